From an optimization exercise on the open Yosys and OpenROAD flow, aimed at small area; shortcuts taken in it are not production practice. At most, simulation tests tie the RTL to the original design; equivalence was not proved. The runs stand in the order in which they began. Some may have run side by side, so a run need not build on the results above it, and the first need not be the original design. Some runs may be left out. An edit can pass the tests and still lose a function that they never use. Only the layout flow was run in runs 3 and 4; the RTL was not checked for function there. No activity file was given, so power comes from the tool's default toggle rates.

<file path="flow/run.sh">
#!/bin/bash
# synth_recipe.tcl (not shown) runs the flow's synth.tcl, then flattens the netlist and writes it again
# the make line also repeats each setting of config.mk as NAME=value (left out here)
make -C /OpenROAD-flow-scripts/flow DESIGN_CONFIG=/design/flow/config.mk WORK_HOME=/design/flow/orfs CLKGATE_MAP_FILE= SYNTH_SCRIPT=/design/flow/synth_recipe.tcl finish
</file>
<file path="flow/config.mk">
export PLATFORM = sky130hd
export DESIGN_NAME = pwm_axis
export DESIGN_NICKNAME = pwm_axis
export VERILOG_FILES = /design/flow/design.v
export SDC_FILE = /design/flow/constraint.sdc
export NUM_CORES = 4
export LEC_CHECK = 0
export CAP_MARGIN = 20
export CORE_MARGIN = 2
export CORE_UTILIZATION = 40
export SLEW_MARGIN = 20
</file>
<file path="flow/constraint.sdc">
create_clock -name core_clock -period 350.0 [get_ports {clk}]
set_input_delay 70.0000 -clock core_clock [delete_from_list [all_inputs] [get_ports {clk}]]
set_output_delay 70.0000 -clock core_clock [all_outputs]
set_load 0.01 [all_outputs]
</file>
<file path="flow/design.v">
module pwm_axis (
    input  wire        clk,
    input  wire        rst,           
    input  wire [15:0] per,           
    input  wire [1:0]  presc,         
    input  wire [6:0]  dith,          
    input  wire        carrdith,      
    input  wire [15:0] seed,          
    input  wire        seed_load,     
    input  wire [5:0]  mode,          
    input  wire [15:0] cmp_u,
    input  wire [15:0] cmp_v,
    input  wire [15:0] cmp_w,
    input  wire [9:0]  dtr_u,
    input  wire [9:0]  dtr_v,
    input  wire [9:0]  dtr_w,
    input  wire [9:0]  dtf_u,
    input  wire [9:0]  dtf_v,
    input  wire [9:0]  dtf_w,
    input  wire [7:0]  minp,
    output wire [2:0]  gh,            
    output wire [2:0]  gl,            
    output wire        pstart,        
    output wire [15:0] cnt,           
    output reg  [15:0] plen           
);
    localparam [1:0] M_OFF = 2'd0, M_LOW = 2'd1, M_PWM = 2'd2, M_PWMH = 2'd3;
    reg  [17:0] tcnt;               
    reg  [1:0]  presc_c;
    reg         first;              
    reg  [6:0]  s;                  
    reg  [2:0]  gh_en, gh_full, gl_en, gl_r3;
    reg  [15:0] sc_u, sc_v, sc_w;   
    reg  [9:0]  dc_u, dc_v, dc_w;   
    wire [17:0] plen_t  = {2'd0, plen} << presc_c;
    wire        preload = first | (tcnt == plen_t - 18'd128);
    wire        last    = (s == 7'd127);
    wire [17:0] cnt_full = tcnt >> presc_c;
    reg  [15:0] lfsr;
    wire [15:0] lfsr_nx = lfsr[0] ? ((lfsr >> 1) ^ 16'hB400) : (lfsr >> 1);
    reg  [15:0] per_r;
    reg  [6:0]  dith_r;
    reg  [15:0] pn;                 
    reg  [1:0]  presc_n;
    reg  [7:0]  minp_r;
    reg  [5:0]  mode_r;
    reg  [15:0] x, c_u, c_v, c_w;   
    reg  [15:0] r;                  
    reg  [9:0]  d_u, d_v, d_w;      
    reg  [9:0]  f_u, f_v, f_w;      
    reg  [2:0]  n_gh_en, n_gh_full, n_gl_en, n_gl_r3;
    wire [2:0]  ph   = s[6:4];
    wire        step = (ph == 3'd1) | (ph == 3'd2) | (ph == 3'd4) | (ph == 3'd5) | (ph == 3'd6);
    wire        rot  = (s[3:0] == 4'd15) & ((ph == 3'd3) | (ph == 3'd4) | (ph == 3'd5) | (ph == 3'd6));
    wire [15:0] b_op = (ph == 3'd1) ? {9'd0, dith_r} : pn;
    wire [16:0] c_op = (ph == 3'd1) ? (17'd1000 + {10'd0, dith_r}) :
                       (ph == 3'd2) ? 17'h10000 : {1'b0, per_r};
    wire [15:0] r_in = (s[3:0] == 4'd0) ? 16'd0 : r;
    wire [17:0] t1   = {1'b0, r_in, 1'b0} + (x[15] ? {2'd0, b_op} : 18'd0);
    wire [18:0] t2   = {1'b0, t1} - {2'd0, c_op};
    wire [18:0] t3   = {1'b0, t1} - {1'b0, c_op, 1'b0};
    wire        dg2  = ~t3[18];
    wire        dg1  = ~dg2 & ~t2[18];
    wire [15:0] r_nx = dg2 ? t3[15:0] : dg1 ? t2[15:0] : t1[15:0];
    wire [15:0] x_st = {x[14:0] + {14'd0, dg2}, dg1};
    wire [15:0] x_nx = step ? x_st : x;
    wire [1:0]  lg   = (ph == 3'd5) ? 2'd0 : (ph == 3'd6) ? 2'd1 : 2'd2;
    wire [9:0]  d_s  = (lg == 2'd0) ? d_u : (lg == 2'd1) ? d_v : d_w;
    wire [9:0]  f_s  = (lg == 2'd0) ? f_u : (lg == 2'd1) ? f_v : f_w;
    wire [1:0]  m_s  = mode_r[2*lg +: 2];
    wire [8:0]  mp   = (minp_r == 8'd0) ? 9'd1 : {1'b0, minp_r};
    wire [18:0] h    = {3'd0, c_w} << presc_n;
    wire [18:0] p_t  = {3'd0, pn} << presc_n;
    wire [10:0] k1   = {1'b0, d_s} + {2'd0, mp};
    wire [10:0] k2   = (m_s == M_PWM) ? ({1'b0, f_s} + {2'd0, mp}) : 11'd1;
    wire        cmp1 = h < {8'd0, k1};
    wire        cmp2 = ({1'b0, h} + {9'd0, k2}) > {1'b0, p_t};
    reg         rg_gh_en, rg_gh_full, rg_gl_en, rg_gl_r3;
    always @(*) begin
        rg_gh_en = 1'b0; rg_gh_full = 1'b0; rg_gl_en = 1'b0; rg_gl_r3 = 1'b0;
        case (m_s)
            M_LOW: rg_gl_en = 1'b1;
            M_PWM: begin
                if (cmp1) rg_gl_en = 1'b1;
                else if (cmp2) begin rg_gh_en = 1'b1; rg_gh_full = 1'b1; end
                else begin rg_gh_en = 1'b1; rg_gl_en = 1'b1; rg_gl_r3 = 1'b1; end
            end
            M_PWMH: begin rg_gh_en = ~cmp1; rg_gh_full = cmp2; end
            default: ;
        endcase
    end
    wire        rg_we = (ph == 3'd5) | (ph == 3'd6) | (ph == 3'd7);
    wire [2:0]  hi_end = gh_en & gh_full;
    wire [2:0]  lo_end = gl_en;
    always @(posedge clk) begin
        if (seed_load)
            lfsr <= seed;
        else if (preload)
            lfsr <= lfsr_nx;
        if (rst)
            lfsr <= 16'd0;
    end
    always @(posedge clk) begin
        if (preload) begin
            per_r   <= per;
            dith_r  <= carrdith ? dith : 7'd0;
            pn      <= lfsr_nx;
            presc_n <= presc;
            minp_r  <= minp;
            mode_r  <= mode;
            x       <= per;
            c_u     <= cmp_u;
            c_v     <= cmp_v;
            c_w     <= cmp_w;
            d_u     <= (mode[1:0] == M_PWM && lo_end[0]) ? dtr_u : 10'd0;
            d_v     <= (mode[3:2] == M_PWM && lo_end[1]) ? dtr_v : 10'd0;
            d_w     <= (mode[5:4] == M_PWM && lo_end[2]) ? dtr_w : 10'd0;
            f_u     <= dtf_u;
            f_v     <= dtf_v;
            f_w     <= dtf_w;
        end else begin
            if (step)
                r <= r_nx;
            if (ph == 3'd3)
                pn <= per_r - x;
            if (rot) begin
                x   <= c_u;
                c_u <= c_v;
                c_v <= c_w;
                c_w <= x_nx;
            end else
                x <= x_nx;
            if (rg_we) begin
                n_gh_en[lg]   <= rg_gh_en;
                n_gh_full[lg] <= rg_gh_full;
                n_gl_en[lg]   <= rg_gl_en;
                n_gl_r3[lg]   <= rg_gl_r3;
            end
        end
    end
    always @(posedge clk) begin
        if (rst) begin
            tcnt    <= 18'd0;
            plen    <= 16'd0;
            presc_c <= 2'd0;
            first   <= 1'b1;
            s       <= 7'd0;
            gh_en   <= 3'd0;
            gl_en   <= 3'd0;
            gh_full <= 3'd0;
            gl_r3   <= 3'd0;
        end else begin
            first <= 1'b0;
            if (preload | (s != 7'd0))
                s <= s + 7'd1;
            if (last) begin
                tcnt    <= 18'd0;
                plen    <= pn;
                presc_c <= presc_n;
                gh_en   <= n_gh_en;
                gh_full <= n_gh_full;
                gl_en   <= n_gl_en;
                gl_r3   <= n_gl_r3;
            end else
                tcnt <= tcnt + 18'd1;
        end
    end
    wire [2:0] x_off;               
    assign x_off[0] = cnt_full >= {2'd0, sc_u};
    assign x_off[1] = cnt_full >= {2'd0, sc_v};
    assign x_off[2] = cnt_full >= {2'd0, sc_w};
    wire [2:0] trig = ~gl_r3 | x_off;
    wire [2:0] dz   = {dc_w == 10'd0, dc_v == 10'd0, dc_u == 10'd0};
    wire [2:0] hs_ok = {tcnt >= {8'd0, d_w}, tcnt >= {8'd0, d_v}, tcnt >= {8'd0, d_u}};
    wire [2:0] ld_f = n_gl_r3 | hi_end;
    always @(posedge clk) begin
        if (last) begin
            sc_u <= c_u;
            sc_v <= c_v;
            sc_w <= c_w;
            dc_u <= ld_f[0] ? f_u : 10'd0;
            dc_v <= ld_f[1] ? f_v : 10'd0;
            dc_w <= ld_f[2] ? f_w : 10'd0;
        end else begin
            if (trig[0] & ~dz[0]) dc_u <= dc_u - 10'd1;
            if (trig[1] & ~dz[1]) dc_v <= dc_v - 10'd1;
            if (trig[2] & ~dz[2]) dc_w <= dc_w - 10'd1;
        end
    end
    assign gh = gh_en & hs_ok & (gh_full | ~x_off);
    assign gl = gl_en & trig & dz;
    assign pstart = (tcnt == 18'd0);
    assign cnt    = cnt_full[15:0];
endmodule
</file>
==> impl_metrics.toml, run 1 <==
[run_status]
status = "complete, no violations"

[critical_path]
cp.arrival_ps = 4630
startpoint = "presc_c[1]"
r2r_start = "s[4]"
crit_end = "gh[0]"
cp_max_fo = 53
critPathRequiredTime_ps = 280000
crit_path_start_kind = "register"
reg2reg_setup_slack_ps = 342390
regToRegEndpoint = "c_w[15]"
critPathKind = "register to primary output"
reg2reg_depth = 25
critPathCaptureType = "primary output"

[synthesis]
synth.cell_area_sq_um = 24100
synth_seq_area_share_pct = 40.8
netlist_instances = 2423
synth_fp_nets = 2810
ys_ff_latch = 357
syn_area_per_cell_sq_um = 9.96
ys_warn_count = 1
synth-edff-count = 269
synth_cell_types = 73
synthArstFlopShare_pct = 0
synth_flop_cell = "edfxtp_1"

[floorplanning]
start_util_pct = 40.2
rows = 90
die_area_sq_um = 62300
die_y_microns = 250
core-area_sq_um = 60000
chipWidth_microns = 250
io_pins = 206

[grt]
grtUsageTotal_pct = 21.3
top_usage_layer = "met2"
antenna_found_initial = 1
grt_pass1_vias = 18060
grt_max_degree = 79
use_met3_pct = 2.84
grt.met2_usage_pct = 35.5
grt_pass1_wl_microns = 104000
gr-total-overflow = 0
grtUsageMet1_pct = 28.7

[timing]
clock_skew_ps = 25.6
grt_setup_unrepaired = "false"
clock.fmax_mhz = 13.4
fin_crit_sh_pct = 21.3
whs_ps = 447
worstMarginPinSlew_ps = 1020
max_slew_margin_pct = 31.8
maxSlewViolCount = 0
finalSetupViolations = 0
fin_setup_tns_ps = 0
hold_violations = 0
min_period_ps = 74630

[place]
hpwl_microns = 51800
routabilityCongestion = 0.893
io_buffers = 205

[detailed_routing]
vias = 18413
wl_microns = 67500
drtPass1Iterations = 5
routedWlPerCell_microns = 19.8
detail_route.drc_violations = 0
dr.first_iter.drc_count = 1193
via_per_inst = 5.42
ant_nets = 0

[cts]
numCtsBuffers = 43
cts_resized = 0
ctsHoldBuffers = 0
clock_latency_ps = 590
clockBufferDepth = 3
post-cts-setup-buffers = 0
cts_max_level = 2
clk_pin_slew_ps = 60
cts_root_buf = "clkbuf_16"
clock-sinks = 357
cts_tree = "built"

[run]
maxCapViolCount = 0

[finish]
fillerInstances = 5596
largest_reg_flops = 18
syn_to_final_growth_pct = 17.6
drive_above_1_share_pct = 8.75
regMostFlops = "tcnt"
fin_nets = 2970

[power_and_ir_drop]
p_leak_uw = 0.0115
ir_drop_uv = 3.58
powerDensity_nw_per_um2 = 5.14

[hold_path]
hold_depth = 0
hp-class = "register to register"
-- Yosys cell counts, types with 56 or more instances --
| cell | count | area share, % |
|---|---|---|
| clkbuf_1 | 81 | 1.3 |
| mux2i_1 | 56 | 2.3 |
| dfxtp_1 | 88 | 7.3 |
| inv_1 | 160 | 2.5 |
| xor2_1 | 59 | 2.1 |
| ha_1 | 213 | 11 |
| edfxtp_1 | 269 | 33 |
| nor2_1 | 169 | 2.6 |
| o21ai_0 | 122 | 2.5 |
| xnor2_1 | 104 | 3.8 |
| nand2_1 | 242 | 3.8 |
| mux2_2 | 68 | 3.2 |
| a21oi_1 | 177 | 3.7 |
-- power by group --
part	switching, uW	internal [uW]
logic	24.3	21.1
registers	3.13	50.7
clock network	19.0	27.7
-- stage by stage --
| stage | std cells | power, uW | worst slack, ps | util (%) | cell area (sq um) |
|---|---|---|---|---|---|
| 5_1_grt | 3400 | 155 | 275080 | 47.3 | 28400 |
| 3_3_place_gp | 3320 | 98.8 | 276030 | 44.8 | 26900 |
| 3_5_place_dp | 3320 | 99.8 | 275980 | 44.8 | 26900 |
| 6_report | 3400 | 146 | 275370 | 47.3 | 28400 |
| 2_1_floorplan | 2423 | 88.2 | 275830 | - | 24100 |
| 4_1_cts | 3399 | 147 | 275350 | 47.2 | 28400 |
-- area by class of cell --
class / count / area, sq um / area share (%)
Timing Repair Buffer: 228 / 2220 / 7.83
Antenna cell: 1 / 2.50 / 0.00882
Tap cell: 782 / 978 / 3.45
Clock inverter: 26 / 353 / 1.24
Sequential cell: 357 / 9840 / 34.7
Clock buffer: 53 / 1120 / 3.96
Inverter: 164 / 619 / 2.18
Multi-Input combinational cell: 1789 / 13200 / 46.6
-- worst min path at each step --
stage	startpoint	to	slack, ps
floorplan	c_v[0]	sc_v[0]	420
global placement	c_v[6]	sc_v[6]	430
detailed placement	c_v[8]	sc_v[8]	430
CTS	c_v[6]	sc_v[6]	440
global route	c_v[3]	sc_v[3]	460
finish	c_v[8]	sc_v[8]	450
-- cells by family after synthesis --
kind of cell             after synthesis  share of synthesized area (%)
AND/OR/NAND/NOR                      713                           14.1
AO/OA/AOI/OAI                        530                           14.0
flip-flops                           357                           40.8
buffers and inverters                277                           4.51
adder cells (fa/ha/maj)              220                           11.6
XOR/XNOR                             163                           5.92
multiplexers                         163                           9.14
-- worst max-delay path, cell delays in order (launching register included) --
cell and delay, ps:
dfxtp_2 310, buf_4 500, mux4_2 490, ha_1 340, a21o_1 180, a21o_1 170
a21o_1 180, a21o_1 170, a211o_1 310, o41ai_1 330, buf_4 200, o21ai_0 110
a21oi_1 190, clkdlybuf4s50_1 570
-- placed cells by master, fill, tap and decap left out, types with 24 or more instances in the layout --
cell               n
xor2_1            59
ha_1             213
and2_1            49
a21o_1            51
o21a_1            27
nand2_1          241
o21ai_0          121
mux4_2            39
edfxtp_1         269
a21oi_1          177
a211oi_1          24
inv_1            160
nor2_1           169
nand3_1           33
xnor2_1          104
nor2b_1           55
clkbuf_16         43
dfxtp_1           86
mux2_2            68
nor3_1            42
clkdlybuf4s50_1  204
mux2i_1           56
-- routing by layer --
| layer | share of wire (%) | wire, microns | up-vias |
|---|---|---|---|
| met5 | 0 | 0 | - |
| met4 | 3.0 | 2020 | 0 |
| met3 | 5.1 | 3420 | 102 |
| met2 | 47 | 31800 | 489 |
| met1 | 45 | 30200 | 8775 |
| li1 | - | - | 9047 |
==> run 2, diff against run 1 <==
==> flow/design.v (replaced) <==
module pwm_add #(parameter W = 8) (
    input  wire [W-1:0] a,
    input  wire [W-1:0] b,
    input  wire         ci,
    output wire [W-1:0] s,
    output wire         co
);
    wire [W:0] c;
    assign c[0] = ci;
    genvar i;
    generate
        for (i = 0; i < W; i = i + 1) begin : g
            assign s[i]   = a[i] ^ b[i] ^ c[i];
            assign c[i+1] = (a[i] & b[i]) | (c[i] & (a[i] ^ b[i]));
        end
    endgenerate
    assign co = c[W];
endmodule
module pwm_ge #(parameter W = 8) (
    input  wire [W-1:0] a,
    input  wire [W-1:0] b,
    output wire         ge
);
    wire [W:0] c;
    assign c[0] = 1'b1;
    genvar i;
    generate
        for (i = 0; i < W; i = i + 1) begin : g
            wire nb = ~b[i];
            assign c[i+1] = (a[i] & nb) | (a[i] & c[i]) | (nb & c[i]);
        end
    endgenerate
    assign ge = c[W];
endmodule
module pwm_axis (
    input  wire        clk,
    input  wire        rst,           
    input  wire [15:0] per,           
    input  wire [1:0]  presc,         
    input  wire [6:0]  dith,          
    input  wire        carrdith,      
    input  wire [15:0] seed,          
    input  wire        seed_load,     
    input  wire [5:0]  mode,          
    input  wire [15:0] cmp_u,
    input  wire [15:0] cmp_v,
    input  wire [15:0] cmp_w,
    input  wire [9:0]  dtr_u,
    input  wire [9:0]  dtr_v,
    input  wire [9:0]  dtr_w,
    input  wire [9:0]  dtf_u,
    input  wire [9:0]  dtf_v,
    input  wire [9:0]  dtf_w,
    input  wire [7:0]  minp,
    output wire [2:0]  gh,            
    output wire [2:0]  gl,            
    output wire        pstart,        
    output reg  [15:0] cnt,           
    output reg  [15:0] plen           
);
    localparam [1:0] M_OFF = 2'd0, M_LOW = 2'd1, M_PWM = 2'd2, M_PWMH = 2'd3;
    reg  [2:0]  sub;                
    reg  [1:0]  presc_c;
    reg         first;              
    reg  [6:0]  s;                  
    reg  [2:0]  gh_en, gh_full, gl_en, gl_r3;
    reg  [15:0] sc_u, sc_v, sc_w;   
    reg  [9:0]  dc_u, dc_v, dc_w;   
    wire [2:0]  smask    = {presc_c == 2'd3, presc_c[1], presc_c != 2'd0};
    wire        sub_wrap = &(sub | ~smask);
    wire [15:0] pre_k    = 16'd128 >> presc_c;
    wire        preload  = first | ((cnt + pre_k) == plen && sub == 3'd0);
    wire        last     = &s;
    reg  [15:0] lfsr;
    wire [15:0] lfsr_nx = {lfsr[0], lfsr[15], lfsr[14] ^ lfsr[0], lfsr[13] ^ lfsr[0],
                           lfsr[12], lfsr[11] ^ lfsr[0], lfsr[10:1]};
    reg  [15:0] per_r;
    reg  [6:0]  dith_r;
    reg  [15:0] pn;                 
    reg  [1:0]  presc_n;
    reg  [7:0]  minp_r;
    reg  [5:0]  mode_r;
    reg  [15:0] x, c_u, c_v, c_w;   
    reg  [15:0] r;                  
    reg  [9:0]  d_u, d_v, d_w;      
    reg  [9:0]  f_u, f_v, f_w;      
    reg  [2:0]  n_gh_en, n_gh_full, n_gl_en, n_gl_r3;
    wire [2:0]  ph    = s[6:4];
    wire        ph_a  = (ph == 3'd1);
    wire        ph_b  = (ph == 3'd2);
    wire        ph_c  = (ph == 3'd3);
    wire        ph_d  = (ph == 3'd4) | (ph == 3'd5) | (ph == 3'd6);
    wire        step  = ph_a | ph_b | ph_d;
    wire        rot   = (s[3:0] == 4'd15) & (ph_c | ph_d);
    wire        abit  = x[15] | ph_c;
    wire [15:0] b_op  = ph_a ? {9'd0, dith_r} : ph_c ? per_r : pn;
    wire [10:0] c1000;
    pwm_add #(11) u_c1000 (.a(11'd1000), .b({4'd0, dith_r}), .ci(1'b0), .s(c1000), .co());
    wire [16:0] c_op  = ph_a ? {6'd0, c1000} : ph_b ? 17'h10000 : ph_c ? {1'b0, x} : {1'b0, per_r};
    wire [15:0] r_in  = (s[3:0] == 4'd0 || ph_c) ? 16'd0 : r;
    wire [17:0] t2, t3;
    wire        ge1, ge2;
    wire [17:0] u1  = {r_in, 1'b0} ;
    wire [17:0] v1  = {2'd0, abit ? b_op : 16'd0};
    wire [17:0] s1;
    pwm_add #(18) u_s1 (.a(u1), .b(v1), .ci(1'b0), .s(s1), .co());
    pwm_add #(18) u_t2 (.a(s1), .b(~{1'b0, c_op}), .ci(1'b1), .s(t2), .co(ge1));
    pwm_add #(18) u_t3 (.a(s1), .b(~{c_op, 1'b0}), .ci(1'b1), .s(t3), .co(ge2));
    wire        dg2   = ge2;
    wire        dg1   = ge1 & ~ge2;
    wire [15:0] r_nx  = dg2 ? t3[15:0] : dg1 ? t2[15:0] : s1[15:0];
    wire [14:0] x_inc;
    pwm_add #(15) u_xi (.a(x[14:0]), .b(15'd0), .ci(dg2), .s(x_inc), .co());
    wire [15:0] x_st  = {x_inc, dg1};
    wire [15:0] x_nx  = step ? x_st : x;
    wire [1:0]  lg   = (ph == 3'd5) ? 2'd0 : (ph == 3'd6) ? 2'd1 : 2'd2;
    wire [9:0]  d_s  = (lg == 2'd0) ? d_u : (lg == 2'd1) ? d_v : d_w;
    wire [9:0]  f_s  = (lg == 2'd0) ? f_u : (lg == 2'd1) ? f_v : f_w;
    wire [1:0]  m_s  = mode_r[2*lg +: 2];
    wire [7:0]  m1   = (minp_r == 8'd0) ? 8'd0 : minp_r - 8'd1;
    wire [10:0] k1, k2;
    pwm_add #(11) u_k1 (.a({1'b0, d_s}), .b({3'd0, m1}), .ci(1'b0), .s(k1), .co());
    pwm_add #(11) u_k2 (.a({1'b0, (m_s == M_PWM) ? f_s : 10'd0}),
                        .b((m_s == M_PWM) ? {3'd0, m1} : 11'd0), .ci(1'b0), .s(k2), .co());
    wire [10:0] k1s  = k1 >> presc_n;
    wire [10:0] k2s  = k2 >> presc_n;
    wire        cmp1;
    pwm_ge #(16) u_cmp1 (.a({5'd0, k1s}), .b(c_w), .ge(cmp1));
    wire [15:0] sck;
    wire        sck_c;
    pwm_add #(16) u_sck (.a(c_w), .b({5'd0, k2s}), .ci(1'b0), .s(sck), .co(sck_c));
    wire        cmp2_l;
    pwm_ge #(16) u_cmp2 (.a(sck), .b(pn), .ge(cmp2_l));
    wire        cmp2 = sck_c | cmp2_l;
    reg         rg_gh_en, rg_gh_full, rg_gl_en, rg_gl_r3;
    always @(*) begin
        rg_gh_en = 1'b0; rg_gh_full = 1'b0; rg_gl_en = 1'b0; rg_gl_r3 = 1'b0;
        case (m_s)
            M_LOW: rg_gl_en = 1'b1;
            M_PWM: begin
                if (cmp1) rg_gl_en = 1'b1;
                else if (cmp2) begin rg_gh_en = 1'b1; rg_gh_full = 1'b1; end
                else begin rg_gh_en = 1'b1; rg_gl_en = 1'b1; rg_gl_r3 = 1'b1; end
            end
            M_PWMH: begin rg_gh_en = ~cmp1; rg_gh_full = cmp2; end
            default: ;
        endcase
    end
    wire        rg_we = (ph == 3'd5) | (ph == 3'd6) | (ph == 3'd7);
    wire [2:0]  hi_end = gh_en & gh_full;
    wire [2:0]  lo_end = gl_en;
    always @(posedge clk) begin
        if (rst)
            lfsr <= 16'd0;
        else if (seed_load)
            lfsr <= seed;
        else if (preload)
            lfsr <= lfsr_nx;
    end
    always @(posedge clk) begin
        if (preload) begin
            per_r   <= per;
            dith_r  <= carrdith ? dith : 7'd0;
            pn      <= lfsr_nx;
            presc_n <= presc;
            minp_r  <= minp;
            mode_r  <= mode;
            x       <= per;
            c_u     <= cmp_u;
            c_v     <= cmp_v;
            c_w     <= cmp_w;
            d_u     <= (mode[1:0] == M_PWM && lo_end[0]) ? dtr_u : 10'd0;
            d_v     <= (mode[3:2] == M_PWM && lo_end[1]) ? dtr_v : 10'd0;
            d_w     <= (mode[5:4] == M_PWM && lo_end[2]) ? dtr_w : 10'd0;
            f_u     <= dtf_u;
            f_v     <= dtf_v;
            f_w     <= dtf_w;
        end else begin
            if (step)
                r <= r_nx;
            if (ph_c)
                pn <= t2[15:0];
            if (rot) begin
                x   <= c_u;
                c_u <= c_v;
                c_v <= c_w;
                c_w <= x_nx;
            end else
                x <= x_nx;
            if (rg_we) begin
                n_gh_en[lg]   <= rg_gh_en;
                n_gh_full[lg] <= rg_gh_full;
                n_gl_en[lg]   <= rg_gl_en;
                n_gl_r3[lg]   <= rg_gl_r3;
            end
        end
    end
    always @(posedge clk) begin
        if (rst) begin
            cnt     <= 16'd0;
            sub     <= 3'd0;
            plen    <= 16'd0;
            presc_c <= 2'd0;
            first   <= 1'b1;
            s       <= 7'd0;
            gh_en   <= 3'd0;
            gl_en   <= 3'd0;
        end else begin
            first <= 1'b0;
            if (preload | (s != 7'd0))
                s <= s + 7'd1;
            if (last) begin
                cnt     <= 16'd0;
                sub     <= 3'd0;
                plen    <= pn;
                presc_c <= presc_n;
                gh_en   <= n_gh_en;
                gl_en   <= n_gl_en;
            end else if (sub_wrap) begin
                sub <= 3'd0;
                cnt <= cnt + 16'd1;
            end else
                sub <= sub + 3'd1;
        end
    end
    wire [2:0] x_off;               
    pwm_ge #(16) u_xu (.a(cnt), .b(sc_u), .ge(x_off[0]));
    pwm_ge #(16) u_xv (.a(cnt), .b(sc_v), .ge(x_off[1]));
    pwm_ge #(16) u_xw (.a(cnt), .b(sc_w), .ge(x_off[2]));
    wire [2:0] trig = ~gl_r3 | x_off;
    wire [2:0] dz   = {dc_w == 10'd0, dc_v == 10'd0, dc_u == 10'd0};
    wire [12:0] tk  = {cnt[9:0], 3'd0} >> (2'd3 - presc_c);
    wire [9:0]  tlo = tk[9:0] | {7'd0, sub};
    wire        tbig = (cnt >> (4'd10 - {2'd0, presc_c})) != 16'd0;
    wire [2:0] hs_ge;
    pwm_ge #(10) u_hu (.a(tlo), .b(d_u), .ge(hs_ge[0]));
    pwm_ge #(10) u_hv (.a(tlo), .b(d_v), .ge(hs_ge[1]));
    pwm_ge #(10) u_hw (.a(tlo), .b(d_w), .ge(hs_ge[2]));
    wire [2:0] hs_ok = hs_ge | {3{tbig}};
    wire [2:0] ld_f = n_gl_r3 | hi_end;
    always @(posedge clk) begin
        if (last) begin
            sc_u    <= c_u;
            sc_v    <= c_v;
            sc_w    <= c_w;
            gh_full <= n_gh_full;
            gl_r3   <= n_gl_r3;
            dc_u    <= ld_f[0] ? f_u : 10'd0;
            dc_v    <= ld_f[1] ? f_v : 10'd0;
            dc_w    <= ld_f[2] ? f_w : 10'd0;
        end else begin
            if (trig[0] & ~dz[0]) dc_u <= dc_u - 10'd1;
            if (trig[1] & ~dz[1]) dc_v <= dc_v - 10'd1;
            if (trig[2] & ~dz[2]) dc_w <= dc_w - 10'd1;
        end
    end
    assign gh = gh_en & hs_ok & (gh_full | ~x_off);
    assign gl = gl_en & trig & dz;
    assign pstart = (cnt == 16'd0) & (sub == 3'd0);
endmodule
==> run 2 against run 1 <==
Cell count down 17%. Synthesized cell count fell by 21%. Design area shrank 13%. Via count shrank 16%. Worst hold slack worse by 1.8 ps. Critical endpoint is now gh[1]. Largest cell class is now flip-flops and latches. Largest power group unchanged. Highest routed layer unchanged.
==> impl_metrics.toml, run 2 <==
[cts]
clk_pin_slew_ps = 60
cts_root_buf = "clkbuf_16"
clock-sinks = 358
ctsHoldBuffers = 0
clockBufferDepth = 3
cts_max_level = 2
cts_resized = 0
numCtsBuffers = 42
clock_latency_ps = 580
post-cts-setup-buffers = 0
cts_tree = "built"

[hold_path]
hp-class = "register to register"

[synthesis]
synth_cell_types = 81
synthSimpleGateAreaFrac_pct = 13.6
synth.top_cells.by_area = "edfxtp_1 40%, dfxtp_1 8.1%, fa_1 6.6%, nand2_1 4.2%, ha_1 3.5%"
yosys.area.top_type = "edfxtp_1"
synth.cell_area_sq_um = 20600
synth_commonest_cells = "275 x edfxtp_1, 229 x nand2_1, 161 x nor2_1"
synth_seq_area_share_pct = 48.2
synthAdderAreaFrac_pct = 11.3
yosysMostFrequentCell = "edfxtp_1"
synth_xor_area_share_pct = 2.77
synth-edff-count = 275
ys_warn_count = 1
synth_flop_cell = "edfxtp_1"
synth_fp_nets = 2215
synth_compound_area_share_pct = 12.6
synth_comb_area_leader = "simple AND/OR/NAND/NOR gates"
synth.top_cell.area_share_pct = 40.1
muxShareOfSynthArea_pct = 7.59
synthArstFlopShare_pct = 0
netlist_instances = 1923
ys_ff_latch = 358
syn_area_per_cell_sq_um = 10.7

[floorplanning]
io_pins = 206
die_area_sq_um = 53300
start_util_pct = 40.3
chipWidth_microns = 231
die_y_microns = 231
rows = 83
core-area_sq_um = 51100

[detailed_routing]
ant_nets = 0
detail_route.drc_violations = 0
vias = 15538
routedWlPerCell_microns = 21.7
dr.first_iter.drc_count = 1402
wl_microns = 61200
drtPass1Iterations = 6
via_per_inst = 5.52

[critical_path]
critPathCaptureType = "primary output"
critPathBufInv = 1
crit_path_start_kind = "register"
slowest_delay_ps = 800
crit_path_top_delay_cell = "dfxtp_1"
critPathKind = "register to primary output"
reg2reg_setup_slack_ps = 337050
critPathRequiredTime_ps = 280000
crit_chain = "mux2_1 > mux2i_1 > a31oi_1 > o311ai_2 > a41oi_1 > a2111oi_2 > a211oi_1 > maj3_2 > o221a_1 > clkdlybuf4s50_1"
path_delay_family = "compound AO/OA/AOI/OAI gates"
cp_max_fo = 19
cp.arrival_ps = 4230

[finish]
syn_to_final_growth_pct = 20.4
fin_nets = 2392
drive_above_1_share_pct = 7.27
most-common-layout-cells = "275 x edfxtp_1, 228 x nand2_1, 204 x clkdlybuf4s50_1"
layout_commonest_cell = "edfxtp_1"

[run_status]
status = "complete, no violations"

[timing]
max_slew_margin_pct = 33.7
hold_violations = 0
min_period_ps = 74240
fin_crit_sh_pct = 21.2
clock.fmax_mhz = 13.5
grt_setup_unrepaired = "false"
finalSetupViolations = 0
worstMarginPinSlew_ps = 995
maxSlewViolCount = 0
fin_setup_tns_ps = 0
clock_skew_ps = 28.7

[grt]
use_met3_pct = 3.47
grt_max_degree = 77
antenna_found_initial = 2
grt_pass1_wl_microns = 92600
grt.met2_usage_pct = 37.0
grt_pass1_vias = 15467
top_usage_layer = "met2"
gr-total-overflow = 0
grtUsageTotal_pct = 22.9
grtUsageMet1_pct = 31.8

[power_and_ir_drop]
p_leak_uw = 0.00901
powerDensity_nw_per_um2 = 5.57
ir_drop_uv = 3.55
power_uw = 138

[place]
io_buffers = 205
routabilityCongestion = 0.905
hpwl_microns = 46200

[run]
maxCapViolCount = 0
run 2: final timing paths:
check | from | end | depth (start not counted)
min | c_v[7] | sc_v[7] | 0
max reg2reg | s[4] | c_w[15] | 45
max | presc_c[0] | gh[1] | 10
min reg2reg | c_v[7] | sc_v[7] | 0
run 2: cell type report:
type	count	area [sq um]
tap	680	851
sequential	358	9920
multi-input combinational	1361	9880
timing repair buffer	228	2220
antenna	2	5.00
clock inverter	29	322
inverter	109	413
fill	4716	26300
clock buffer	48	1160
run 2: logic make-up after synthesis:
family / after synthesis
multiplexers: 138
adder cells (fa/ha/maj): 149
AO/OA/AOI/OAI: 405
AND/OR/NAND/NOR: 604
XOR/XNOR: 65
flip-flops: 358
buffers and inverters: 204
run 2: through the flow:
| step | hold WS, ps | instance area, sq um | std cells | setup WS [ps] | utilization, % |
|---|---|---|---|---|---|
| after global placement | 429 | 23300 | 2736 | 276380 | 45.5 |
| final | 445 | 24800 | 2815 | 275770 | 48.5 |
| after detailed placement | 434 | 23300 | 2736 | 276380 | 45.5 |
| after CTS | 442 | 24700 | 2813 | 275740 | 48.4 |
| after global routing | 455 | 24800 | 2815 | 275540 | 48.5 |
| after floorplan | 422 | 20600 | 1923 | 277420 | - |
run 2: metal layers:
metal / part of all wire, % / vias up / routed length, microns
met5: 0 / - / 0
met4: 2.9 / 0 / 1770
met3: 6.2 / 93 / 3780
met2: 46 / 515 / 28400
met1: 44 / 7677 / 27200
li1: - / 7253 / -
run 2: power by group:
group | internal, uW | switching (uW)
clock network | 28.3 | 18.7
logic | 16.6 | 20.6
registers | 50.1 | 3.57
total | 95.1 | 42.8
==> run 3, diff against run 2 <==
--- a/flow/design.v
+++ b/flow/design.v
@@ -85,53 +85,76 @@
     reg  [9:0]  d_u, d_v, d_w;      
     reg  [9:0]  f_u, f_v, f_w;      
     reg  [2:0]  n_gh_en, n_gh_full, n_gl_en, n_gl_r3;
-    wire [2:0]  ph    = s[6:4];
-    wire        ph_a  = (ph == 3'd1);
-    wire        ph_b  = (ph == 3'd2);
-    wire        ph_c  = (ph == 3'd3);
-    wire        ph_d  = (ph == 3'd4) | (ph == 3'd5) | (ph == 3'd6);
-    wire        step  = ph_a | ph_b | ph_d;
-    wire        rot   = (s[3:0] == 4'd15) & (ph_c | ph_d);
-    wire        abit  = x[15] | ph_c;
-    wire [15:0] b_op  = ph_a ? {9'd0, dith_r} : ph_c ? per_r : pn;
+    wire [1:0]  ph    = s[6:5];
+    wire [4:0]  k     = s[4:0];
+    wire        ph0   = (ph == 2'd0);
+    wire        op_a  = ph0 & ((s[4] == 1'b0 && s[3:0] != 4'd0) || k == 5'd16);
+    wire        op_b  = ph0 & (k >= 5'd17) & (k <= 5'd29);
+    wire        op_c  = ph0 & (k == 5'd30);
+    wire        op_d  = ~ph0 & ~k[4];
+    wire        rg    = ~ph0 & k[4] & (k[3:0] < 4'd12);
+    wire [3:0]  m     = k[3:0];
+    wire        m0    = rg & (m == 4'd0);
+    wire        m4    = rg & (m == 4'd4);
+    wire        m5    = rg & (m == 4'd5);
+    wire        m6    = rg & (m == 4'd6);
+    wire        m10   = rg & (m == 4'd10);
+    wire        m11   = rg & (m == 4'd11);
+    wire        m_dbl = rg & ((m >= 4'd1 && m <= 4'd3) || (m >= 4'd7 && m <= 4'd9));
+    wire [1:0]  dbl_i = (m >= 4'd7) ? m[1:0] - 2'd3 : m[1:0] - 2'd1;    
+    wire        dbl_on = m_dbl & (dbl_i < presc_n);
+    wire        step  = op_a | op_b | op_d;
+    wire        rot   = (k == 5'd31) & (ph != 2'd3);
+    wire        r_clr = (op_a & s[3:0] == 4'd1 & ~s[4]) | (op_b & k == 5'd17) | (op_d & k == 5'd0) |
+                        op_c | m0 | m6;
+    wire [1:0]  lg    = ph - 2'd1;
+    wire [9:0]  d_s   = (lg == 2'd0) ? d_u : (lg == 2'd1) ? d_v : d_w;
+    wire [9:0]  f_s   = (lg == 2'd0) ? f_u : (lg == 2'd1) ? f_v : f_w;
+    wire [1:0]  m_s   = mode_r[2*lg +: 2];
+    wire        pwm_s = (m_s == M_PWM);
+    wire [7:0]  mp    = {minp_r[7:1], minp_r[0] | (minp_r == 8'd0)};
+    wire [7:0]  mp2   = pwm_s ? mp : 8'd1;
+    wire        abit  = op_b ? x[12] : ((x[15] & (op_a | op_d)) | op_c | m0 | m6);
+    wire [15:0] b_op  = ({16{op_a}} & {9'd0, dith_r}) | ({16{op_b | op_d | m0}} & pn) |
+                        ({16{op_c}} & per_r) | ({16{m6}} & x);
     wire [10:0] c1000;
     pwm_add #(11) u_c1000 (.a(11'd1000), .b({4'd0, dith_r}), .ci(1'b0), .s(c1000), .co());
-    wire [16:0] c_op  = ph_a ? {6'd0, c1000} : ph_b ? 17'h10000 : ph_c ? {1'b0, x} : {1'b0, per_r};
-    wire [15:0] r_in  = (s[3:0] == 4'd0 || ph_c) ? 16'd0 : r;
+    wire [16:0] c_op  = ({17{op_a}} & {6'd0, c1000}) | {op_b, 16'd0} |
+                        ({17{op_c}} & {4'd0, x[12:0]}) | ({17{op_d}} & {1'b0, per_r}) |
+                        ({17{m0}} & {1'b0, x}) | ({17{m4 & pwm_s}} & {7'd0, f_s}) |
+                        ({17{m5}} & {8'd0, mp2, 1'b0}) | ({17{m11}} & {8'd0, mp, 1'b0}) |
+                        ({17{m10}} & {7'd0, d_s});
+    wire [15:0] r_in  = r_clr ? 16'd0 : r;
     wire [17:0] t2, t3;
     wire        ge1, ge2;
-    wire [17:0] u1  = {r_in, 1'b0} ;
-    wire [17:0] v1  = {2'd0, abit ? b_op : 16'd0};
     wire [17:0] s1;
-    pwm_add #(18) u_s1 (.a(u1), .b(v1), .ci(1'b0), .s(s1), .co());
+    pwm_add #(18) u_s1 (.a({1'b0, r_in, 1'b0}), .b({2'd0, abit ? b_op : 16'd0}), .ci(1'b0), .s(s1), .co());
     pwm_add #(18) u_t2 (.a(s1), .b(~{1'b0, c_op}), .ci(1'b1), .s(t2), .co(ge1));
     pwm_add #(18) u_t3 (.a(s1), .b(~{c_op, 1'b0}), .ci(1'b1), .s(t3), .co(ge2));
-    wire        dg2   = ge2;
-    wire        dg1   = ge1 & ~ge2;
+    wire        dg2   = ge2 & ~m0;
+    wire        dg1   = ge1 & ~dg2;
     wire [15:0] r_nx  = dg2 ? t3[15:0] : dg1 ? t2[15:0] : s1[15:0];
+    wire        r_we  = ~(m_dbl & ~dbl_on);
     wire [14:0] x_inc;
     pwm_add #(15) u_xi (.a(x[14:0]), .b(15'd0), .ci(dg2), .s(x_inc), .co());
     wire [15:0] x_st  = {x_inc, dg1};
     wire [15:0] x_nx  = step ? x_st : x;
-    wire [1:0]  lg   = (ph == 3'd5) ? 2'd0 : (ph == 3'd6) ? 2'd1 : 2'd2;
-    wire [9:0]  d_s  = (lg == 2'd0) ? d_u : (lg == 2'd1) ? d_v : d_w;
-    wire [9:0]  f_s  = (lg == 2'd0) ? f_u : (lg == 2'd1) ? f_v : f_w;
-    wire [1:0]  m_s  = mode_r[2*lg +: 2];
-    wire [7:0]  m1   = (minp_r == 8'd0) ? 8'd0 : minp_r - 8'd1;
-    wire [10:0] k1, k2;
-    pwm_add #(11) u_k1 (.a({1'b0, d_s}), .b({3'd0, m1}), .ci(1'b0), .s(k1), .co());
-    pwm_add #(11) u_k2 (.a({1'b0, (m_s == M_PWM) ? f_s : 10'd0}),
-                        .b((m_s == M_PWM) ? {3'd0, m1} : 11'd0), .ci(1'b0), .s(k2), .co());
-    wire [10:0] k1s  = k1 >> presc_n;
-    wire [10:0] k2s  = k2 >> presc_n;
-    wire        cmp1;
-    pwm_ge #(16) u_cmp1 (.a({5'd0, k1s}), .b(c_w), .ge(cmp1));
-    wire [15:0] sck;
-    wire        sck_c;
-    pwm_add #(16) u_sck (.a(c_w), .b({5'd0, k2s}), .ci(1'b0), .s(sck), .co(sck_c));
-    wire        cmp2_l;
-    pwm_ge #(16) u_cmp2 (.a(sck), .b(pn), .ge(cmp2_l));
-    wire        cmp2 = sck_c | cmp2_l;
+    reg         dec, val, t_cmp2;
+    wire        ovf   = (m_dbl & dbl_on & s1[16]) | ((m4 | m10) & t3[16]);
+    wire        cmp1  = dec ? val : ~ge2;
+    always @(posedge clk) begin
+        if (m0) begin
+            dec <= ~ge1; val <= 1'b1;
+        end else if (m6) begin
+            dec <= 1'b0;
+        end else if (~dec & (m4 | m10) & ~ge2) begin
+            dec <= 1'b1; val <= 1'b1;
+        end else if (~dec & ovf) begin
+            dec <= 1'b1; val <= 1'b0;
+        end
+        if (m5)
+            t_cmp2 <= dec ? val : ~ge2;
+    end
     reg         rg_gh_en, rg_gh_full, rg_gl_en, rg_gl_r3;
     always @(*) begin
         rg_gh_en = 1'b0; rg_gh_full = 1'b0; rg_gl_en = 1'b0; rg_gl_r3 = 1'b0;
@@ -139,14 +162,14 @@
             M_LOW: rg_gl_en = 1'b1;
             M_PWM: begin
                 if (cmp1) rg_gl_en = 1'b1;
-                else if (cmp2) begin rg_gh_en = 1'b1; rg_gh_full = 1'b1; end
+                else if (t_cmp2) begin rg_gh_en = 1'b1; rg_gh_full = 1'b1; end
                 else begin rg_gh_en = 1'b1; rg_gl_en = 1'b1; rg_gl_r3 = 1'b1; end
             end
-            M_PWMH: begin rg_gh_en = ~cmp1; rg_gh_full = cmp2; end
+            M_PWMH: begin rg_gh_en = ~cmp1; rg_gh_full = t_cmp2; end
             default: ;
         endcase
     end
-    wire        rg_we = (ph == 3'd5) | (ph == 3'd6) | (ph == 3'd7);
+    wire        rg_we = m11;
     wire [2:0]  hi_end = gh_en & gh_full;
     wire [2:0]  lo_end = gl_en;
     always @(posedge clk) begin
@@ -176,9 +199,9 @@
             f_v     <= dtf_v;
             f_w     <= dtf_w;
         end else begin
-            if (step)
+            if (r_we)
                 r <= r_nx;
-            if (ph_c)
+            if (op_c)
                 pn <= t2[15:0];
             if (rot) begin
                 x   <= c_u;
@@ -240,9 +263,9 @@
     wire [2:0] ld_f = n_gl_r3 | hi_end;
     always @(posedge clk) begin
         if (last) begin
-            sc_u    <= c_u;
-            sc_v    <= c_v;
-            sc_w    <= c_w;
+            sc_u    <= c_v;
+            sc_v    <= c_w;
+            sc_w    <= x;
             gh_full <= n_gh_full;
             gl_r3   <= n_gl_r3;
             dc_u    <= ld_f[0] ? f_u : 10'd0;
--- a/flow/config.mk
+++ b/flow/config.mk
@@ -8,4 +8,7 @@
 export CAP_MARGIN = 20
 export CORE_MARGIN = 2
 export CORE_UTILIZATION = 40
+export CTS_BUF_LIST = sky130_fd_sc_hd__clkbuf_8
+export CTS_CLUSTER_DIAMETER = 60
+export CTS_CLUSTER_SIZE = 20
 export SLEW_MARGIN = 20
==> run 3 against run 2 <==
Still clean. Sequential cell count up 3. Critical endpoint is now gh[2]. Register-to-register slack worse by 250 ps. Synthesized cell count decreased by 4.6%.
==> impl_metrics.toml, run 3 <==
[critical_path]
crit_path_start_kind = "register"
critPathCaptureType = "primary output"
cp.arrival_ps = 4390
critPathRequiredTime_ps = 280000
critPathKind = "register to primary output"
cp_max_fo = 23

[finish]
fin_nets = 2258
syn_to_final_growth_pct = 17.6
layout_commonest_cell = "edfxtp_1"
fillerInstances = 4526
stdcell_count = 2684
final_core_util_pct = 47.4
drive_above_1_share_pct = 7.83
most-common-layout-cells = "277 x edfxtp_1, 224 x nand2_1, 204 x clkdlybuf4s50_1"

[place]
io_buffers = 205
hpwl_microns = 43900
dp_cells = 2620
routabilityCongestion = 0.874

[timing]
grt_setup_unrepaired = "false"
clock.fmax_mhz = 13.4
fin_crit_sh_pct = 21.3
maxSlewViolCount = 0
whs_ps = 443
fin_setup_tns_ps = 0
clock_skew_ps = 43.4
max_slew_margin_pct = 31.6
min_period_ps = 74390
finalSetupViolations = 0
worstMarginPinSlew_ps = 1020
hold_violations = 0

[synthesis]
yosys.area.top_type = "edfxtp_1"
ys_warn_count = 1
syn_area_per_cell_sq_um = 10.7
synth_cell_types = 76
synth.top_cells.by_area = "edfxtp_1 42%, dfxtp_1 8.6%, nand2_1 4.3%, fa_1 4.1%, ha_1 3.7%"
yosysMostFrequentCell = "edfxtp_1"
synth.top_cell.area_share_pct = 42.4
synth_seq_area_share_pct = 50.9
synth_commonest_cells = "277 x edfxtp_1, 224 x nand2_1, 137 x nor2_1"
synthArstFlopShare_pct = 0
ys_ff_latch = 361
netlist_instances = 1834
synth_flop_cell = "edfxtp_1"
synth_fp_nets = 2099
synth.cell_area_sq_um = 19600
synth-edff-count = 277

[cts]
numCtsBuffers = 35
cts_resized = 0
cts_tree = "built"
clk_pin_slew_ps = 110
ctsHoldBuffers = 0
cts_root_buf = "clkbuf_8"
clock-sinks = 361
post-cts-setup-buffers = 0
clockBufferDepth = 3
clock_latency_ps = 640
cts_max_level = 2

[power_and_ir_drop]
power.switching_uw = 44.4
ir_drop_uv = 3.11
power_frac_clock_pct = 24.3
powerDensity_nw_per_um2 = 5.53
p_leak_uw = 0.00813
power_uw = 128
power_frac_comb_pct = 31.0
p_int_uw = 83.4
p_sw_share_pct = 34.7
seq_power_share_pct = 44.7

[detailed_routing]
ant_nets = 0
drtPass1Iterations = 7
wl_microns = 58300
via_per_inst = 5.54
routedWlPerCell_microns = 21.7
detail_route.drc_violations = 0
vias = 14867
dr.first_iter.drc_count = 1495

[floorplanning]
io_pins = 206
die_area_sq_um = 50900
die_y_microns = 226
core-area_sq_um = 48700
start_util_pct = 40.3
chipWidth_microns = 226
rows = 81

[run_status]
status = "complete, no violations"

[grt]
grt_pass1_vias = 14553
grt_max_degree = 172
gr-total-overflow = 0
grtUsageTotal_pct = 23.0
antenna_found_initial = 2
grt_pass1_wl_microns = 88300

[run]
maxCapViolCount = 0

[hold_path]
hp-class = "register to register"
-- run 3: cell types whose count changed after synthesis, sizes merged, moves of 10 or more --
cell / previous run / this run
a2111oi: 3 / 15
a211oi: 27 / 11
a21oi: 138 / 107
a222oi: 0 / 22
a31oi: 21 / 8
buf: 37 / 25
clkbuf: 58 / 74
fa: 68 / 40
mux2: 68 / 51
nor2: 161 / 137
nor2b: 31 / 17
o21ai: 85 / 118
o221ai: 4 / 14
xnor2: 39 / 49
-- run 3: critical path: stages (launching register included) --
cell             delay, ps
dfxtp_1                860
inv_1                  390
ha_1                   440
a21oi_1                 80
o211ai_1               190
a21oi_1                 60
o21ai_0                510
a311oi_1               120
and3_1                 180
a211oi_1               340
clkdlybuf4s50_1        610
-- run 3: kinds of logic after synthesis --
group / share of synthesized area, %
adder cells (fa/ha/maj): 8.89
buffers and inverters: 4.21
flip-flops: 50.9
AND/OR/NAND/NOR: 13.5
multiplexers: 5.68
AO/OA/AOI/OAI: 13.5
XOR/XNOR: 3.26
-- run 3: final cells by class --
class                   count  area, sq um  area share [%]
flip-flops and latches    361        10000            43.3
multi-input cells        1269         8830            38.2
repair buffers            221         2180            9.44
well taps                 664          831            3.60
clock buffers              37          509            2.21
inverters                 105          395            1.71
clock inverters            26          342            1.48
diodes                      1         2.50          0.0108
-- run 3: power by group through the flow --
stage / logic [uW] / registers (uW) / clock network (uW)
finish: 39.6 / 57.1 / 31.1
CTS: 40.1 / 56.9 / 31.9
global route: 45.2 / 57.4 / 33.1
floorplan: 28.5 / 55.1 / 0
detailed placement: 39.7 / 57.9 / 0
global placement: 38.6 / 57.9 / 0
-- run 3: metrics by stage --
step | area, sq um | worst slack [ps]
2_1_floorplan | 19600 | 277550
3_3_place_gp | 22200 | 276360
3_5_place_dp | 22200 | 276290
4_1_cts | 23100 | 275590
5_1_grt | 23100 | 275280
6_report | 23100 | 275610
-- run 3: final timing paths --
check             startpoint        to  slack (ps)  cells after the start
setup reg to reg        s[5]     x[15]      336800                     54
hold / removal       c_v[15]  sc_u[15]         440                      0
setup / recovery  presc_c[0]     gh[2]      275610                     10
hold reg to reg      c_v[15]  sc_u[15]         440                      0
-- run 3: per-layer routing --
metal,GRT usage (%),routed length [microns],vias to the layer above
met2,36.6,26600,524
met4,6.11,1450,0
met3,3.36,3620,90
met5,0,0,-
li1,-,-,6942
met1,33.0,26700,7311
==> run 4, diff against run 3 <==
--- a/flow/design.v
+++ b/flow/design.v
@@ -64,7 +64,8 @@
     reg         first;              
     reg  [6:0]  s;                  
     reg  [2:0]  gh_en, gh_full, gl_en, gl_r3;
-    reg  [15:0] sc_u, sc_v, sc_w;   
+    reg  [6:0]  hl_u, hl_v, hl_w;   
+    reg  [2:0]  xs;                 
     reg  [9:0]  dc_u, dc_v, dc_w;   
     wire [2:0]  smask    = {presc_c == 2'd3, presc_c[1], presc_c != 2'd0};
     wire        sub_wrap = &(sub | ~smask);
@@ -246,10 +247,21 @@
                 sub <= sub + 3'd1;
         end
     end
-    wire [2:0] x_off;               
-    pwm_ge #(16) u_xu (.a(cnt), .b(sc_u), .ge(x_off[0]));
-    pwm_ge #(16) u_xv (.a(cnt), .b(sc_v), .ge(x_off[1]));
-    pwm_ge #(16) u_xw (.a(cnt), .b(sc_w), .ge(x_off[2]));
+    wire [2:0] x_ge;
+    pwm_ge #(16) u_xu (.a(cnt), .b(c_v), .ge(x_ge[0]));
+    pwm_ge #(16) u_xv (.a(cnt), .b(c_w), .ge(x_ge[1]));
+    pwm_ge #(16) u_xw (.a(cnt), .b(x),   .ge(x_ge[2]));
+    wire       win  = (s != 7'd0);
+    wire [2:0] x_eq = {cnt[6:0] == hl_w, cnt[6:0] == hl_v, cnt[6:0] == hl_u};
+    wire [2:0] x_off = win ? (xs | x_eq) : x_ge;
+    always @(posedge clk) begin
+        xs <= x_off;
+        if (preload) begin
+            hl_u <= c_v[6:0];
+            hl_v <= c_w[6:0];
+            hl_w <= x[6:0];
+        end
+    end
     wire [2:0] trig = ~gl_r3 | x_off;
     wire [2:0] dz   = {dc_w == 10'd0, dc_v == 10'd0, dc_u == 10'd0};
     wire [12:0] tk  = {cnt[9:0], 3'd0} >> (2'd3 - presc_c);
@@ -263,9 +275,6 @@
     wire [2:0] ld_f = n_gl_r3 | hi_end;
     always @(posedge clk) begin
         if (last) begin
-            sc_u    <= c_v;
-            sc_v    <= c_w;
-            sc_w    <= x;
             gh_full <= n_gh_full;
             gl_r3   <= n_gl_r3;
             dc_u    <= ld_f[0] ? f_u : 10'd0;
==> flow/flow/run.sh (new file) <==
#!/bin/bash
# Own layout flow: the standard flow (standard synthesis, floorplan, power grid and tap
# cells unchanged), with single-drive port buffers and a clock tree of small buffers without
# dummy loads. Each make run writes its full output to a log file in the work folder.
set -euo pipefail
export BUFFER_PORTS_ARGS="-buffer_cell sky130_fd_sc_hd__buf_1"
export CTS_ARGS="-sink_clustering_enable -repair_clock_nets -dont_use_dummy_load -buf_list sky130_fd_sc_hd__clkbuf_8 -sink_clustering_size 16 -sink_clustering_max_diameter 50"
bash standard.sh synth > synth.log 2>&1
bash standard.sh finish > layout.log 2>&1
==> flow/standard.sh (new file) <==
#!/bin/bash
# synth_recipe.tcl (not shown) runs the flow's synth.tcl, then flattens the netlist and writes it again
# the make line also repeats each setting of config.mk as NAME=value (left out here)
make -C /OpenROAD-flow-scripts/flow DESIGN_CONFIG=/design/flow/config.mk WORK_HOME=/design/flow/orfs CLKGATE_MAP_FILE= SYNTH_SCRIPT=/design/flow/synth_recipe.tcl "${@:-finish}"
--- a/flow/config.mk
+++ b/flow/config.mk
@@ -8,7 +8,4 @@
 export CAP_MARGIN = 20
 export CORE_MARGIN = 2
 export CORE_UTILIZATION = 40
-export CTS_BUF_LIST = sky130_fd_sc_hd__clkbuf_8
-export CTS_CLUSTER_DIAMETER = 60
-export CTS_CLUSTER_SIZE = 20
 export SLEW_MARGIN = 20
removed: flow/run.sh
==> run 4 against run 3 <==
Die area fell by 3.2%. Maximum frequency increased by 0.54%. Cell count fell by 4.4%. Synthesized cell count decreased by 2.3%. First-iteration DRC count grew 6.8%. Highest routed layer is now met5. Worst setup slack better by 400 ps. Critical path depth is the same. Core utilization shrank 2.9 points. Design area is 10% lower. Combinational power decreased by 23%.
==> impl_metrics.toml, run 4 <==
[run_status]
status = "complete, no violations"

[timing]
maxSlewViolCount = 0
clock.fmax_mhz = 13.5
fin_setup_tns_ps = 0
grt_setup_unrepaired = "false"
max_slew_margin_pct = 30.1
clock_skew_ps = 59.6
min_period_ps = 73980
worstMarginPinSlew_ps = 1040
hold_violations = 0
whs_ps = 456
fin_crit_sh_pct = 21.1
finalSetupViolations = 0

[finish]
fin_nets = 2226
seqCellArea_sq_um = 9250
num_antenna_cells = 0
drive_above_1_share_pct = 7.55
syn_to_final_growth_pct = 9.46
multi_input_area_sq_um = 8970
fillerInstances = 4490
design_area_sq_um = 20800
most-common-layout-cells = "250 x edfxtp_1, 204 x buf_1, 203 x nand2_1"
layout_commonest_cell = "edfxtp_1"
stdcell_count = 2566

[cts]
cts_root_buf = "clkbuf_8"
ctsHoldBuffers = 0
cts_max_level = 2
clock_latency_ps = 630
numCtsBuffers = 42
cts_resized = 0
cts_tree = "built"
clk_pin_slew_ps = 100
post-cts-setup-buffers = 0
clock-sinks = 337
clockBufferDepth = 3

[place]
place_area_sq_um = 20200
routabilityCongestion = 0.916
dp_cells = 2523
hpwl_microns = 43100
io_buffers = 205

[grt]
grt_pass1_wl_microns = 86000
gr-total-overflow = 0
grtUsageTotal_pct = 23.1
grt_pass1_vias = 14448
antenna_found_initial = 1
grt_max_degree = 97

[floorplanning]
die_y_microns = 222
rows = 79
start_util_pct = 40.6
chipWidth_microns = 222
io_pins = 206
die_area_sq_um = 49200
core-area_sq_um = 46800

[detailed_routing]
drtPass1Iterations = 8
vias = 14586
wl_microns = 57400
ant_nets = 0
routedWlPerCell_microns = 22.4
dr.first_iter.drc_count = 1596
via_per_inst = 5.68
detail_route.drc_violations = 0

[critical_path]
critPathCaptureType = "primary output"
crit_path_top_delay_cell = "nor4_4"
critPathRequiredTime_ps = 280000
critPathKind = "register to primary output"
slowest_delay_ps = 520
cp_max_fo = 10
cp.arrival_ps = 3980
crit_chain = "inv_1 > ha_1 > or3b_1 > nor4_4 > nand4_1 > o31ai_2 > o21ai_1 > a2111oi_0 > or2_1 > buf_1"
crit_path_start_kind = "register"

[synthesis]
ys_warn_count = 1
syn_area_per_cell_sq_um = 10.6
synth.cell_area_sq_um = 19000
synth-edff-count = 250
yosys.area.top_type = "edfxtp_1"
synth.top_cell.area_share_pct = 39.5
netlist_instances = 1791
synth_flop_cell = "edfxtp_1"
synth_fp_nets = 2056
synth.top_cells.by_area = "edfxtp_1 40%, dfxtp_1 9.2%, fa_1 4.2%, nand2_1 4.0%, ha_1 3.8%"
synth_cell_types = 80
synth_seq_area_share_pct = 48.7
ys_ff_latch = 337
synthArstFlopShare_pct = 0
yosysMostFrequentCell = "edfxtp_1"
synth_commonest_cells = "250 x edfxtp_1, 203 x nand2_1, 136 x nor2_1"

[power_and_ir_drop]
p_leak_uw = 0.00728
ir_drop_uv = 3.24
powerDensity_nw_per_um2 = 5.26
power_uw = 109

[hold_path]
hp-class = "register to register"

[run]
maxCapViolCount = 0
-- run 4: cell count changes after synthesis, sizes merged, moves of 7 or more --
cell	before	now
o221ai	14	7
nand3	15	22
xor2	24	37
edfxtp	277	250
buf	25	39
clkbuf	74	52
and3	15	8
o21ai	118	104
xnor2	49	56
nand2	224	204
-- run 4: cell families (layout without fill, tap and decap cells) --
logic type                 Yosys count  after routing  share of synthesized area, %
AOI/OAI and AO/OA                  396            396                          14.2
xor gates and xnor gates            93             93                          4.29
buffers and inverters              190            358                          4.24
muxes                               99             99                          5.54
and+or+nand+nor                    557            557                          13.9
DFF                                337            337                          48.7
adders and majority gates          119            119                          9.15
-- run 4: through the flow --
step | worst slack (ps) | utilization [%]
2_1_floorplan | 277470 | -
3_3_place_gp | 276710 | 43.2
3_5_place_dp | 276600 | 43.2
4_1_cts | 275960 | 44.4
5_1_grt | 275780 | 44.5
6_report | 276020 | 44.5
-- run 4: final cells by class --
| class | instances | share of cell area, % |
|---|---|---|
| flip-flops and latches | 337 | 44.5 |
| clock buffers | 42 | 2.78 |
| multi-input cells | 1264 | 43.1 |
| repair buffers | 217 | 4.14 |
| inverters | 99 | 1.79 |
| well taps | 607 | 3.65 |
-- run 4: path summary, 6_finish.rpt --
check / startpoint / endpoint / slack, ps / cells past startpoint
worst max-delay path: s[0] / gh[2] / 276020 / 10
worst min-delay path: n_gh_full[2] / gh_full[2] / 460 / 0
worst max register to register: s[5] / x[15] / 336070 / 52
worst min register to register: n_gh_full[2] / gh_full[2] / 460 / 0
-- run 4: report_power, final --
group	internal (uW)	switching [uW]	leakage, uW	total [uW]
registers	49.3	4.90	0.00318	54.2
logic	12.8	17.8	0.00380	30.6
clock network	10.6	13.9	0.000302	24.6
total	72.7	36.7	0.00728	109
-- run 4: worst max-delay path, delay by kind of cell (launching register included) --
kind                       cells  cell delay (ps)
DFF                            1              400
buffers and inverters          2              310
AOI/OAI and AO/OA              3              990
and+or+nand+nor                4             1390
adders and majority gates      1              280
-- run 4: per-layer routing --
metal / global-route usage (%) / vias to the layer above / share of wire, %
met4: 9.24 / 2 / 3.6
met3: 4.61 / 114 / 7.2
met1: 31.9 / 7131 / 45
met5: 0 / - / 0.016
met2: 35.6 / 560 / 44
li1: - / 6779 / -
==> run 5, diff against run 4 <==
--- a/flow/design.v
+++ b/flow/design.v
@@ -114,16 +114,16 @@
     wire [1:0]  m_s   = mode_r[2*lg +: 2];
     wire        pwm_s = (m_s == M_PWM);
     wire [7:0]  mp    = {minp_r[7:1], minp_r[0] | (minp_r == 8'd0)};
-    wire [7:0]  mp2   = pwm_s ? mp : 8'd1;
+    wire [7:0]  mp_c  = (m5 & ~pwm_s) ? 8'd1 : mp;
     wire        abit  = op_b ? x[12] : ((x[15] & (op_a | op_d)) | op_c | m0 | m6);
     wire [15:0] b_op  = ({16{op_a}} & {9'd0, dith_r}) | ({16{op_b | op_d | m0}} & pn) |
                         ({16{op_c}} & per_r) | ({16{m6}} & x);
     wire [10:0] c1000;
     pwm_add #(11) u_c1000 (.a(11'd1000), .b({4'd0, dith_r}), .ci(1'b0), .s(c1000), .co());
     wire [16:0] c_op  = ({17{op_a}} & {6'd0, c1000}) | {op_b, 16'd0} |
-                        ({17{op_c}} & {4'd0, x[12:0]}) | ({17{op_d}} & {1'b0, per_r}) |
-                        ({17{m0}} & {1'b0, x}) | ({17{m4 & pwm_s}} & {7'd0, f_s}) |
-                        ({17{m5}} & {8'd0, mp2, 1'b0}) | ({17{m11}} & {8'd0, mp, 1'b0}) |
+                        ({17{op_c | m0}} & {1'b0, x[15:13] & {3{m0}}, x[12:0]}) | ({17{op_d}} & {1'b0, per_r}) |
+                        ({17{m4 & pwm_s}} & {7'd0, f_s}) |
+                        ({17{m5 | m11}} & {8'd0, mp_c, 1'b0}) |
                         ({17{m10}} & {7'd0, d_s});
     wire [15:0] r_in  = r_clr ? 16'd0 : r;
     wire [17:0] t2, t3;
@@ -140,7 +140,8 @@
     pwm_add #(15) u_xi (.a(x[14:0]), .b(15'd0), .ci(dg2), .s(x_inc), .co());
     wire [15:0] x_st  = {x_inc, dg1};
     wire [15:0] x_nx  = step ? x_st : x;
-    reg         dec, val, t_cmp2;
+    reg         dec, val;
+    wire        t_cmp2 = n_gh_full[lg];
     wire        ovf   = (m_dbl & dbl_on & s1[16]) | ((m4 | m10) & t3[16]);
     wire        cmp1  = dec ? val : ~ge2;
     always @(posedge clk) begin
@@ -153,8 +154,6 @@
         end else if (~dec & ovf) begin
             dec <= 1'b1; val <= 1'b0;
         end
-        if (m5)
-            t_cmp2 <= dec ? val : ~ge2;
     end
     reg         rg_gh_en, rg_gh_full, rg_gl_en, rg_gl_r3;
     always @(*) begin
@@ -173,14 +172,9 @@
     wire        rg_we = m11;
     wire [2:0]  hi_end = gh_en & gh_full;
     wire [2:0]  lo_end = gl_en;
-    always @(posedge clk) begin
-        if (rst)
-            lfsr <= 16'd0;
-        else if (seed_load)
-            lfsr <= seed;
-        else if (preload)
-            lfsr <= lfsr_nx;
-    end
+    always @(posedge clk)
+        if (rst | seed_load | preload)
+            lfsr <= {16{~rst}} & (seed_load ? seed : lfsr_nx);
     always @(posedge clk) begin
         if (preload) begin
             per_r   <= per;
@@ -211,9 +205,10 @@
                 c_w <= x_nx;
             end else
                 x <= x_nx;
+            if (m5)
+                n_gh_full[lg] <= dec ? val : ~ge2;
             if (rg_we) begin
                 n_gh_en[lg]   <= rg_gh_en;
-                n_gh_full[lg] <= rg_gh_full;
                 n_gl_en[lg]   <= rg_gl_en;
                 n_gl_r3[lg]   <= rg_gl_r3;
             end
==> run 5 against run 4 <==
Die area shrank 0.49%. Via count shrank 1.1%. Synthesized cell count shrank 1.3%. Maximum frequency grew 0.26%. Design area shrank 0.14%. Critical path type unchanged. Largest cell class unchanged.
==> impl_metrics.toml, run 5 <==
[cts]
clock_latency_ps = 640
cts_tree = "built"
cts_resized = 0
ctsHoldBuffers = 0
clk_pin_slew_ps = 60
numCtsBuffers = 40
cts_max_level = 2
post-cts-setup-buffers = 0
clockBufferDepth = 3
clock-sinks = 336
cts_root_buf = "clkbuf_8"

[detailed_routing]
dr.first_iter.drc_count = 1510
routedWlPerCell_microns = 22.4
wl_microns = 57200
detail_route.drc_violations = 0
drtPass1Iterations = 8
via_per_inst = 5.66
vias = 14429
ant_nets = 0

[grt]
antenna_found_initial = 1
grt_max_degree = 71
grtUsageTotal_pct = 23.0
gr-total-overflow = 0
grt_pass1_vias = 14189
grt_pass1_wl_microns = 86300

[synthesis]
synth_seq_area_share_pct = 49.6
netlist_instances = 1768
synthArstFlopShare_pct = 0
ys_warn_count = 1
synth.cell_area_sq_um = 18900
synth_commonest_cells = "265 x edfxtp_1, 189 x nand2_1, 134 x nor2_1"
yosys.area.top_type = "edfxtp_1"
yosysMostFrequentCell = "edfxtp_1"
synth_cell_types = 71
synth_fp_nets = 2033
synth-edff-count = 265
synth.top_cells.by_area = "edfxtp_1 42%, dfxtp_1 7.5%, fa_1 4.2%, ha_1 3.8%, nand2_1 3.8%"
synth_flop_cell = "edfxtp_1"
ys_ff_latch = 336
synth.top_cell.area_share_pct = 42.1
syn_area_per_cell_sq_um = 10.7

[timing]
finalSetupViolations = 0
clock_skew_ps = 63.7
fin_crit_sh_pct = 21.1
max_slew_margin_pct = 33.4
hold_violations = 0
clock.fmax_mhz = 13.6
grt_setup_unrepaired = "false"
min_period_ps = 73790
maxSlewViolCount = 0
worstMarginPinSlew_ps = 998
fin_setup_tns_ps = 0

[place]
hpwl_microns = 43100
dp_cells = 2509
place_area_sq_um = 20200
io_buffers = 205
routabilityCongestion = 0.926

[critical_path]
crit_chain = "inv_1 > ha_1 > a211o_1 > o21ai_0 > nand4_1 > a21oi_1 > o21ai_0 > a31o_2 > o221ai_1 > a31oi_1 > buf_1"
cp_max_fo = 21
critPathRequiredTime_ps = 280000
crit_path_start_kind = "register"
slowest_delay_ps = 830
critPathCaptureType = "primary output"
cp.arrival_ps = 3790
crit_top_cell = "o21ai_0"
critPathKind = "register to primary output"
crit_path_top_delay_cell = "dfxtp_1"

[power_and_ir_drop]
p_leak_uw = 0.00739
ir_drop_uv = 3.39
powerDensity_nw_per_um2 = 6.34
power_uw = 132

[floorplanning]
core-area_sq_um = 46600
chipWidth_microns = 221
rows = 79
start_util_pct = 40.6
die_y_microns = 221
die_area_sq_um = 49000
io_pins = 206

[finish]
design_area_sq_um = 20800
drive_above_1_share_pct = 7.62
fin_nets = 2209
most-common-layout-cells = "265 x edfxtp_1, 204 x buf_1, 189 x nand2_1"
stdcell_count = 2550
fillerInstances = 4420
syn_to_final_growth_pct = 9.85
layout_commonest_cell = "edfxtp_1"

[hold_path]
hp-class = "register to register"

[run]
maxCapViolCount = 0

[run_status]
status = "complete, no violations"
==> run 5: cell types whose count changed after synthesis, moves of 6 or more <==
cell	change
mux2i_1	+13
o21ai_0	-11
edfxtp_1	+15
nand4_1	+7
a2111oi_2	-8
clkbuf_1	+9
mux2_2	+12
buf_2	-8
maj3_1	-11
nand2_1	-14
dfxtp_1	-16
a21oi_1	+6
==> run 5: critical path, delay by kind of cell (launching register included) <==
family          cells  cell delay [ps]
buf+inv             2              470
flops               1              830
compound gates      7             1390
simple gates        1              120
fa+ha+maj           1              390
==> run 5: worst paths after layout <==
path | start | to | slack [ps] | depth (start not counted)
max | presc_c[0] | gh[1] | 276210 | 11
min | gl_en[1] | gl_en[1] | 480 | 2
max reg2reg | s[5] | x[14] | 336180 | 52
min reg2reg | gl_en[1] | gl_en[1] | 480 | 2
==> run 5: cell families after synthesis <==
family	after synthesis	synth area share (%)
buffers and inverters	190	3.99
xor gates and xnor gates	91	4.22
muxes	125	7.03
AOI/OAI and AO/OA	373	12.7
and+or+nand+nor	541	13.6
DFF	336	49.6
adders and majority gates	112	8.85
==> run 5: stage by stage <==
| stage | util, % | hold WS (ps) | setup WS (ps) |
|---|---|---|---|
| global route | 44.6 | 507 | 275920 |
| CTS | 44.6 | 477 | 276190 |
| detailed placement | 43.4 | 460 | 276860 |
| finish | 44.6 | 479 | 276210 |
| floorplan | - | 426 | 277520 |
| global placement | 43.4 | 458 | 276880 |
==> run 5: per-layer routing <==
metal  vias up  wire length (microns)  GRT usage (%)
li1       6725                      -              -
met1      7015                  25200           32.8
met2       597                  25600           35.2
met3        92                   4630           4.55
met4         0                   1810           7.58
met5         -                      0              0
==> run 5: power breakdown <==
part | total [uW] | switching [uW] | internal, uW
combinational | 46.8 | 26.9 | 19.9
clock | 24.2 | 14.1 | 10.2
sequential | 60.6 | 7.77 | 52.8
==> run 5: layout make-up <==
type	instances	area [sq um]	share of cell area, %
multi-input cells	1242	8780	42.3
diodes	1	2.50	0.0121
well taps	607	759	3.66
flip-flops and latches	336	9380	45.2
inverters	102	385	1.86
repair buffers	222	898	4.33
clock buffers	40	551	2.65
==> run 6, diff against run 5 <==
==> flow/flow/run.sh (replaced) <==
#!/bin/bash
# Own layout flow: the standard flow (floorplan, power grid, tap cells, placement and
# routing unchanged) with three changes:
#  - synthesis is the standard flow's synthesis script with only ABC's mapping script replaced by an
#    area-oriented one (flow/area.abc); registers, their names and cell types are untouched;
#  - ports are buffered with single-drive buffers;
#  - the clock tree uses small buffers and no dummy loads.
# Each make run writes its full output to a log file in the work folder.
set -euo pipefail
W=$PWD
sed 's|^  log_cmd abc {\*}\$abc_args$|  log_cmd abc {*}[lreplace $abc_args 1 1 $::env(MY_ABC_SCRIPT)]|' \
    "$FLOW_HOME/scripts/synth.tcl" > "$W/synth_area.tcl"
grep -q 'MY_ABC_SCRIPT' "$W/synth_area.tcl"
sed "s|source \$::env(SCRIPTS_DIR)/synth.tcl|source $W/synth_area.tcl|" "$W/synth_recipe.tcl" > "$W/synth_recipe_area.tcl"
grep -q "source $W/synth_area.tcl" "$W/synth_recipe_area.tcl"
export MY_ABC_SCRIPT="$W/flow/area.abc"
export BUFFER_PORTS_ARGS="-buffer_cell sky130_fd_sc_hd__buf_1"
export CTS_ARGS="-sink_clustering_enable -repair_clock_nets -dont_use_dummy_load -buf_list sky130_fd_sc_hd__clkbuf_8 -sink_clustering_size 16 -sink_clustering_max_diameter 50"
bash standard.sh "SYNTH_SCRIPT=$W/synth_recipe_area.tcl" synth > synth.log 2>&1
bash standard.sh finish > layout.log 2>&1
==> flow/flow/area.abc (new file) <==
&get -n
&st
&dch
&nf -R 1000 -p
&put
strash
dch -f
map -a
mfs2
&get -n
&st
&syn2
&if -g -K 6
&synch2
&nf -R 1000 -p
&st
&dch -f
&nf -R 1000 -p
&put
strash
dch -f
map -a
mfs2
&get -n
&st
&dch -f
&nf -R 1000 -p
&put
==> run 6 against run 5 <==
Count of clock-buffer cells in the layout grew 2. Core utilization grew 1.3 points. First-iteration DRC count shrank 3.5%. Via count shrank 2.6%. Synthesized cell count shrank 7.9%. Critical path type unchanged. Cell count shrank 2.4%. Worst hold slack lost 2.7 ps. Worst setup slack lost 330 ps. Still clean. Global-route usage grew 0.48 points. Critical path depth grew 6. Sequential share of layout area grew 1.1 points. Highest routed layer unchanged.
==> impl_metrics.toml, run 6 <==
[finish]
fin_nets = 2163
syn_to_final_growth_pct = 13.0
stdcell_count = 2490
layout_commonest_cell = "edfxtp_1"
drive_above_1_share_pct = 3.74
most-common-layout-cells = "265 x edfxtp_1, 204 x buf_1, 193 x nand2_1"
final_core_util_pct = 45.9

[floorplanning]
chipWidth_microns = 216
die_area_sq_um = 46600
rows = 77
die_y_microns = 216
start_util_pct = 40.6
core-area_sq_um = 44200
io_pins = 206

[cts]
ctsHoldBuffers = 0
cts_max_level = 2
clock_latency_ps = 630
numCtsBuffers = 42
cts_resized = 0
clk_pin_slew_ps = 70
post-cts-setup-buffers = 0
cts_tree = "built"
cts_root_buf = "clkbuf_8"
clockBufferDepth = 3
clock-sinks = 336

[critical_path]
crit_end = "gl[1]"
regToRegEndpoint = "c_w[15]"
reg2reg_setup_slack_ps = 336470
cp.arrival_ps = 4120
critPathKind = "register to primary output"
critPathCaptureType = "primary output"
r2r_start = "s[5]"
startpoint = "cnt[1]"
critPathRequiredTime_ps = 280000
crit_path_start_kind = "register"
cp_max_fo = 12
reg2reg_depth = 53

[grt]
top_usage_layer = "met2"
grtUsageTotal_pct = 23.5
grt.met2_usage_pct = 36.5
use_met3_pct = 3.44
grt_max_degree = 123
antenna_found_initial = 2
gr-total-overflow = 0
grt_pass1_vias = 13824
grt_pass1_wl_microns = 83600
grtUsageMet1_pct = 34.0

[detailed_routing]
routedWlPerCell_microns = 22.1
detail_route.drc_violations = 0
via_per_inst = 5.65
ant_nets = 0
drtPass1Iterations = 8
dr.first_iter.drc_count = 1457
vias = 14060
wl_microns = 55000

[timing]
grt_setup_unrepaired = "false"
finalSetupViolations = 0
fin_crit_sh_pct = 21.2
whs_ps = 476
clock.fmax_mhz = 13.5
worstMarginPinSlew_ps = 1020
fin_setup_tns_ps = 0
clock_skew_ps = 54.5
maxSlewViolCount = 0
worst_slack_ps = 275880
max_slew_margin_pct = 32.0
hold_violations = 0
min_period_ps = 74120

[power_and_ir_drop]
p_sw_share_pct = 37.0
power.switching_uw = 49.1
p_leak_uw = 0.00696
seq_power_share_pct = 45.5
power_frac_comb_pct = 35.9
p_int_uw = 83.6
ir_drop_uv = 2.83
powerDensity_nw_per_um2 = 6.54
power_frac_clock_pct = 18.6

[synthesis]
synthArstFlopShare_pct = 0
synth.top_cells.by_area = "edfxtp_1 44%, dfxtp_1 7.9%, fa_1 4.5%, nand2_1 4.1%, ha_1 4.0%"
synth-edff-count = 265
yosysMostFrequentCell = "edfxtp_1"
synth.cell_area_sq_um = 17900
synth_flop_cell = "edfxtp_1"
synth.top_cell.area_share_pct = 44.3
ys_ff_latch = 336
ys_warn_count = 1
synth_commonest_cells = "265 x edfxtp_1, 194 x nand2_1, 128 x nor2_1"
synth_cell_types = 58
synth_seq_area_share_pct = 52.3
netlist_instances = 1628
syn_area_per_cell_sq_um = 11.0
yosys.area.top_type = "edfxtp_1"
synth_fp_nets = 1893

[place]
hpwl_microns = 41200
preCtsSetupSlack_ps = 276520
io_buffers = 205
dp_cells = 2446
routabilityCongestion = 0.931

[run_status]
status = "complete, no violations"

[run]
maxCapViolCount = 0

[hold_path]
hp-class = "register to register"
## run 6: cell type report
cell class / instances / area, sq um
diodes: 2 / 5.00
clock buffers: 42 / 578
fillers: 4152 / 23900
inverters: 94 / 355
multi-input cells: 1198 / 8280
flip-flops and latches: 336 / 9380
well taps: 592 / 741
repair buffers: 226 / 941
## run 6: metal layers
layer | up-vias | wire (microns)
met4 | 0 | 1520
met1 | 6844 | 24700
met3 | 88 | 4040
met5 | - | 0
met2 | 562 | 24700
li1 | 6566 | -
## run 6: cells by family after synthesis
logic type | Yosys count | synth area share (%)
AO/OA/AOI/OAI | 437 | 15.3
XOR/XNOR | 74 | 3.61
adder cells (fa/ha/maj) | 101 | 8.67
buffers and inverters | 94 | 1.97
flip-flops | 336 | 52.3
multiplexers | 99 | 5.80
AND/OR/NAND/NOR | 487 | 12.4
## run 6: worst min path at each step
stage	start	end	cells after the start
after floorplan	n_gl_r3[2]	gl_r3[2]	0
after global placement	c_w[3]	hl_v[3]	0
after detailed placement	n_gl_r3[2]	gl_r3[2]	0
after CTS	val	val	2
after global routing	c_w[3]	hl_v[3]	0
final	c_w[3]	hl_v[3]	0
## run 6: per-stage QoR
stage | power (uW) | instance area (sq um)
floorplan | 91.8 | 17900
global placement | 107 | 19700
detailed placement | 108 | 19700
CTS | 133 | 20300
global route | 142 | 20300
finish | 133 | 20300
## run 6: power groups by stage
stage               Clock [uW]  Sequential (uW)  Combinational [uW]
floorplan                    0             58.0                33.8
global placement             0             60.8                45.8
detailed placement           0             60.9                47.0
CTS                       25.3             60.1                47.5
global route              26.7             61.0                54.3
finish                    24.7             60.4                47.6
## run 6: critical path, cell delays in order (launching register included)
cell,delay (ps)
dfxtp_1,640
clkinv_1,340
o21ai_0,260
nor2_1,60
o22ai_1,190
maj3_1,220
o21ai_0,90
a222oi_1,270
o21ai_0,140
o221ai_1,120
a211oi_1,130
o22ai_1,140
nand2_1,70
o211ai_1,90
o31ai_1,220
nand2_1,200
and3_1,180
buf_1,160
==> run 7, diff against run 6 <==
--- a/flow/design.v
+++ b/flow/design.v
@@ -63,7 +63,7 @@
     reg  [1:0]  presc_c;
     reg         first;              
     reg  [6:0]  s;                  
-    reg  [2:0]  gh_en, gh_full, gl_en, gl_r3;
+    reg  [2:0]  gh_en, gh_full, gl_en;    
     reg  [6:0]  hl_u, hl_v, hl_w;   
     reg  [2:0]  xs;                 
     reg  [9:0]  dc_u, dc_v, dc_w;   
@@ -80,12 +80,11 @@
     reg  [15:0] pn;                 
     reg  [1:0]  presc_n;
     reg  [7:0]  minp_r;
-    reg  [5:0]  mode_r;
     reg  [15:0] x, c_u, c_v, c_w;   
     reg  [15:0] r;                  
     reg  [9:0]  d_u, d_v, d_w;      
     reg  [9:0]  f_u, f_v, f_w;      
-    reg  [2:0]  n_gh_en, n_gh_full, n_gl_en, n_gl_r3;
+    reg  [2:0]  n_gh_en, n_gh_full, n_gl_en;   
     wire [1:0]  ph    = s[6:5];
     wire [4:0]  k     = s[4:0];
     wire        ph0   = (ph == 2'd0);
@@ -111,8 +110,8 @@
     wire [1:0]  lg    = ph - 2'd1;
     wire [9:0]  d_s   = (lg == 2'd0) ? d_u : (lg == 2'd1) ? d_v : d_w;
     wire [9:0]  f_s   = (lg == 2'd0) ? f_u : (lg == 2'd1) ? f_v : f_w;
-    wire [1:0]  m_s   = mode_r[2*lg +: 2];
-    wire        pwm_s = (m_s == M_PWM);
+    wire        pwm_s = n_gh_en[lg] & n_gl_en[lg];
+    wire        pwmh_s = n_gh_en[lg] & ~n_gl_en[lg];
     wire [7:0]  mp    = {minp_r[7:1], minp_r[0] | (minp_r == 8'd0)};
     wire [7:0]  mp_c  = (m5 & ~pwm_s) ? 8'd1 : mp;
     wire        abit  = op_b ? x[12] : ((x[15] & (op_a | op_d)) | op_c | m0 | m6);
@@ -126,15 +125,17 @@
                         ({17{m5 | m11}} & {8'd0, mp_c, 1'b0}) |
                         ({17{m10}} & {7'd0, d_s});
     wire [15:0] r_in  = r_clr ? 16'd0 : r;
-    wire [17:0] t2, t3;
-    wire        ge1, ge2;
     wire [17:0] s1;
     pwm_add #(18) u_s1 (.a({1'b0, r_in, 1'b0}), .b({2'd0, abit ? b_op : 16'd0}), .ci(1'b0), .s(s1), .co());
-    pwm_add #(18) u_t2 (.a(s1), .b(~{1'b0, c_op}), .ci(1'b1), .s(t2), .co(ge1));
-    pwm_add #(18) u_t3 (.a(s1), .b(~{c_op, 1'b0}), .ci(1'b1), .s(t3), .co(ge2));
-    wire        dg2   = ge2 & ~m0;
+    wire        ge1, ge2;
+    pwm_ge #(18) u_ge1 (.a(s1), .b({1'b0, c_op}), .ge(ge1));
+    pwm_ge #(18) u_ge2 (.a(s1), .b({c_op, 1'b0}), .ge(ge2));
+    wire        dg2   = ge2 & ~m0 & ~op_c;
     wire        dg1   = ge1 & ~dg2;
-    wire [15:0] r_nx  = dg2 ? t3[15:0] : dg1 ? t2[15:0] : s1[15:0];
+    wire [17:0] sub_v = ({18{dg1 | op_c}} & {1'b0, c_op}) | ({18{dg2}} & {c_op, 1'b0});
+    wire [17:0] t_nx;
+    pwm_add #(18) u_sub (.a(s1), .b(~sub_v), .ci(1'b1), .s(t_nx), .co());
+    wire [15:0] r_nx  = t_nx[15:0];
     wire        r_we  = ~(m_dbl & ~dbl_on);
     wire [14:0] x_inc;
     pwm_add #(15) u_xi (.a(x[14:0]), .b(15'd0), .ci(dg2), .s(x_inc), .co());
@@ -142,7 +143,7 @@
     wire [15:0] x_nx  = step ? x_st : x;
     reg         dec, val;
     wire        t_cmp2 = n_gh_full[lg];
-    wire        ovf   = (m_dbl & dbl_on & s1[16]) | ((m4 | m10) & t3[16]);
+    wire        ovf   = (m_dbl & dbl_on & s1[16]) | ((m4 | m10) & t_nx[16]);
     wire        cmp1  = dec ? val : ~ge2;
     always @(posedge clk) begin
         if (m0) begin
@@ -155,21 +156,9 @@
             dec <= 1'b1; val <= 1'b0;
         end
     end
-    reg         rg_gh_en, rg_gh_full, rg_gl_en, rg_gl_r3;
-    always @(*) begin
-        rg_gh_en = 1'b0; rg_gh_full = 1'b0; rg_gl_en = 1'b0; rg_gl_r3 = 1'b0;
-        case (m_s)
-            M_LOW: rg_gl_en = 1'b1;
-            M_PWM: begin
-                if (cmp1) rg_gl_en = 1'b1;
-                else if (t_cmp2) begin rg_gh_en = 1'b1; rg_gh_full = 1'b1; end
-                else begin rg_gh_en = 1'b1; rg_gl_en = 1'b1; rg_gl_r3 = 1'b1; end
-            end
-            M_PWMH: begin rg_gh_en = ~cmp1; rg_gh_full = t_cmp2; end
-            default: ;
-        endcase
-    end
-    wire        rg_we = m11;
+    wire        rg_gh_en = ~cmp1;
+    wire        rg_gl_en = pwm_s & (cmp1 | ~t_cmp2);
+    wire        rg_we = m11 & n_gh_en[lg];
     wire [2:0]  hi_end = gh_en & gh_full;
     wire [2:0]  lo_end = gl_en;
     always @(posedge clk)
@@ -182,7 +171,8 @@
             pn      <= lfsr_nx;
             presc_n <= presc;
             minp_r  <= minp;
-            mode_r  <= mode;
+            n_gh_en <= {mode[5], mode[3], mode[1]};
+            n_gl_en <= {mode[5] ^ mode[4], mode[3] ^ mode[2], mode[1] ^ mode[0]};
             x       <= per;
             c_u     <= cmp_u;
             c_v     <= cmp_v;
@@ -197,7 +187,7 @@
             if (r_we)
                 r <= r_nx;
             if (op_c)
-                pn <= t2[15:0];
+                pn <= t_nx[15:0];
             if (rot) begin
                 x   <= c_u;
                 c_u <= c_v;
@@ -210,7 +200,6 @@
             if (rg_we) begin
                 n_gh_en[lg]   <= rg_gh_en;
                 n_gl_en[lg]   <= rg_gl_en;
-                n_gl_r3[lg]   <= rg_gl_r3;
             end
         end
     end
@@ -257,7 +246,7 @@
             hl_w <= x[6:0];
         end
     end
-    wire [2:0] trig = ~gl_r3 | x_off;
+    wire [2:0] trig = ~gh_en | x_off;
     wire [2:0] dz   = {dc_w == 10'd0, dc_v == 10'd0, dc_u == 10'd0};
     wire [12:0] tk  = {cnt[9:0], 3'd0} >> (2'd3 - presc_c);
     wire [9:0]  tlo = tk[9:0] | {7'd0, sub};
@@ -267,11 +256,10 @@
     pwm_ge #(10) u_hv (.a(tlo), .b(d_v), .ge(hs_ge[1]));
     pwm_ge #(10) u_hw (.a(tlo), .b(d_w), .ge(hs_ge[2]));
     wire [2:0] hs_ok = hs_ge | {3{tbig}};
-    wire [2:0] ld_f = n_gl_r3 | hi_end;
+    wire [2:0] ld_f = (n_gh_en & n_gl_en) | hi_end;
     always @(posedge clk) begin
         if (last) begin
             gh_full <= n_gh_full;
-            gl_r3   <= n_gl_r3;
             dc_u    <= ld_f[0] ? f_u : 10'd0;
             dc_v    <= ld_f[1] ? f_v : 10'd0;
             dc_w    <= ld_f[2] ? f_w : 10'd0;
==> run 7 against run 6 <==
Sequential share of layout area decreased by 0.47 points. Critical path depth unchanged. Register-to-register slack got worse by 4700 ps. Non-clock buffer count unchanged. Via count about the same. Worst setup slack got worse by 620 ps. Die area decreased by 2.8%. Clock power decreased by 4%. Design area decreased by 2.9%. Cell count decreased by 0.32%.
==> impl_metrics.toml, run 7 <==
[run_status]
status = "complete, no violations"

[detailed_routing]
dr.first_iter.drc_count = 1359
vias = 14061
drtPass1Iterations = 8
ant_nets = 0
routedWlPerCell_microns = 21.7
wl_microns = 53800
detail_route.drc_violations = 0
via_per_inst = 5.67

[synthesis]
muxShareOfSynthArea_pct = 5.59
synth_commonest_cells = "253 x edfxtp_1, 213 x nand2_1, 140 x nor2_1"
synth.top_cell.area_share_pct = 43.6
ys_warn_count = 1
synth_flop_cell = "edfxtp_1"
synth_comb_area_leader = "compound AO/OA/AOI/OAI gates"
yosys.area.top_type = "edfxtp_1"
synth_seq_area_share_pct = 51.8
synth.top_cells.by_area = "edfxtp_1 44%, dfxtp_1 8.2%, nand2_1 4.6%, ha_1 3.6%, o21ai_0 3.5%"
synth_xor_area_share_pct = 3.47
synth-edff-count = 253
synth_cell_types = 56
yosysMostFrequentCell = "edfxtp_1"
synthAdderAreaFrac_pct = 7.44
ys_ff_latch = 324
synth.cell_area_sq_um = 17400
synth_fp_nets = 1877
synthArstFlopShare_pct = 0
netlist_instances = 1630
synthSimpleGateAreaFrac_pct = 13.8
syn_area_per_cell_sq_um = 10.7
synth_compound_area_share_pct = 16.1

[timing]
worstMarginPinSlew_ps = 1150
finalSetupViolations = 0
max_slew_margin_pct = 23.1
hold_violations = 0
clock_skew_ps = 80.0
fin_setup_tns_ps = 0
grt_setup_unrepaired = "false"
clock.fmax_mhz = 13.4
min_period_ps = 74740
maxSlewViolCount = 0
fin_crit_sh_pct = 21.4

[cts]
cts_max_level = 2
clk_pin_slew_ps = 70
post-cts-setup-buffers = 0
cts_root_buf = "clkbuf_8"
clock-sinks = 324
clock_latency_ps = 640
numCtsBuffers = 41
cts_resized = 0
ctsHoldBuffers = 0
clockBufferDepth = 3
cts_tree = "built"

[finish]
multi_input_area_sq_um = 8130
design_area_sq_um = 19700
drive_above_1_share_pct = 3.53
seqCellArea_sq_um = 9020
most-common-layout-cells = "253 x edfxtp_1, 212 x nand2_1, 204 x buf_1"
stdcell_count = 2482
fin_nets = 2146
fillerInstances = 4099
num_antenna_cells = 0
final_core_util_pct = 45.7
syn_to_final_growth_pct = 13.0
layout_commonest_cell = "edfxtp_1"

[floorplanning]
die_area_sq_um = 45300
rows = 76
chipWidth_microns = 213
io_pins = 206
die_y_microns = 213
core-area_sq_um = 43100
start_util_pct = 40.5

[grt]
grtUsageTotal_pct = 23.9
grt_max_degree = 166
antenna_found_initial = 0
grt_pass1_wl_microns = 81000
gr-total-overflow = 0
grt_pass1_vias = 13637

[critical_path]
cp.arrival_ps = 4740
critPathKind = "register to primary output"
critPathBufInv = 2
cp_max_fo = 10
crit_path_top_delay_cell = "dfxtp_1"
path_delay_family = "compound AO/OA/AOI/OAI gates"
crit_path_start_kind = "register"
crit_chain = "clkinv_1 > maj3_1 > maj3_1 > a21oi_1 > o2bb2ai_1 > maj3_1 > a21oi_1 > o21ai_0 > o211a_1 > a211oi_1 > o41ai_1 > o21ai_0 > a21boi_0 > o32ai_1 > and2_0 > nor2_1 > buf_1"
crit_top_cell = "maj3_1"
slowest_delay_ps = 600
critPathCaptureType = "primary output"
critPathRequiredTime_ps = 280000

[place]
routabilityCongestion = 0.896
dp_cells = 2441
place_area_sq_um = 19100
hpwl_microns = 40100
io_buffers = 205

[power_and_ir_drop]
p_leak_uw = 0.00676
ir_drop_uv = 3.68
powerDensity_nw_per_um2 = 5.80

[run]
maxCapViolCount = 0

[hold_path]
hp-class = "register to register"
-- run 7: path summary, 6_finish.rpt --
path	slack, ps	depth (start not counted)	from	endpoint
setup reg to reg	331820	54	s[5]	dec
hold / removal	460	0	c_v[0]	hl_u[0]
setup / recovery	275260	17	cnt[1]	gl[2]
hold reg to reg	460	0	c_v[0]	hl_u[0]
-- run 7: where the power goes --
| part | leakage [uW] | internal [uW] | switching (uW) |
|---|---|---|---|
| clock | 0.000295 | 10.4 | 13.4 |
| sequential | 0.00311 | 49.9 | 5.96 |
| combinational | 0.00335 | 14.5 | 20.0 |
-- run 7: cells by family (layout without fill, tap and decap cells) --
family                     Yosys count  in the layout
AOI/OAI and AO/OA                  443            443
xor gates and xnor gates            69             69
adders and majority gates           87             87
muxes                               92             92
buffers and inverters               84            351
and+or+nand+nor                    531            531
DFF                                324            324
-- run 7: layer usage --
layer	vias to the layer above	GRT usage [%]	part of all wire, %	wire [microns]
li1	6649	-	-	-
met1	6754	32.9	43	23400
met2	567	38.0	46	24700
met3	91	3.91	7.3	3950
met4	0	8.71	3.2	1750
met5	-	0	0	0
-- run 7: cell type report --
type	count	area share, %
Multi-Input combinational cell	1222	41.3
Inverter	84	1.60
Sequential cell	324	45.8
Timing Repair Buffer	226	4.78
Clock buffer	41	2.86
Tap cell	585	3.72
-- run 7: stage by stage --
| stage | hold WS [ps] | setup WS (ps) | total power [uW] |
|---|---|---|---|
| after floorplan | 434 | 276630 | 78.1 |
| after global placement | 444 | 276000 | 90.2 |
| after detailed placement | 455 | 275930 | 90.6 |
| after CTS | 463 | 275280 | 115 |
| after global routing | 489 | 274900 | 121 |
| final | 461 | 275260 | 114 |
==> run 8, diff against run 7 <==
--- a/flow/flow/run.sh
+++ b/flow/flow/run.sh
@@ -15,6 +15,6 @@
 grep -q "source $W/synth_area.tcl" "$W/synth_recipe_area.tcl"
 export MY_ABC_SCRIPT="$W/flow/area.abc"
 export BUFFER_PORTS_ARGS="-buffer_cell sky130_fd_sc_hd__buf_1"
-export CTS_ARGS="-sink_clustering_enable -repair_clock_nets -dont_use_dummy_load -buf_list sky130_fd_sc_hd__clkbuf_8 -sink_clustering_size 16 -sink_clustering_max_diameter 50"
+export CTS_ARGS="-sink_clustering_enable -repair_clock_nets -dont_use_dummy_load -buf_list sky130_fd_sc_hd__clkbuf_8 -sink_clustering_size 20 -sink_clustering_max_diameter 45"
 bash standard.sh "SYNTH_SCRIPT=$W/synth_recipe_area.tcl" synth > synth.log 2>&1
 bash standard.sh finish > layout.log 2>&1
--- a/flow/flow/area.abc
+++ b/flow/flow/area.abc
@@ -26,3 +26,12 @@
 &dch -f
 &nf -R 1000 -p
 &put
+strash
+dch -f
+map -a
+mfs2
+&get -n
+&st
+&dch -f
+&nf -R 1000 -p
+&put
--- a/flow/config.mk
+++ b/flow/config.mk
@@ -7,5 +7,5 @@
 export LEC_CHECK = 0
 export CAP_MARGIN = 20
 export CORE_MARGIN = 2
-export CORE_UTILIZATION = 40
+export CORE_UTILIZATION = 60
 export SLEW_MARGIN = 20
==> run 8 against run 7 <==
Still clean on timing, DRC and antenna. Sequential power fell by 5.5%. Synthesized area fell by 0.89%. Clock power fell by 5%. Worst hold slack improved by 23 ps. Global-route usage rose by 9.1 points. Core utilization rose by 22 points. Count of clock-buffer cells in the layout fell by 2. Total power fell by 6.3%. Via count rose by 0.46%. Critical path depth fell by 1.
==> impl_metrics.toml, run 8 <==
[synthesis]
ys_warn_count = 1
synth_cell_types = 57
synthArstFlopShare_pct = 0
yosysMostFrequentCell = "edfxtp_1"
synth-edff-count = 253
synth_fp_nets = 1816
syn_area_per_cell_sq_um = 11.0
netlist_instances = 1569
ys_ff_latch = 324
synth.top_cell.area_share_pct = 44.0
synth_flop_cell = "edfxtp_1"
synth_seq_area_share_pct = 52.2
synth.top_cells.by_area = "edfxtp_1 44%, dfxtp_1 8.2%, a21oi_1 3.7%, ha_1 3.6%, fa_1 3.5%"
synth_commonest_cells = "253 x edfxtp_1, 149 x nor2_1, 135 x nand2_1"
synth.cell_area_sq_um = 17300
yosys.area.top_type = "edfxtp_1"

[floorplanning]
die_y_microns = 174
core-area_sq_um = 28500
chipWidth_microns = 174
die_area_sq_um = 30200
start_util_pct = 60.5
rows = 62
io_pins = 206

[critical_path]
cp_max_fo = 13
regToRegEndpoint = "val"
critPathCaptureType = "primary output"
crit_path_start_kind = "register"
reg2reg_setup_slack_ps = 330930
reg2reg_depth = 58
r2r_start = "s[5]"
cp.arrival_ps = 4870
critPathKind = "register to primary output"
critPathRequiredTime_ps = 280000

[detailed_routing]
routedWlPerCell_microns = 22.6
ant_nets = 0
detail_route.drc_violations = 0
vias = 14126
drtPass1Iterations = 8
dr.first_iter.drc_count = 2026
wl_microns = 50200
via_per_inst = 6.37

[power_and_ir_drop]
p_leak_uw = 0.00662
power_uw = 107
powerDensity_nw_per_um2 = 5.55
ir_drop_uv = 5.42

[cts]
cts_max_level = 2
cts_tree = "built"
clk_pin_slew_ps = 60
clockBufferDepth = 3
clock_latency_ps = 570
ctsHoldBuffers = 0
numCtsBuffers = 39
clock-sinks = 324
cts_root_buf = "clkbuf_8"
cts_resized = 0
post-cts-setup-buffers = 0

[timing]
clock_skew_ps = 40.2
max_slew_margin_pct = 22.1
maxSlewViolCount = 0
whs_ps = 484
finalSetupViolations = 0
grt_setup_unrepaired = "false"
hold_violations = 0
worstMarginPinSlew_ps = 1170
min_period_ps = 74870
worst_slack_ps = 275130
clock.fmax_mhz = 13.4
fin_setup_tns_ps = 0
fin_crit_sh_pct = 21.4

[finish]
syn_to_final_growth_pct = 11.7
most-common-layout-cells = "253 x edfxtp_1, 205 x buf_1, 147 x nor2_1"
drive_above_1_share_pct = 3.65
fillerInstances = 2280
stdcell_count = 2219
layout_commonest_cell = "edfxtp_1"
fin_nets = 2083

[hold_path]
worstHoldStart = "c_w[0]"
hp-class = "register to register"
worst_hold_path.endpoint = "hl_v[0]"
hold_depth = 0

[grt]
gr-total-overflow = 0
grt_max_degree = 133
grt_pass1_wl_microns = 76300
antenna_found_initial = 1
grt_pass1_vias = 13096
grtUsageTotal_pct = 33.0

[run]
maxCapViolCount = 0

[place]
dp_cells = 2179
preCtsSetupSlack_ps = 275750
io_buffers = 205
hpwl_microns = 37200
routabilityCongestion = 0.972

[run_status]
status = "complete, no violations"
[run 8: changes by cell type in the layout (fill, tap and decap cells not counted), sizes merged, moves of 5 or more]
cell    change
nor2        +9
nor4        -7
a31oi       -5
nor3        +6
o21ai      -14
nand2      -78
a22o       +13
a21oi      +13
nand3       -9
xnor2       -7
a211oi      -5
[run 8: critical path, cell delays in order, from the launching register on]
cell and delay (ps):
dfxtp_1 450, clkinv_1 390, maj3_1 480, maj3_1 360, maj3_1 370, maj3_1 370
maj3_1 350, a21oi_1 110, o2bb2ai_1 100, a21oi_1 130, o31ai_1 90, a21boi_0 180
a2bb2oi_1 180, o22ai_1 190, nand2_1 220, and3_1 190, buf_1 150
[run 8: logic make-up after synthesis]
kind of cell | synth area share (%)
adder cells (fa/ha/maj) | 7.74
multiplexers | 5.51
XOR/XNOR | 2.99
buffers and inverters | 1.85
AO/OA/AOI/OAI | 17.6
flip-flops | 52.2
AND/OR/NAND/NOR | 12.1
[run 8: worst max path at each step]
stage / start / endpoint / slack, ps / cells past startpoint
detailed placement: cnt[1] / gl[2] / 275750 / 16
CTS: cnt[1] / gl[2] / 275170 / 16
floorplan: cnt[1] / gl[2] / 276350 / 15
global route: cnt[1] / gl[2] / 274880 / 16
finish: cnt[1] / gl[2] / 275130 / 16
global placement: cnt[1] / gl[2] / 275850 / 16
[run 8: per-stage QoR]
| stage | area, sq um | util (%) |
|---|---|---|
| after CTS | 19300 | 67.5 |
| after detailed placement | 18700 | 65.7 |
| after global routing | 19300 | 67.6 |
| after global placement | 18700 | 65.7 |
| final | 19300 | 67.6 |
| after floorplan | 17300 | - |
[run 8: final cells by class]
type                       count  area, sq um  share of cell area, %
sequential                   324         9020                   46.7
multi-input combinational   1160         7990                   41.4
timing repair buffer         226          940                   4.87
clock buffer                  39          537                   2.78
tap                          384          480                   2.49
inverter                      85          322                   1.67
antenna                        1         2.50                 0.0130
[run 8: report_power, final]
part           switching (uW)  internal [uW]
clock network            12.6           9.91
logic                    18.7           13.0
registers                4.69           48.1
total                    36.1           71.0
[run 8: layer usage]
metal	vias up	GRT usage, %	part of all wire, %
met3	86	5.09	10
met5	-	0	0
met4	0	8.02	2.2
li1	6518	-	-
met1	6722	49.1	42
met2	800	51.2	45
==> run 9, diff against run 8 <==
--- a/flow/flow/run.sh
+++ b/flow/flow/run.sh
@@ -15,6 +15,6 @@
 grep -q "source $W/synth_area.tcl" "$W/synth_recipe_area.tcl"
 export MY_ABC_SCRIPT="$W/flow/area.abc"
 export BUFFER_PORTS_ARGS="-buffer_cell sky130_fd_sc_hd__buf_1"
-export CTS_ARGS="-sink_clustering_enable -repair_clock_nets -dont_use_dummy_load -buf_list sky130_fd_sc_hd__clkbuf_8 -sink_clustering_size 20 -sink_clustering_max_diameter 45"
+export CTS_ARGS="-sink_clustering_enable -repair_clock_nets -dont_use_dummy_load -buf_list {sky130_fd_sc_hd__clkbuf_4 sky130_fd_sc_hd__clkbuf_8} -sink_clustering_size 16 -sink_clustering_max_diameter 35"
 bash standard.sh "SYNTH_SCRIPT=$W/synth_recipe_area.tcl" synth > synth.log 2>&1
 bash standard.sh finish > layout.log 2>&1
--- a/flow/config.mk
+++ b/flow/config.mk
@@ -5,7 +5,7 @@
 export SDC_FILE = /design/flow/constraint.sdc
 export NUM_CORES = 4
 export LEC_CHECK = 0
-export CAP_MARGIN = 20
+export CAP_MARGIN = 0
 export CORE_MARGIN = 2
 export CORE_UTILIZATION = 60
-export SLEW_MARGIN = 20
+export SLEW_MARGIN = 0
==> run 9 against run 8 <==
Worst hold slack worse by 30 ps. Total power is 5.2% higher. Cell count grew 0.81%. Count of clock-buffer cells in the layout grew 18. Worst setup slack worse by 46 ps. Maximum frequency hardly changed. First-iteration DRC count is 0.74% lower. Register-to-register slack worse by 100 ps. Combinational power hardly changed. Global-route usage is 0.21 points higher. Critical endpoint unchanged. Highest routed layer is now met5.
==> impl_metrics.toml, run 9 <==
[run_status]
status = "complete, no violations"

[finish]
stdcell_count = 2237
most-common-layout-cells = "253 x edfxtp_1, 205 x buf_1, 147 x nor2_1"
drive_above_1_share_pct = 4.59
syn_to_final_growth_pct = 13.1
fin_nets = 2101
layout_commonest_cell = "edfxtp_1"

[cts]
clk_pin_slew_ps = 50
clock_latency_ps = 630
numCtsBuffers = 57
post-cts-setup-buffers = 0
cts_max_level = 2
cts_root_buf = "clkbuf_8"
clockBufferDepth = 3
clock-sinks = 324
cts_tree = "built"
ctsHoldBuffers = 0
cts_resized = 0

[synthesis]
synth_xor_area_share_pct = 2.99
synth.top_cell.area_share_pct = 44.0
ys_ff_latch = 324
yosysMostFrequentCell = "edfxtp_1"
synth_commonest_cells = "253 x edfxtp_1, 149 x nor2_1, 135 x nand2_1"
syn_area_per_cell_sq_um = 11.0
synthAdderAreaFrac_pct = 7.74
synth_flop_cell = "edfxtp_1"
synth_seq_area_share_pct = 52.2
netlist_instances = 1569
synthArstFlopShare_pct = 0
synth.cell_area_sq_um = 17300
ys_warn_count = 1
synth_compound_area_share_pct = 17.6
synth.top_cells.by_area = "edfxtp_1 44%, dfxtp_1 8.2%, a21oi_1 3.7%, ha_1 3.6%, fa_1 3.5%"
yosys.area.top_type = "edfxtp_1"
synth-edff-count = 253
muxShareOfSynthArea_pct = 5.51
synth_comb_area_leader = "compound AO/OA/AOI/OAI gates"
synth_fp_nets = 1816
synthSimpleGateAreaFrac_pct = 12.1
synth_cell_types = 57

[floorplanning]
start_util_pct = 60.5
die_y_microns = 174
die_area_sq_um = 30200
io_pins = 206
chipWidth_microns = 174
core-area_sq_um = 28500
rows = 62

[timing]
min_period_ps = 74920
worst_slack_ps = 275090
max_slew_margin_pct = 20.8
worstMarginPinSlew_ps = 1190
finalSetupViolations = 0
fin_setup_tns_ps = 0
maxSlewViolCount = 0
clock.fmax_mhz = 13.3
hold_violations = 0
clock_skew_ps = 87.9
fin_crit_sh_pct = 21.4
grt_setup_unrepaired = "false"

[power_and_ir_drop]
ir_drop_uv = 4.84
powerDensity_nw_per_um2 = 5.77
power_uw = 113
p_leak_uw = 0.00675

[critical_path]
cp.arrival_ps = 4910
crit_path_top_delay_cell = "maj3_1"
slowest_delay_ps = 470
critPathCaptureType = "primary output"
critPathBufInv = 2
cp_max_fo = 13
critPathRequiredTime_ps = 280000
crit_chain = "clkinv_1 > maj3_1 > maj3_1 > maj3_1 > maj3_1 > maj3_1 > a21oi_1 > o2bb2ai_1 > a21oi_1 > o31ai_1 > a21boi_0 > a2bb2oi_1 > o22ai_1 > nand2_1 > and3_1 > buf_1"
crit_path_start_kind = "register"
path_delay_family = "adder cells"
crit_top_cell = "maj3_1"
critPathKind = "register to primary output"

[detailed_routing]
vias = 14264
wl_microns = 50500
dr.first_iter.drc_count = 2011
detail_route.drc_violations = 0
ant_nets = 0
routedWlPerCell_microns = 22.6
via_per_inst = 6.38
drtPass1Iterations = 6

[place]
routabilityCongestion = 0.972
hpwl_microns = 37200
preCtsSetupSlack_ps = 275750
dp_cells = 2179
io_buffers = 205

[grt]
gr-total-overflow = 0
grtUsageTotal_pct = 33.2
grt_pass1_wl_microns = 76600
grt_pass1_vias = 13320
antenna_found_initial = 1
grt_max_degree = 133

[run]
maxCapViolCount = 0

[hold_path]
hp-class = "register to register"
## run 9: cell counts after synthesis
No cell type changed its count.
## run 9: logic make-up after synthesis
logic type | after synthesis
muxes | 90
xor gates and xnor gates | 59
adders and majority gates | 91
and+or+nand+nor | 454
buffers and inverters | 85
DFF | 324
AOI/OAI and AO/OA | 466
## run 9: power by group
part / switching (uW) / internal (uW) / total [uW]
clock network: 13.8 / 14.2 / 28.0
registers: 4.71 / 48.2 / 52.9
logic: 18.8 / 13.0 / 31.8
total: 37.3 / 75.4 / 113
## run 9: per-layer routing
layer  vias up  wire length [microns]  track usage, %
li1       6552                      -               -
met1      6781                  21300            47.7
met2       813                  22200            50.0
met3       116                   5290            7.28
met4         2                   1660            11.7
met5         -                     65            1.60
## run 9: cell type report
cell class / instances / area, sq um
Tap cell: 384 / 480
Clock buffer: 57 / 785
Inverter: 85 / 322
Antenna cell: 1 / 2.50
Fill cell: 2254 / 9020
Timing Repair Buffer: 226 / 940
Sequential cell: 324 / 9020
Multi-Input combinational cell: 1160 / 7980
## run 9: worst paths after layout
path | startpoint | slack, ps | cells past startpoint | end
setup / recovery | cnt[1] | 275090 | 16 | gl[2]
hold / removal | pn[8] | 450 | 1 | plen[8]
setup reg to reg | s[5] | 330830 | 58 | val
hold reg to reg | pn[8] | 450 | 1 | plen[8]
## run 9: metrics by stage
stage                     instance area (sq um)  utilization [%]  hold WS [ps]
after floorplan                           17300                -           437
after global placement                    18700             65.7           458
after detailed placement                  18700             65.7           474
after CTS                                 19500             68.4           462
after global routing                      19500             68.4           489
final                                     19500             68.4           454
==> run 10, diff against run 9 <==
--- a/flow/flow/run.sh
+++ b/flow/flow/run.sh
@@ -15,6 +15,6 @@
 grep -q "source $W/synth_area.tcl" "$W/synth_recipe_area.tcl"
 export MY_ABC_SCRIPT="$W/flow/area.abc"
 export BUFFER_PORTS_ARGS="-buffer_cell sky130_fd_sc_hd__buf_1"
-export CTS_ARGS="-sink_clustering_enable -repair_clock_nets -dont_use_dummy_load -buf_list {sky130_fd_sc_hd__clkbuf_4 sky130_fd_sc_hd__clkbuf_8} -sink_clustering_size 16 -sink_clustering_max_diameter 35"
+export CTS_ARGS="-sink_clustering_enable -repair_clock_nets -dont_use_dummy_load -buf_list sky130_fd_sc_hd__clkbuf_8 -sink_clustering_size 20 -sink_clustering_max_diameter 55"
 bash standard.sh "SYNTH_SCRIPT=$W/synth_recipe_area.tcl" synth > synth.log 2>&1
 bash standard.sh finish > layout.log 2>&1
--- a/flow/flow/area.abc
+++ b/flow/flow/area.abc
@@ -1,3 +1,7 @@
+&get -n
+&st
+&deepsyn -T 90
+&put
 &get -n
 &st
 &dch
--- a/flow/config.mk
+++ b/flow/config.mk
@@ -5,7 +5,7 @@
 export SDC_FILE = /design/flow/constraint.sdc
 export NUM_CORES = 4
 export LEC_CHECK = 0
-export CAP_MARGIN = 0
+export CAP_MARGIN = 20
 export CORE_MARGIN = 2
 export CORE_UTILIZATION = 60
-export SLEW_MARGIN = 0
+export SLEW_MARGIN = 20
==> run 10 against run 9 <==
First-iteration DRC count down 14%. Maximum frequency about the same. Via count up 0.51%. Highest routed layer is now met4. Critical path depth up 3. Design area down 3.1%. Total power down 1.8%. Synthesized cell count up 4.3%. Global-route usage up 0.36 points. Sequential power up 5.9%. Core utilization down 0.68 points.
==> impl_metrics.toml, run 10 <==
[detailed_routing]
routedWlPerCell_microns = 22.5
vias = 14337
drtPass1Iterations = 7
dr.first_iter.drc_count = 1723
ant_nets = 0
wl_microns = 51000
via_per_inst = 6.33
detail_route.drc_violations = 0

[synthesis]
synth-edff-count = 253
ys_warn_count = 1
netlist_instances = 1636
synthAdderAreaFrac_pct = 7.81
yosysMostFrequentCell = "nor2_1"
synth_compound_area_share_pct = 17.3
syn_area_per_cell_sq_um = 10.5
synth_comb_area_leader = "compound AO/OA/AOI/OAI gates"
muxShareOfSynthArea_pct = 1.87
synth_cell_types = 57
yosys.area.top_type = "edfxtp_1"
synth_fp_nets = 1883
synth_commonest_cells = "255 x nor2_1, 253 x edfxtp_1, 178 x nand2_1"
synth.cell_area_sq_um = 17100
synthSimpleGateAreaFrac_pct = 15.5
synth.top_cells.by_area = "edfxtp_1 44%, dfxtp_1 8.3%, nor2_1 5.6%, nand2_1 3.9%, ha_1 3.7%"
synth_seq_area_share_pct = 52.7
synth_flop_cell = "edfxtp_1"
ys_ff_latch = 324
synth_xor_area_share_pct = 3.02
synthArstFlopShare_pct = 0
synth.top_cell.area_share_pct = 44.4

[cts]
post-cts-setup-buffers = 0
cts_max_level = 1
clockBufferDepth = 3
cts_tree = "built"
ctsHoldBuffers = 0
cts_root_buf = "clkbuf_8"
clk_pin_slew_ps = 100
clock-sinks = 324
cts_resized = 0
numCtsBuffers = 30
clock_latency_ps = 650

[finish]
layout_commonest_cell = "edfxtp_1"
drive_above_1_share_pct = 2.92
fillerInstances = 2264
most-common-layout-cells = "253 x edfxtp_1, 252 x nor2_1, 204 x buf_1"
fin_nets = 2135
syn_to_final_growth_pct = 10.6
stdcell_count = 2264
num_antenna_cells = 0

[place]
dp_cells = 2234
io_buffers = 205
routabilityCongestion = 0.982
hpwl_microns = 37500

[grt]
grt_max_degree = 81
grtUsageTotal_pct = 33.5
antenna_found_initial = 0
gr-total-overflow = 0
grt_pass1_wl_microns = 78200
grt_pass1_vias = 13892

[timing]
hold_violations = 0
fin_crit_sh_pct = 21.4
grt_setup_unrepaired = "false"
fin_setup_tns_ps = 0
maxSlewViolCount = 0
worstMarginPinSlew_ps = 1070
min_period_ps = 74910
finalSetupViolations = 0
clock.fmax_mhz = 13.3
clock_skew_ps = 81.6
max_slew_margin_pct = 28.2

[floorplanning]
start_util_pct = 61.2
die_y_microns = 173
rows = 61
chipWidth_microns = 173
core-area_sq_um = 27900
io_pins = 206
die_area_sq_um = 29900

[run]
maxCapViolCount = 0

[critical_path]
critPathCaptureType = "primary output"
critPathRequiredTime_ps = 280000
crit_path_start_kind = "register"
critPathKind = "register to primary output"
cp_max_fo = 12
cp.arrival_ps = 4910

[power_and_ir_drop]
powerDensity_nw_per_um2 = 5.85
p_leak_uw = 0.00665
ir_drop_uv = 4.11
power_uw = 111

[hold_path]
hp-class = "register to register"

[run_status]
status = "complete, no violations"
[run 10: logic make-up (layout without fill, tap and decap cells)]
family	count (synthesis)	in the layout
AND/OR/NAND/NOR	605	605
AO/OA/AOI/OAI	445	445
flip-flops	324	324
adder cells (fa/ha/maj)	91	91
buffers and inverters	80	330
XOR/XNOR	59	59
multiplexers	32	32
[run 10: power breakdown]
| group | leakage (uW) | internal (uW) | switching [uW] |
|---|---|---|---|
| registers | 0.00310 | 50.1 | 5.93 |
| logic | 0.00332 | 14.4 | 20.6 |
| clock network | 0.000216 | 7.59 | 12.2 |
| total | 0.00665 | 72.0 | 38.7 |
[run 10: critical path, stage by stage, from the launching register on]
cell and delay, ps:
dfxtp_1 620, clkinv_1 300, maj3_1 420, maj3_1 370, maj3_1 370, maj3_1 370, a21oi_1 140, o2bb2ai_1 90
a21boi_0 180, o2bb2ai_1 80, o221ai_1 70, nand2_1 80, o221ai_1 70, a21oi_1 100, a21o_1 160, o221ai_1 80
a31oi_1 300, nand2_1 220, and3_1 170, buf_1 150
[run 10: layout make-up]
type                       instances  area [sq um]  share of cell area [%]
clock buffer                      30           413                    2.18
inverter                          80           305                    1.61
multi-input combinational       1232          7830                    41.4
sequential                       324          9020                    47.7
tap                              378           473                    2.50
timing repair buffer             220           883                    4.67
[run 10: metal layers]
metal	GRT usage (%)	wire (microns)	share of wire [%]	vias to the layer above
met5	0	0	0	-
met3	7.50	5100	10	124
met2	50.0	21900	43	775
met1	47.6	21600	42	6787
met4	14.2	2380	4.7	0
li1	-	-	-	6651
[run 10: final timing paths]
| path | to | slack [ps] | startpoint | cells after the start |
|---|---|---|---|---|
| worst min register to register | gh_full[2] | 480 | n_gh_full[2] | 0 |
| worst min-delay path | gh_full[2] | 480 | n_gh_full[2] | 0 |
| worst max-delay path | gl[1] | 275090 | cnt[1] | 19 |
| worst max register to register | dec | 331950 | s[5] | 54 |
[run 10: stage by stage]
| step | util (%) | hold slack (ps) | setup WS [ps] | cell area (sq um) |
|---|---|---|---|---|
| floorplan | - | 435 | 276430 | 17100 |
| global placement | 66.2 | 447 | 275820 | 18500 |
| detailed placement | 66.2 | 455 | 275700 | 18500 |
| finish | 67.7 | 475 | 275090 | 18900 |
| CTS | 67.7 | 470 | 275070 | 18900 |
| global route | 67.7 | 493 | 274800 | 18900 |
==> run 11, diff against run 10 <==
--- a/flow/design.v
+++ b/flow/design.v
@@ -246,30 +246,27 @@
             hl_w <= x[6:0];
         end
     end
+    wire [2:0] dz   = {dc_w == 10'd0, dc_v == 10'd0, dc_u == 10'd0};
+    reg  [2:0] dd;                  
+    wire [2:0] d_ok = dd | dz;
     wire [2:0] trig = ~gh_en | x_off;
-    wire [2:0] dz   = {dc_w == 10'd0, dc_v == 10'd0, dc_u == 10'd0};
-    wire [12:0] tk  = {cnt[9:0], 3'd0} >> (2'd3 - presc_c);
-    wire [9:0]  tlo = tk[9:0] | {7'd0, sub};
-    wire        tbig = (cnt >> (4'd10 - {2'd0, presc_c})) != 16'd0;
-    wire [2:0] hs_ge;
-    pwm_ge #(10) u_hu (.a(tlo), .b(d_u), .ge(hs_ge[0]));
-    pwm_ge #(10) u_hv (.a(tlo), .b(d_v), .ge(hs_ge[1]));
-    pwm_ge #(10) u_hw (.a(tlo), .b(d_w), .ge(hs_ge[2]));
-    wire [2:0] hs_ok = hs_ge | {3{tbig}};
-    wire [2:0] ld_f = (n_gh_en & n_gl_en) | hi_end;
-    always @(posedge clk) begin
+    wire [2:0] rld  = gh_en & d_ok & ~x_off & {3{~win}};
+    wire [2:0] dcn  = ~dz & (~gh_en | ~dd | x_off);
+    wire [2:0] ld_e = hi_end & ~n_gh_en;
+    always @(posedge clk) begin
+        dd <= last ? 3'd0 : d_ok;
         if (last) begin
             gh_full <= n_gh_full;
-            dc_u    <= ld_f[0] ? f_u : 10'd0;
-            dc_v    <= ld_f[1] ? f_v : 10'd0;
-            dc_w    <= ld_f[2] ? f_w : 10'd0;
+            dc_u    <= n_gh_en[0] ? d_u : ld_e[0] ? f_u : 10'd0;
+            dc_v    <= n_gh_en[1] ? d_v : ld_e[1] ? f_v : 10'd0;
+            dc_w    <= n_gh_en[2] ? d_w : ld_e[2] ? f_w : 10'd0;
         end else begin
-            if (trig[0] & ~dz[0]) dc_u <= dc_u - 10'd1;
-            if (trig[1] & ~dz[1]) dc_v <= dc_v - 10'd1;
-            if (trig[2] & ~dz[2]) dc_w <= dc_w - 10'd1;
-        end
-    end
-    assign gh = gh_en & hs_ok & (gh_full | ~x_off);
+            if (rld[0]) dc_u <= f_u; else if (dcn[0]) dc_u <= dc_u - 10'd1;
+            if (rld[1]) dc_v <= f_v; else if (dcn[1]) dc_v <= dc_v - 10'd1;
+            if (rld[2]) dc_w <= f_w; else if (dcn[2]) dc_w <= dc_w - 10'd1;
+        end
+    end
+    assign gh = gh_en & d_ok & (gh_full | ~x_off);
     assign gl = gl_en & trig & dz;
     assign pstart = (cnt == 16'd0) & (sub == 3'd0);
 endmodule
==> run 11 against run 10 <==
Sequential power up 3.8%. Combinational power up 12%. Total power up 5.9%. Critical path depth up 3. Core utilization down 0.22 points. Largest cell class unchanged. Highest routed layer unchanged.
==> impl_metrics.toml, run 11 <==
[critical_path]
r2r_start = "s[5]"
critPathCaptureType = "primary output"
reg2reg_setup_slack_ps = 331860
critPathRequiredTime_ps = 280000
critPathKind = "register to primary output"
reg2reg_depth = 54
crit_path_start_kind = "register"
regToRegEndpoint = "val"
cp_max_fo = 9
cp.arrival_ps = 5600

[grt]
gr-total-overflow = 0
antenna_found_initial = 0
grt_pass1_vias = 12842
grt_pass1_wl_microns = 73900
grt_max_degree = 130
grtUsageTotal_pct = 33.5

[hold_path]
hp-class = "register to register"
hold_depth = 1
worstHoldStart = "c_u[7]"
worst_hold_path.endpoint = "x[7]"

[power_and_ir_drop]
p_leak_uw = 0.00673
ir_drop_uv = 5.05
powerDensity_nw_per_um2 = 6.25
power_uw = 117

[finish]
layout_commonest_cell = "edfxtp_1"
most-common-layout-cells = "253 x edfxtp_1, 204 x buf_1, 137 x nor2_1"
fillerInstances = 2309
syn_to_final_growth_pct = 11.1
fin_nets = 1992
final_core_util_pct = 67.5
num_antenna_cells = 0
stdcell_count = 2125
drive_above_1_share_pct = 3.32

[floorplanning]
start_util_pct = 60.8
die_y_microns = 172
chipWidth_microns = 172
rows = 61
io_pins = 206
die_area_sq_um = 29500
core-area_sq_um = 27800

[timing]
max_slew_margin_pct = 33.8
clock_skew_ps = 41.5
finalSetupViolations = 0
maxSlewViolCount = 0
grt_setup_unrepaired = "false"
clock.fmax_mhz = 13.2
whs_ps = 446
hold_violations = 0
fin_crit_sh_pct = 21.6
fin_setup_tns_ps = 0
min_period_ps = 75600
worstMarginPinSlew_ps = 985

[synthesis]
yosys.area.top_type = "edfxtp_1"
synth_fp_nets = 1735
synth.cell_area_sq_um = 16900
synthArstFlopShare_pct = 0
syn_area_per_cell_sq_um = 11.3
synth_seq_area_share_pct = 53.8
synth_commonest_cells = "253 x edfxtp_1, 138 x nor2_1, 125 x nand2_1"
netlist_instances = 1492
ys_ff_latch = 327
synth_flop_cell = "edfxtp_1"
synth.top_cells.by_area = "edfxtp_1 45%, dfxtp_1 8.8%, fa_1 3.6%, ha_1 3.4%, nor2_1 3.1%"
synth_cell_types = 54
synth-edff-count = 253
synth.top_cell.area_share_pct = 45.0
ys_warn_count = 1
yosysMostFrequentCell = "edfxtp_1"

[cts]
clock-sinks = 327
post-cts-setup-buffers = 0
clock_latency_ps = 610
cts_resized = 0
ctsHoldBuffers = 0
clockBufferDepth = 3
cts_max_level = 1
cts_root_buf = "clkbuf_8"
cts_tree = "built"
numCtsBuffers = 31
clk_pin_slew_ps = 100

[run]
maxCapViolCount = 0

[place]
routabilityCongestion = 0.987
io_buffers = 205
dp_cells = 2094
hpwl_microns = 37400

[detailed_routing]
wl_microns = 50000
vias = 13740
detail_route.drc_violations = 0
routedWlPerCell_microns = 23.5
ant_nets = 0
via_per_inst = 6.47
drtPass1Iterations = 9
dr.first_iter.drc_count = 1649

[run_status]
status = "complete, no violations"
==> run 11: cell type report <==
type,count,area (sq um),area share [%]
Sequential cell,327,9080,48.4
Multi-Input combinational cell,1075,7520,40.1
Timing Repair Buffer,224,913,4.87
Tap cell,378,473,2.52
Clock buffer,31,427,2.27
Inverter,90,345,1.84
==> run 11: per-stage QoR <==
stage          area [sq um]  worst slack [ps]
2_1_floorplan         16900            276060
3_3_place_gp          18300            275250
3_5_place_dp          18300            275140
4_1_cts               18800            274460
5_1_grt               18800            273890
6_report              18800            274400
==> run 11: cell families (layout without fill, tap and decap cells) <==
family / count (synthesis) / count (layout) / synth area share [%]
simple gates: 448 / 448 / 12.4
flops: 327 / 327 / 53.8
mux: 63 / 63 / 3.99
buf+inv: 90 / 345 / 2.00
xor+xnor: 65 / 65 / 3.37
compound gates: 416 / 416 / 17.1
fa+ha+maj: 83 / 83 / 7.38
==> run 11: how the worst max path moves through the flow <==
stage / endpoint / startpoint / cells past startpoint / slack, ps
floorplan: gl[1] / cnt[1] / 21 / 276060
global placement: gl[1] / cnt[1] / 22 / 275250
detailed placement: gl[1] / cnt[1] / 22 / 275140
CTS: gl[1] / cnt[1] / 22 / 274460
global route: gl[1] / cnt[1] / 22 / 273890
finish: gl[1] / cnt[1] / 22 / 274400
==> run 11: power by group <==
part	internal (uW)	leakage, uW	switching [uW]	total [uW]
combinational	16.5	0.00335	22.7	39.2
sequential	51.5	0.00315	6.59	58.1
clock	7.83	0.000223	12.1	20.0
==> run 11: critical path, stage by stage (launching register included) <==
cell and delay (ps):
dfxtp_1 540, clkinv_1 360, o21ai_0 250, o2bb2ai_1 110, maj3_1 370, maj3_1 360, maj3_1 410, a21oi_1 140
a221oi_1 70, o22ai_1 240, maj3_1 220, a21oi_1 40, o22ai_1 190, maj3_1 220, a21oi_1 40, a221oi_1 230
a21oi_1 90, a21oi_1 140, o22ai_1 230, a21oi_1 240, nand2b_1 180, and3_1 170, buf_1 150
==> run 11: routing by layer <==
metal,share of wire [%],up-vias,track usage [%]
li1,-,6246,-
met1,39,6604,44.6
met2,47,767,54.5
met3,9.6,123,6.90
met4,4.3,0,12.2
met5,0,-,0
==> run 12, diff against run 11 <==
--- a/flow/flow/area.abc
+++ b/flow/flow/area.abc
@@ -1,6 +1,6 @@
 &get -n
 &st
-&deepsyn -T 90
+&deepsyn -T 240
 &put
 &get -n
 &st
==> run 12 against run 11 <==
Via count grew 1.6%. Non-clock buffer count shrank 4. Still clean on timing, DRC and antenna. Clock power is essentially flat. Synthesized area grew 0.14%. Worst hold slack gained 17 ps. Core utilization shrank 0.12 points. Synthesized cell count grew 1.4%. Count of clock-buffer cells in the layout is the same. Register-to-register slack lost 360 ps. Highest routed layer unchanged. Worst setup slack gained 650 ps.
==> impl_metrics.toml, run 12 <==
[synthesis]
synth.top_cell.area_share_pct = 44.9
yosys.area.top_type = "edfxtp_1"
synth_flop_cell = "edfxtp_1"
netlist_instances = 1513
synth_comb_area_leader = "compound AO/OA/AOI/OAI gates"
syn_area_per_cell_sq_um = 11.2
synthSimpleGateAreaFrac_pct = 13.1
synth_cell_types = 52
synth.top_cells.by_area = "edfxtp_1 45%, dfxtp_1 8.8%, a21oi_1 3.6%, fa_1 3.6%, ha_1 3.4%"
synth_compound_area_share_pct = 16.9
ys_ff_latch = 327
yosysMostFrequentCell = "edfxtp_1"
muxShareOfSynthArea_pct = 4.45
synthAdderAreaFrac_pct = 7.25
synth_fp_nets = 1756
synth_commonest_cells = "253 x edfxtp_1, 142 x nor2_1, 139 x nand2_1"
synth_seq_area_share_pct = 53.7
synth_xor_area_share_pct = 2.90
synth-edff-count = 253
synthArstFlopShare_pct = 0
synth.cell_area_sq_um = 16900
ys_warn_count = 1

[power_and_ir_drop]
p_leak_uw = 0.00668
power.switching_uw = 41.8
p_sw_share_pct = 35.6
power_uw = 117
ir_drop_uv = 4.84
seq_power_share_pct = 49.4
power_frac_clock_pct = 17.3
p_int_uw = 75.5
power_frac_comb_pct = 33.3
powerDensity_nw_per_um2 = 6.26

[floorplanning]
io_pins = 206
die_y_microns = 172
chipWidth_microns = 172
die_area_sq_um = 29500
rows = 61
core-area_sq_um = 27800
start_util_pct = 60.9

[finish]
syn_to_final_growth_pct = 10.7
drive_above_1_share_pct = 2.95
most-common-layout-cells = "253 x edfxtp_1, 204 x buf_1, 141 x nor2_1"
fin_nets = 2009
final_core_util_pct = 67.4
fillerInstances = 2263
stdcell_count = 2142
num_antenna_cells = 0
layout_commonest_cell = "edfxtp_1"

[critical_path]
critPathKind = "register to primary output"
crit_path_start_kind = "register"
critPathRequiredTime_ps = 280000
critPathCaptureType = "primary output"
cp.arrival_ps = 4960
cp_max_fo = 10

[cts]
ctsHoldBuffers = 0
cts_root_buf = "clkbuf_8"
cts_max_level = 1
clockBufferDepth = 3
cts_resized = 0
clock_latency_ps = 650
clk_pin_slew_ps = 120
cts_tree = "built"
post-cts-setup-buffers = 0
numCtsBuffers = 31
clock-sinks = 327

[place]
routabilityCongestion = 1.02
preCtsSetupSlack_ps = 275900
hpwl_microns = 39000
dp_cells = 2111
io_buffers = 205

[grt]
grt.met2_usage_pct = 57.4
grt_max_degree = 64
gr-total-overflow = 0
top_usage_layer = "met2"
antenna_found_initial = 0
grt_pass1_vias = 13269
grtUsageMet1_pct = 47.8
use_met3_pct = 4.88
grtUsageTotal_pct = 35.1
grt_pass1_wl_microns = 78100

[detailed_routing]
drtPass1Iterations = 9
routedWlPerCell_microns = 24.3
dr.first_iter.drc_count = 1783
vias = 13956
via_per_inst = 6.52
ant_nets = 0
wl_microns = 52000
detail_route.drc_violations = 0

[run_status]
status = "complete, no violations"

[timing]
fin_crit_sh_pct = 21.4
fin_setup_tns_ps = 0
hold_violations = 0
worstMarginPinSlew_ps = 1050
clock.fmax_mhz = 13.3
max_slew_margin_pct = 29.6
clock_skew_ps = 66.4
worst_slack_ps = 275040
grt_setup_unrepaired = "false"
finalSetupViolations = 0
min_period_ps = 74960
maxSlewViolCount = 0

[run]
maxCapViolCount = 0

[hold_path]
hp-class = "register to register"
## run 12: changes by cell type after synthesis, moves of 5 or more
cell,delta
a21oi_1,+23
a221o_1,-19
and3_1,+5
clkinv_1,-10
mux2_1,+8
nand2_1,+14
o21ai_0,-16
o22ai_1,+19
xor2_1,-5
## run 12: stage by stage
step	hold WS, ps	instance area, sq um
final	464	18700
after global placement	449	18300
after floorplan	432	16900
after global routing	486	18700
after CTS	469	18700
after detailed placement	466	18300
## run 12: critical path: stages (launching register included)
cell	delay (ps)
dfxtp_1	500
clkinv_1	370
o22ai_1	260
o2bb2ai_1	100
maj3_1	370
o21ai_0	100
a21oi_1	90
a21oi_1	210
nand2_1	80
a221oi_1	290
nor3_1	100
a221oi_1	240
a22oi_1	100
o21ai_0	120
a21oi_1	90
a221oi_1	210
nor2_1	160
o21ai_0	480
and3_1	250
buf_1	160
## run 12: metal layers
metal / share of wire [%] / wire length (microns)
met5: 0 / 0
met4: 4.4 / 2290
met3: 8.7 / 4520
met2: 47 / 24300
met1: 40 / 20900
## run 12: cell families after synthesis
logic type	count (synthesis)
AO/OA/AOI/OAI	425
XOR/XNOR	56
adder cells (fa/ha/maj)	81
buffers and inverters	80
flip-flops	327
multiplexers	70
AND/OR/NAND/NOR	474
## run 12: worst paths after layout
check	to	depth (start not counted)	slack [ps]	from
worst max-delay path	gl[2]	19	275040	cnt[2]
worst min-delay path	gh_full[2]	0	460	n_gh_full[2]
worst max register to register	dec	53	331500	s[5]
worst min register to register	gh_full[2]	0	460	n_gh_full[2]
## run 12: cell type report
type | count | area, sq um | share of cell area, %
sequential | 327 | 9080 | 48.5
tap | 378 | 473 | 2.53
timing repair buffer | 220 | 883 | 4.72
clock buffer | 31 | 427 | 2.28
multi-input combinational | 1106 | 7560 | 40.4
inverter | 80 | 304 | 1.62
## run 12: power by group through the flow
stage	Sequential, uW	Combinational, uW	Clock (uW)
floorplan	55.8	26.5	0
detailed placement	58.6	37.8	0
global placement	58.4	37.0	0
finish	58.0	39.0	20.2
global route	58.6	42.7	21.7
CTS	57.8	38.3	20.4
==> run 13, diff against run 12 <==
--- a/flow/design.v
+++ b/flow/design.v
@@ -159,8 +159,7 @@
     wire        rg_gh_en = ~cmp1;
     wire        rg_gl_en = pwm_s & (cmp1 | ~t_cmp2);
     wire        rg_we = m11 & n_gh_en[lg];
-    wire [2:0]  hi_end = gh_en & gh_full;
-    wire [2:0]  lo_end = gl_en;
+    wire [2:0]  lo_end = gl_en & (gh_en | {dc_w[9:7] == 3'd0, dc_v[9:7] == 3'd0, dc_u[9:7] == 3'd0});
     always @(posedge clk)
         if (rst | seed_load | preload)
             lfsr <= {16{~rst}} & (seed_load ? seed : lfsr_nx);
@@ -252,7 +251,7 @@
     wire [2:0] trig = ~gh_en | x_off;
     wire [2:0] rld  = gh_en & d_ok & ~x_off & {3{~win}};
     wire [2:0] dcn  = ~dz & (~gh_en | ~dd | x_off);
-    wire [2:0] ld_e = hi_end & ~n_gh_en;
+    wire [2:0] ld_e = gh & ~n_gh_en;       
     always @(posedge clk) begin
         dd <= last ? 3'd0 : d_ok;
         if (last) begin
--- a/flow/flow/area.abc
+++ b/flow/flow/area.abc
@@ -1,6 +1,6 @@
 &get -n
 &st
-&deepsyn -T 240
+&deepsyn -T 90
 &put
 &get -n
 &st
==> run 13 against run 12 <==
Clock power is 2% lower. Register-to-register slack better by 1000 ps. Sequential power is 1% lower. Count of clock-buffer cells in the layout is 1 lower. Sequential share of layout area is 0.14 points lower. Sequential cell count stayed put. Synthesized area is 0.14% higher. Worst hold slack worse by 4.0 ps. Maximum frequency hardly changed. Non-clock buffer count is 4 higher. Critical path type unchanged.
==> impl_metrics.toml, run 13 <==
[finish]
layout_commonest_cell = "edfxtp_1"
drive_above_1_share_pct = 3.00
final_core_util_pct = 67.6
most-common-layout-cells = "253 x edfxtp_1, 250 x nor2_1, 203 x buf_1"
fin_nets = 2080
design_area_sq_um = 18800
syn_to_final_growth_pct = 10.9
num_antenna_cells = 0

[cts]
cts_tree = "built"
clock_latency_ps = 640
clock-sinks = 327
clk_pin_slew_ps = 80
cts_max_level = 1
cts_resized = 0
ctsHoldBuffers = 0
clockBufferDepth = 3
post-cts-setup-buffers = 0
numCtsBuffers = 30
cts_root_buf = "clkbuf_8"

[synthesis]
synth.cell_area_sq_um = 16900
synth.top_cell.area_share_pct = 44.9
yosys.area.top_type = "edfxtp_1"
synthArstFlopShare_pct = 0
synth_fp_nets = 1824
netlist_instances = 1581
syn_area_per_cell_sq_um = 10.7
yosysMostFrequentCell = "edfxtp_1"
ys_ff_latch = 327
synth-edff-count = 253
ys_warn_count = 1
synth_cell_types = 52
synth_flop_cell = "edfxtp_1"
synth.top_cells.by_area = "edfxtp_1 45%, dfxtp_1 8.7%, nor2_1 5.5%, fa_1 3.5%, ha_1 3.4%"
synth_commonest_cells = "253 x edfxtp_1, 250 x nor2_1, 142 x nand2_1"
synth_seq_area_share_pct = 53.6

[timing]
worstMarginPinSlew_ps = 1190
min_period_ps = 74910
max_slew_margin_pct = 20.4
hold_violations = 0
grt_setup_unrepaired = "false"
clock.fmax_mhz = 13.3
worst_slack_ps = 275090
maxSlewViolCount = 0
clock_skew_ps = 97.9
fin_setup_tns_ps = 0
finalSetupViolations = 0
fin_crit_sh_pct = 21.4

[floorplanning]
io_pins = 206
rows = 61
die_area_sq_um = 29600
core-area_sq_um = 27800
start_util_pct = 61.0
die_y_microns = 172
chipWidth_microns = 172

[grt]
grt_pass1_wl_microns = 75600
gr-total-overflow = 0
grt_pass1_vias = 13085
antenna_found_initial = 0
grtUsageTotal_pct = 33.8
grt_max_degree = 82

[critical_path]
crit_top_cell = "maj3_1"
crit_path_start_kind = "register"
slowest_delay_ps = 560
path_delay_family = "adder cells"
cp.arrival_ps = 4910
crit_chain = "clkinv_1 > maj3_1 > maj3_1 > a21oi_1 > o2bb2ai_1 > maj3_1 > maj3_1 > o21ai_0 > nand2_1 > a21oi_1 > nor3_1 > o21ai_0 > o31ai_1 > a21oi_1 > buf_1"
critPathKind = "register to primary output"
critPathCaptureType = "primary output"
cp_max_fo = 9
critPathBufInv = 2
crit_path_top_delay_cell = "dfxtp_1"
critPathRequiredTime_ps = 280000

[power_and_ir_drop]
p_leak_uw = 0.00662
ir_drop_uv = 5.24
powerDensity_nw_per_um2 = 6.18

[detailed_routing]
drtPass1Iterations = 8
wl_microns = 50300
dr.first_iter.drc_count = 1872
vias = 14064
ant_nets = 0
via_per_inst = 6.36
routedWlPerCell_microns = 22.7
detail_route.drc_violations = 0

[place]
place_area_sq_um = 18400
hpwl_microns = 37600
preCtsSetupSlack_ps = 275860
io_buffers = 205
routabilityCongestion = 0.979

[run]
maxCapViolCount = 0

[run_status]
status = "complete, no violations"

[hold_path]
hp-class = "register to register"
[run 13: cells by family after synthesis]
logic type / synth area share (%)
flops: 53.6
xor+xnor: 3.78
mux: 1.77
buf+inv: 1.84
compound gates: 16.3
simple gates: 15.3
fa+ha+maj: 7.42
[run 13: worst register-to-register path: cells and delay by family, from the launching register on]
family	cells	cell delay, ps
AND/OR/NAND/NOR	8	2110
AO/OA/AOI/OAI	6	1780
flip-flops	1	480
buffers and inverters	5	670
adder cells (fa/ha/maj)	33	11940
XOR/XNOR	1	190
[run 13: area by class of cell]
cell class | count | area [sq um]
Multi-Input combinational cell | 1171 | 7580
Clock buffer | 30 | 413
Timing Repair Buffer | 224 | 915
Sequential cell | 327 | 9080
Inverter | 83 | 317
Tap cell | 378 | 473
Fill cell | 2284 | 9000
[run 13: path summary, 6_finish.rpt]
kind	slack, ps	end	from	cells past startpoint
hold / removal	460	gh_full[1]	n_gh_full[1]	0
setup reg to reg	332500	dec	s[5]	53
setup / recovery	275090	gl[1]	cnt[1]	15
hold reg to reg	460	gh_full[1]	n_gh_full[1]	0
[run 13: power breakdown]
part | leakage (uW) | internal (uW) | total [uW] | switching, uW
clock network | 0.000216 | 7.59 | 19.7 | 12.2
registers | 0.00314 | 50.8 | 57.3 | 6.45
logic | 0.00327 | 16.2 | 39.0 | 22.8
[run 13: routing by layer]
layer,GRT usage (%),vias up,part of all wire (%)
li1,-,6405,-
met1,47.4,6784,41
met5,0,-,0
met4,12.6,0,4.2
met2,53.1,748,45
met3,5.70,127,9.1
[run 13: per-stage QoR]
stage               std cells  total power, uW  hold slack, ps
floorplan                1581             82.8             434
global placement         2183             95.2             443
detailed placement       2183             96.0             443
CTS                      2213              116             460
global route             2213              122             466
finish                   2213              116             460

## port drivers added, routing unchanged
How much do the figures lean on ideal ports? The routed layouts below were timed once more, with nothing changed but the port constraints. Step 1, drivers: a clkbuf_16 drives clk and a buf_2 each remaining input, both assumed. Step 2 moves the port delays by t, midway between the first and last clock arrival at a register: inputs arrive t later, outputs are due t later. That takes back most of the time a late clock gives input paths. Three values: no drivers, after step 1, after step 2; two values: the first two.
run	shift t [ns]	setup slack, ns	slew at the worst register clock pin (ns)
run 1	0.631	275.366 / 275.309 / 275.940	0.06 / 0.06
run 2	0.625	275.765 / 275.704 / 276.329	0.07 / 0.07
run 3	0.674	275.614 / 275.557 / 276.232	0.12 / 0.12
run 4	0.658	276.017 / 275.965 / 276.623	0.10 / 0.10
run 5	0.667	276.207 / 276.151 / 276.818	0.10 / 0.10
run 6	0.659	275.878 / 275.824 / 276.483	0.10 / 0.10
run 7	0.646	275.257 / 275.209 / 275.855	0.09 / 0.09
run 8	0.595	275.131 / 275.083 / 275.678	0.09 / 0.09
run 9	0.633	275.085 / 275.036 / 275.669	0.07 / 0.07
run 10	0.660	275.093 / 275.043 / 275.703	0.11 / 0.11
run 11	0.640	274.396 / 274.348 / 274.988	0.10 / 0.10
run 12	0.662	275.044 / 274.999 / 275.661	0.12 / 0.12
run 13	0.637	275.092 / 275.047 / 275.684	0.11 / 0.11
After both steps setup and hold are still met in every run listed.
